What follows belongs to an exercise in optimizing a design on an open flow for small area, a short achievable clock period and few clock cycles per item; a production flow would make more cautious choices.
Only simulation tests tie the RTL to the original design; equivalence was not proved.
Order is by start time. A run may have started before the one above it ended, and the first run may already hold edits.
The series may have gaps, and a smaller design here may also do less where the tests do not look.

[flow/run.sh]
#!/bin/bash
# synth_recipe.tcl (not shown) runs the flow's synth.tcl, then flattens the netlist and writes it again
# the make line also repeats each setting of config.mk as NAME=value (left out here)
make -C /OpenROAD-flow-scripts/flow DESIGN_CONFIG=/design/flow/config.mk WORK_HOME=/design/flow/orfs CLKGATE_MAP_FILE= SYNTH_SCRIPT=/design/flow/synth_recipe.tcl finish
[flow/config.mk]
export PLATFORM = sky130hd
export DESIGN_NAME = pu24_alu
export DESIGN_NICKNAME = pu24_alu
export VERILOG_FILES = /design/flow/design.v
export SDC_FILE = /design/flow/constraint.sdc
export NUM_CORES = 4
export LEC_CHECK = 0
export CAP_MARGIN = 20
export CORE_MARGIN = 2
export CORE_UTILIZATION = 40
export SLEW_MARGIN = 20
[flow/constraint.sdc]
create_clock -name core_clock -period 20.0 [get_ports {clk}]
set_input_delay 4.0000 -clock core_clock [delete_from_list [all_inputs] [get_ports {clk}]]
set_output_delay 4.0000 -clock core_clock [all_outputs]
set_load 0.01 [all_outputs]
[flow/design.v]
module pu24_alu (
    input  wire        clk,
    input  wire        rst,
    input  wire        in_valid,
    output wire        in_ready,
    input  wire [1:0]  in_op,
    input  wire [31:0] in_a,
    input  wire [31:0] in_b,
    output reg         out_valid,
    output wire [31:0] out_word,
    output wire [3:0]  out_res,
    output reg         out_div0
);
    localparam OP_MUL  = 2'd0;
    localparam OP_MACS = 2'd1;
    localparam OP_MACA = 2'd2;
    localparam OP_DIV  = 2'd3;
    localparam NS = 4;               
    localparam NC = 32 / NS;         
    localparam [31:0] MAXW = 32'h7FFF_FFFF;
    localparam [31:0] MINW = 32'h8000_0001;
    reg [71:0] acc;
    reg [63:0] p_q;        
    reg        cin_q;      
    reg        add_acc;    
    reg        wr_acc;     
    reg        div_busy;
    reg [3:0]  dcnt;
    reg [31:0] rem;        
    reg [31:0] dq;         
    reg [31:0] dvs;        
    reg        d_ovf;      
    reg        d_zero;     
    reg        d_neg;
    reg        d_div0;
    assign in_ready = ~div_busy;
    wire accept = in_valid & ~div_busy;
    wire signed [63:0] prod = $signed(in_a) * $signed(in_b);
    wire [31:0] a_mag = in_a[31] ? (~in_a + 32'd1) : in_a;
    wire [31:0] b_mag = in_b[31] ? (~in_b + 32'd1) : in_b;
    wire        ovf_in = ({7'd0, a_mag[31:7]} >= b_mag);
    integer i;
    reg [31:0] r_n;
    reg [31:0] q_n;
    reg [32:0] t_n;
    reg        b_n;
    always @* begin
        r_n = rem;
        q_n = dq;
        for (i = 0; i < NS; i = i + 1) begin
            b_n = q_n[31];
            t_n = {r_n, b_n} - {1'b0, dvs};
            q_n = {q_n[30:0], ~t_n[32]};
            r_n = t_n[32] ? {r_n[30:0], b_n} : t_n[31:0];
        end
    end
    wire [31:0] q2  = d_zero ? 32'd0 : (d_ovf ? 32'hFFFF_FFFF : q_n);
    wire [63:0] q2s = {9'd0, q2, 23'd0};
    wire [71:0] x = {{8{p_q[63]}}, p_q} + (add_acc ? acc : 72'd0) + {71'd0, cin_q};
    wire        x_neg = x[71];
    wire        c24 = x_neg ? (x[23] & (|x[22:0])) : x[23];
    wire [47:0] r = x[71:24] + {47'd0, c24};
    wire        ovf_p = ~r[47] & (|r[46:31]);
    wire        ovf_n = r[47] & ~((&r[46:31]) & (|r[30:0]));
    assign out_word = ovf_p ? MAXW : (ovf_n ? MINW : r[31:0]);
    always @(posedge clk) begin
        if (rst) begin
            acc       <= 72'd0;
            out_valid <= 1'b0;
            div_busy  <= 1'b0;
        end else begin
            if (out_valid && wr_acc)
                acc <= x;
            out_valid <= 1'b0;
            if (div_busy) begin
                rem  <= r_n;
                dq   <= q_n;
                dcnt <= dcnt - 4'd1;
                if (dcnt == 4'd0) begin
                    div_busy  <= 1'b0;
                    out_valid <= 1'b1;
                    p_q       <= d_neg ? ~q2s : q2s;
                    cin_q     <= d_neg;
                    add_acc   <= 1'b0;
                    wr_acc    <= 1'b0;
                    out_div0  <= d_div0;
                end
            end else if (accept) begin
                if (in_op == OP_DIV) begin
                    div_busy <= 1'b1;
                    dcnt     <= NC - 1;
                    rem      <= {7'd0, a_mag[31:7]};
                    dq       <= {a_mag[6:0], 25'd0};
                    dvs      <= b_mag;
                    d_ovf    <= ovf_in;
                    d_zero   <= (in_a == 32'd0);
                    d_neg    <= in_a[31] ^ in_b[31];
                    d_div0   <= (in_b == 32'd0);
                end else begin
                    out_valid <= 1'b1;
                    p_q       <= prod;
                    cin_q     <= 1'b0;
                    add_acc   <= (in_op == OP_MACA);
                    wr_acc    <= (in_op != OP_MUL);
                    out_div0  <= 1'b0;
                end
            end
        end
    end
    wire [6:0] dsum = out_word[3:0]   + out_word[7:4]   + out_word[11:8]  + out_word[15:12]
                    + out_word[19:16] + out_word[23:20] + out_word[27:24] + out_word[31:28];
    wire [4:0] f1 = dsum[6:4] + dsum[3:0];
    wire [3:0] f2 = f1[4] + f1[3:0];
    assign out_res = (f2 == 4'd15) ? 4'd0 : f2;
endmodule
==> results of run 1 <==
## sequential cells by signal (all words and copies together) (netlist names)
register / count
acc: 72
p_q: 64
dq: 32
dvs: 32
rem: 32
dcnt: 4
add_acc: 1
cin_q: 1
d_div0: 1
d_neg: 1
d_ovf: 1
d_zero: 1
div_busy: 1
out_div0: 1
out_valid: 1
wr_acc: 1
## synth_stat cells (10+ instances only)
| master | instances |
|---|---|
| buf_2 | 14 |
| mux2i_1 | 36 |
| xor2_1 | 139 |
| o21ai_1 | 27 |
| edfxtp_1 | 172 |
| nor4_1 | 23 |
| a211o_1 | 18 |
| a311oi_1 | 18 |
| o31ai_1 | 28 |
| or4_1 | 12 |
| ha_1 | 425 |
| nor2b_1 | 30 |
| and2_1 | 356 |
| a31oi_1 | 28 |
| a211oi_1 | 43 |
| buf_1 | 37 |
| o21ai_0 | 206 |
| nand3_1 | 80 |
| nand4_1 | 46 |
| and4_1 | 13 |
| a21oi_1 | 339 |
| nor3_1 | 92 |
| xnor2_1 | 221 |
| a31o_2 | 11 |
| o31a_1 | 11 |
| or2_2 | 19 |
| fa_1 | 1112 |
| a21o_1 | 131 |
| and3_1 | 44 |
| nand2b_1 | 87 |
| or3_1 | 42 |
| inv_1 | 1297 |
| clkbuf_1 | 341 |
| o21bai_1 | 36 |
| o41ai_1 | 10 |
| a2111oi_0 | 11 |
| o211ai_1 | 22 |
| nor2_1 | 365 |
| mux2_2 | 45 |
| nand2_1 | 1074 |
| o21a_1 | 49 |
| dfxtp_1 | 74 |
## worst max-delay path: cells and delay by family (launching register included)
kind / cells / cell delay, ns
buffers and inverters: 4 / 1.04
AND/OR/NAND/NOR: 14 / 3.02
XOR/XNOR: 4 / 0.79
multiplexers: 1 / 0.46
AO/OA/AOI/OAI: 16 / 3.99
adder cells (fa/ha/maj): 12 / 4.22
flip-flops: 1 / 0.55
## logic make-up (layout without fill, tap and decap cells)
group           after synthesis  count (layout)  synth area share [%]
compound gates             1089            1090                  11.2
xor+xnor                    362             362                  5.07
fa+ha+maj                  1537            1537                  43.9
buf+inv                    1701            1567                  10.2
flops                       246             246                  10.6
mux                          81              81                  1.38
other cells                   0               6                     0
simple gates               2338            2339                  17.7
## path summary, 6_finish.rpt
check                         from  slack (ns)                    to
max          add_acc$_SDFFCE_PP0P_        1.27            out_res[1]
max reg2reg       dvs[1]$_DFFE_PP_        2.17      rem[1]$_DFFE_PP_
min           acc[34]$_SDFFE_PP0P_        0.45  acc[34]$_SDFFE_PP0P_
min reg2reg   acc[34]$_SDFFE_PP0P_        0.45  acc[34]$_SDFFE_PP0P_
## final cells by class
class                      count  area share (%)
antenna                        6          0.0225
clock buffer                  41            1.26
clock inverter                13           0.218
inverter                    1299            7.31
multi-input combinational   5409            74.8
sequential                   246            9.97
tap                         2058            3.86
timing repair buffer         214            2.56
## cells in the final DEF, fill, tap and decap left out, types with 131 or more instances in the layout
cell type  count
inv_1       1297
fa_1        1112
nand2_1     1073
ha_1         425
nor2_1       363
and2_1       355
a21oi_1      339
xnor2_1      219
o21ai_0      206
edfxtp_1     172
xor2_1       138
a21o_1       131
## through the flow
step / hold WS (ns) / instances / worst slack, ns / utilization [%] / cell area [sq um]
floorplan: 0.432 / 7354 / 4.07 / - / 62900
global placement: 0.439 / 9221 / 1.82 / 42.0 / 65600
global route: 0.472 / 9281 / 0.225 / 42.7 / 66700
detailed placement: 0.443 / 9221 / 1.64 / 42.0 / 65600
CTS: 0.452 / 9275 / 0.915 / 42.7 / 66600
finish: 0.450 / 9286 / 1.27 / 42.7 / 66700
## layer usage
metal / global-route usage [%] / share of wire [%] / vias up
met5: 0 / 0.012 / -
met4: 6.12 / 2.4 / 4
met3: 3.67 / 8.3 / 294
met2: 40.7 / 46 / 2058
met1: 35.3 / 44 / 25800
li1: - / - / 22900
==> flow_summary.toml, run 1 <==
[outcome]
outcome = "finished clean"

[synthesis]
syn_nets = 8960
ys_seq_area_share_pct = 10.6
yosys.area.top_type_share_pct = 35.4
synth.distinct_cells = 111
synth_area_leaders = "fa_1, ha_1, edfxtp_1"
postSynth.topFlopCell = "edfxtp_1"
synth_edf_count = 172
yosysTopAreaCell = "fa_1"
synth-seq-cells = 246
avgSynthCellArea_sq_um = 8.55
synth_warnings = 1
synth_area_sq_um = 62900
syn_inst = 7354
ys_async_sr_fraction_pct = 0

[route]
drc = 0
wl_per_cell_um = 21.7
drtAntennaViolNets = 0
num_vias = 51000
drt-initial-drc-count = 3982
wl_um = 202000
drtPass1Iterations = 6
vias_per_cell = 5.50

[worst_setup_path]
arrival_ns = 14.73
r2r_cells = 60
crit_path_max_incr_delay_ns = 0.55
worst_setup_path_start_kind = "flip-flop"
worstPathRequired_ns = 16.00
slowest_stage = "edfxtp_1"
cp_max_fo = 25
crit_type = "flip-flop to output pin"
end_kind = "output pin"

[layout]
final-seq-area_sq_um = 6650
syn2layout_area_growth_pct = 6.05
fill_cells = 15500
drive_gt1_share_pct = 4.42
multiInputGateArea_sq_um = 49900
finalNetCount = 8805

[cts]
cts_htree_levels = 1
cts_setup_buffers = 0
insertion_delay_ns = 0.62
cts_root_buffer = "clkbuf_16"
tritoncts = "done"
path_clk_slew_ns = 0.07
cts_buffers = 29
numClockSinks = 246
clock_path_buffers = 3
cts_hold_buf = 0
post_cts_resized = 0

[floorplanning]
core_sq_um = 156000
chipWidth_um = 401
dieArea_sq_um = 160000
ios = 108
start_util_pct = 40.3
row_count = 145
die_h_um = 401

[timing]
finalCritPeriodShare_pct = 93.6
setup_viol = 0
setup_tns_ns = 0
tightest_slew_ns = 1.10
relSlewSlack_pct = 26.1
rsz0062_at_grt = "false"
slew_violations = 0
min_period_ns = 18.73
clock.fmax_ghz = 0.0534
final.setup_skew_ns = 0.0282
finalHoldViolCount = 0

[placed_design]
io_buffer_count = 107
place_hpwl_um = 150000
routabilityCongestion = 0.914

[flow_run]
max_cap_violations = 0

[min_path]
whs_path_depth = 2
hold_path.class = "flip-flop to flip-flop"

[global_routing]
grtUsageTotal_pct = 25.1
grt_pass1_wl_um = 315000
grt-ovfl-total = 0
antenna_found_initial = 20
grt_max_degree = 86
first_global_vias = 52900
Testbench counts, summed over its fixed seeds: cycles 13,168, items 4,800.
Power of run 1 is left out: the tool's default activity adds up to more than one toggle a clock period on the data nets, which glitch-free logic cannot reach.
--- run 2: outline of the changes from run 1 ---
flow/design.v: 115 -> 3791 lines; modules unchanged: 0
  pu24_alu: edited, 115 -> 3791 lines, shown in part
==> module pu24_alu, changes in run 2, first 55 of 3830 lines <==
@@ -16,71 +16,3755 @@
     localparam OP_MACA = 2'd2;
     localparam OP_DIV  = 2'd3;
-    localparam NS = 4;               
-    localparam NC = 32 / NS;         
+    localparam NC = 32 / 4;        
     localparam [31:0] MAXW = 32'h7FFF_FFFF;
     localparam [31:0] MINW = 32'h8000_0001;
-    reg [71:0] acc;
-    reg [63:0] p_q;        
-    reg        cin_q;      
-    reg        add_acc;    
+    localparam [71:0] KB   = 72'h7F_FFFF;
+    reg [71:0] acc;        
+    reg [71:0] u_q;
+    reg [71:0] v_q;
     reg        wr_acc;     
     reg        div_busy;
-    reg [3:0]  dcnt;
-    reg [31:0] rem;        
-    reg [31:0] dq;         
-    reg [31:0] dvs;        
+    reg [4:0]  dcnt;
+    reg [30:0] rem_q;      
+    reg [31:0] dq_q;       
+    reg [31:0] dvn_q;      
     reg        d_ovf;      
     reg        d_zero;     
     reg        d_neg;
     reg        d_div0;
-    assign in_ready = ~div_busy;
-    wire accept = in_valid & ~div_busy;
-    wire signed [63:0] prod = $signed(in_a) * $signed(in_b);
+    assign in_ready = ~div_busy & ~out_valid;
+    wire accept   = in_valid & in_ready;
+    wire div_last = div_busy & (dcnt == 5'd0);
+    wire is_maca_in = (in_op == OP_MACA);
     wire [31:0] a_mag = in_a[31] ? (~in_a + 32'd1) : in_a;
     wire [31:0] b_mag = in_b[31] ? (~in_b + 32'd1) : in_b;
     wire        ovf_in = ({7'd0, a_mag[31:7]} >= b_mag);
-    integer i;
-    reg [31:0] r_n;
-    reg [31:0] q_n;
-    reg [32:0] t_n;
-    reg        b_n;
-    always @* begin
-        r_n = rem;
-        q_n = dq;
-        for (i = 0; i < NS; i = i + 1) begin
-            b_n = q_n[31];
-            t_n = {r_n, b_n} - {1'b0, dvs};
-            q_n = {q_n[30:0], ~t_n[32]};
-            r_n = t_n[32] ? {r_n[30:0], b_n} : t_n[31:0];
-        end
-    end
==> run 2 against run 1 <==
Compared with the run above: final area is 16% lower; setup slack better by 3.3 ns; sequential cell count rose by 78; largest cell class unchanged; register-to-register slack improved by 2.4 ns; hold slack worse by 0.013 ns; count of clock-buffer cells in the layout rose by 20; synthesized cell count fell by 9.9%; sequential share of layout area up 3.6 points.
==> flow_summary.toml, run 2 <==
[outcome]
outcome = "finished clean"

[global_routing]
grt_max_degree = 152
grt-ovfl-total = 0
antenna_found_initial = 16
first_global_vias = 45900
grtUsageTotal_pct = 29.5
grt_pass1_wl_um = 295000

[worst_setup_path]
worst_setup_path_start_kind = "flip-flop"
r2r-end = "rem_q[13]$_DFFE_PP_"
arrival_ns = 15.76
crit_path_max_incr_delay_ns = 0.80
crit-reg2reg-launch = "dvn_q[2]$_DFFE_PP_"
crit_path_start = "dvn_q[2]$_DFFE_PP_"
cp_max_fo = 50
slowest_stage = "o311ai_0"
crit_end = "rem_q[13]$_DFFE_PP_"
worstPathRequired_ns = 20.35
r2r_cells = 44
crit_type = "flip-flop to flip-flop"
r2r_slack_ns = 4.59
end_kind = "flip-flop"

[layout]
layout_common_cells = "nand2_1, xnor2_1, inv_1"
final_common_cell = "nand2_1"
syn2layout_area_growth_pct = 7.23
fill_cells = 13000
finalNetCount = 7357
drive_gt1_share_pct = 5.38
largestRegisters = "acc: 72 flops, u_q: 72 flops, v_q: 72 flops"

[synthesis]
synth_area_leaders = "fa_1, xnor2_1, nand2_1"
synth.most_common_cell = "nand2_1"
synth_warnings = 1
postSynth.topFlopCell = "dfxtp_1"
synth_edf_count = 106
synth_area_sq_um = 52000
syn_nets = 7589
syn_inst = 6629
synth_commonest_cells = "nand2_1, xnor2_1, inv_1"
synth-seq-cells = 324
yosys.area.top_type_share_pct = 21.6
avgSynthCellArea_sq_um = 7.84
ys_async_sr_fraction_pct = 0
ys_seq_area_share_pct = 14.5
yosysTopAreaCell = "fa_1"
synth.distinct_cells = 89

[cts]
path_clk_slew_ns = 0.06
post_cts_resized = 0
tritoncts = "done"
numClockSinks = 324
cts_root_buffer = "clkbuf_16"
cts_setup_buffers = 0
clock_path_buffers = 3
insertion_delay_ns = 0.65
cts_buffers = 44
cts_hold_buf = 0
cts_htree_levels = 2

[floorplanning]
start_util_pct = 40.2
chipWidth_um = 364
row_count = 132
ios = 108
die_h_um = 364
core_sq_um = 129000
dieArea_sq_um = 133000

[timing]
clock.fmax_ghz = 0.0649
slew_violations = 0
final.setup_skew_ns = 0.0578
min_period_ns = 15.41
setup_tns_ns = 0
rsz0062_at_grt = "false"
tightest_slew_ns = 1.20
finalCritPeriodShare_pct = 77.1
relSlewSlack_pct = 19.9
setup_viol = 0
finalHoldViolCount = 0

[route]
drtPass1Iterations = 6
drt-initial-drc-count = 5092
drc = 0
wl_um = 197000
drtAntennaViolNets = 0
vias_per_cell = 5.68
wl_per_cell_um = 24.1
num_vias = 46500

[flow_run]
max_cap_violations = 0

[placed_design]
io_buffer_count = 107
routabilityCongestion = 0.948
place_hpwl_um = 136000

[min_path]
hold_path.class = "flip-flop to flip-flop"
-- run 2: metal layers --
layer / track usage [%] / wire length (um) / up-vias
met3: 7.59 / 22100 / 531
met4: 12.5 / 9580 / 10
met5: 0 / 57 / -
met1: 39.6 / 81900 / 22400
met2: 44.7 / 83200 / 2438
li1: - / - / 21100
-- run 2: logic make-up (layout without fill, tap and decap cells) --
kind of cell / Yosys count / in the layout / synth area share [%]
compound gates: 1397 / 1397 / 16.4
xor+xnor: 779 / 779 / 13.1
flops: 324 / 324 / 14.5
fa+ha+maj: 891 / 891 / 29.5
simple gates: 2028 / 2028 / 17.0
buf+inv: 1164 / 966 / 8.47
other cells: 0 / 4 / 0
mux: 46 / 46 / 0.958
-- run 2: how the worst min path moves through the flow --
stage          depth (start not counted)            endpoint            startpoint
2_1_floorplan                          1  v_q[71]$_SDFF_PP0_  acc[71]$_SDFFE_PP0P_
3_3_place_gp                           1  v_q[71]$_SDFF_PP0_  acc[71]$_SDFFE_PP0P_
3_5_place_dp                           1  v_q[71]$_SDFF_PP0_  acc[71]$_SDFFE_PP0P_
4_1_cts                                1  v_q[71]$_SDFF_PP0_  acc[71]$_SDFFE_PP0P_
5_1_grt                                1  v_q[69]$_SDFF_PP0_  acc[69]$_SDFFE_PP0P_
6_report                               1  v_q[71]$_SDFF_PP0_  acc[71]$_SDFFE_PP0P_
-- run 2: metrics by stage --
step           std cells  instance area, sq um  util [%]  setup slack [ns]  hold slack [ns]
2_1_floorplan       6629                 52000         -              7.70            0.409
3_3_place_gp        8092                 54200      42.0              4.79            0.427
3_5_place_dp        8092                 54200      42.0              4.58            0.425
4_1_cts             8172                 55700      43.1              4.48            0.435
5_1_grt             8173                 55700      43.1              3.78            0.463
6_report            8177                 55700      43.1              4.59            0.436
-- run 2: critical path: cells and delay by family, from the launching register on --
family | cells | cell delay [ns]
flops | 1 | 0.58
simple gates | 4 | 1.08
fa+ha+maj | 4 | 1.25
buf+inv | 5 | 1.41
compound gates | 28 | 9.33
mux | 3 | 1.31
-- run 2: cell type report --
class                   count  area, sq um  share of cell area (%)
multi-input cells        5141        40200                    72.1
flip-flops and latches    324         7550                    13.5
inverters                 671         2520                    4.52
well taps                1742         2180                    3.91
repair buffers            215         1770                    3.18
clock buffers              61         1240                    2.22
clock inverters            19          259                   0.465
diodes                      4         10.0                  0.0180
Testbench counts for the RTL of run 2, summed over its fixed seeds: cycles 13,168, items 4,800.
Power of run 2 is left out for the same reason.
## Run 3: large edit since run 2, in outline
flow/design.v: 3791 -> 3678 lines; modules unchanged: 0
  pu24_alu: edited, 3791 -> 3678 lines, shown in part
==> module pu24_alu, changes in run 3, first 47 of 2408 lines <==
@@ -16,5 +16,7 @@
     localparam OP_MACA = 2'd2;
     localparam OP_DIV  = 2'd3;
-    localparam NC = 32 / 4;        
+    localparam NC = 11;           
+    localparam S  = 33;           
+    localparam SH = S - 25;
     localparam [31:0] MAXW = 32'h7FFF_FFFF;
     localparam [31:0] MINW = 32'h8000_0001;
@@ -26,7 +28,7 @@
     reg        div_busy;
     reg [4:0]  dcnt;
-    reg [30:0] rem_q;      
-    reg [31:0] dq_q;       
-    reg [31:0] dvn_q;      
+    wire [30:0] rem_q = u_q[30:0];    
+    wire [S-1:0] dq_q = u_q[30+S:31];  
+    wire [31:0] dvn_q = v_q[31:0];    
     reg        d_ovf;      
     reg        d_zero;     
@@ -39,5 +41,7 @@
     wire [31:0] a_mag = in_a[31] ? (~in_a + 32'd1) : in_a;
     wire [31:0] b_mag = in_b[31] ? (~in_b + 32'd1) : in_b;
-    wire        ovf_in = ({7'd0, a_mag[31:7]} >= b_mag);
+    wire        ovf_in = ((a_mag >> SH) >= b_mag);
+    wire [56:0] dvd    = {a_mag, 25'd0};    
+    wire [31:0] rem_in = a_mag >> SH;
     wire bo0 = in_b[0] ^ 1'b0;
     wire bt0 = (in_b[1] ^ in_b[0]) & ~(in_b[0] ^ 1'b0);
@@ -2504,1226 +2508,1064 @@
     wire y0_71 = sp71 ^ g1525;
     wire y1_71 = sp71 ^ (g1525 | p1526);
-    wire dg1529 = dq_q[31] & dvn_q[0];
-    wire dg1530 = rem_q[0] & dvn_q[1];
-    wire dg1531 = rem_q[1] & dvn_q[2];
-    wire dg1532 = rem_q[2] & dvn_q[3];
-    wire dg1533 = rem_q[3] & dvn_q[4];
-    wire dg1534 = rem_q[4] & dvn_q[5];
-    wire dg1535 = rem_q[5] & dvn_q[6];
-    wire dg1536 = rem_q[6] & dvn_q[7];
-    wire dg1537 = rem_q[7] & dvn_q[8];
-    wire dg1538 = rem_q[8] & dvn_q[9];
-    wire dg1539 = rem_q[9] & dvn_q[10];
-    wire dg1540 = rem_q[10] & dvn_q[11];
-    wire dg1541 = rem_q[11] & dvn_q[12];
-    wire dg1542 = rem_q[12] & dvn_q[13];
-    wire dg1543 = rem_q[13] & dvn_q[14];
==> run 3 against run 2 <==
Compared with the run above: still clean; wire length grew 1.4%; final area decreased by 7.0%; sequential share of layout area is 2.9 points lower; count of clock-buffer cells in the layout fell by 32; clock skew fell by 0.031 ns; core utilization down 0.52 points; register-to-register slack improved by 4.2 ns; hold slack improved by 0.021 ns; area after synthesis down 5.9%; die area shrank 5.9%; first-iteration DRC count up 6.6%; final cell count fell by 4.7%; critical path type is now flip-flop to output pin; largest cell class unchanged; highest routed layer unchanged.
==> flow_summary.toml, run 3 <==
[layout]
fill_cells = 12200
final-seq-area_sq_um = 5500
drive_gt1_share_pct = 5.03
final_common_cell = "nand2_1"
syn2layout_area_growth_pct = 6.01
largestRegisters = "acc: 72 flops, u_q: 72 flops, v_q: 72 flops"
multiInputGateArea_sq_um = 39000
finalNetCount = 7064
layout_common_cells = "nand2_1, xnor2_1, inv_1"

[cts]
insertion_delay_ns = 0.58
post_cts_resized = 0
cts_buffers = 24
cts_hold_buf = 0
path_clk_slew_ns = 0.07
clock_path_buffers = 3
cts_setup_buffers = 0
cts_htree_levels = 1
tritoncts = "done"
numClockSinks = 229
cts_root_buffer = "clkbuf_16"

[route]
vias_per_cell = 5.81
drc = 0
drt-initial-drc-count = 5430
wl_um = 200000
drtAntennaViolNets = 0
wl_per_cell_um = 25.6
drtPass1Iterations = 6
num_vias = 45300

[global_routing]
grt_max_degree = 86
grt_pass1_wl_um = 291000
grt-ovfl-total = 0
grtUsageTotal_pct = 31.0
first_global_vias = 42800
antenna_found_initial = 14

[timing]
rsz0062_at_grt = "false"
relSlewSlack_pct = 25.3
min_period_ns = 11.38
setup_viol = 0
final.setup_skew_ns = 0.0267
slew_violations = 0
tightest_slew_ns = 1.11
finalCritPeriodShare_pct = 56.9
setup_tns_ns = 0
clock.fmax_ghz = 0.0879
finalHoldViolCount = 0

[placed_design]
routabilityCongestion = 1.03
place_hpwl_um = 147000
io_buffer_count = 107

[synthesis]
synth.distinct_cells = 107
syn_nets = 7302
synth_edf_count = 91
syn_inst = 6382
ys_async_sr_fraction_pct = 0
synth_commonest_cells = "nand2_1, xnor2_1, inv_1"
synth_warnings = 1
synth-seq-cells = 229
yosysTopAreaCell = "fa_1"
synth.most_common_cell = "nand2_1"
yosys.area.top_type_share_pct = 23.1
avgSynthCellArea_sq_um = 7.66
ys_seq_area_share_pct = 11.2
synth_area_leaders = "fa_1, xnor2_1, nand2_1"
synth_area_sq_um = 48900
postSynth.topFlopCell = "dfxtp_1"

[worst_setup_path]
arrival_ns = 7.38
crit_path_cell_trace = "inv_1, fa_1, fa_1, fa_1, inv_1, fa_1, fa_1, inv_1, fa_1, inv_1, ha_1, inv_1, fa_1, xor2_1, inv_1, ha_1, a21oi_1, nor2_1, nor2_1, mux2i_1, mux2_2, a21o_1, clkdlybuf4s50_1"
end_kind = "output pin"
crit_path_max_incr_delay_ns = 0.71
crit_family = "adder cells"
crit_type = "flip-flop to output pin"
critical_path_buf_inv_count = 7
cp_max_fo = 13
worstPathRequired_ns = 16.00
slowest_stage = "xor2_1"
crit_top_cell = "fa_1"
worst_setup_path_start_kind = "flip-flop"

[floorplanning]
chipWidth_um = 354
die_h_um = 354
dieArea_sq_um = 125000
core_sq_um = 122000
start_util_pct = 40.2
row_count = 128
ios = 108

[min_path]
hold_path.class = "flip-flop to flip-flop"

[flow_run]
max_cap_violations = 0

[outcome]
outcome = "finished clean"
## run 3: kinds of logic (layout without fill, tap and decap cells)
logic type / count (synthesis) / after routing / synth area share, %
adder cells (fa/ha/maj): 851 / 851 / 30.5
multiplexers: 70 / 70 / 1.51
XOR/XNOR: 756 / 756 / 13.5
buffers and inverters: 1156 / 936 / 9.09
other: 0 / 7 / 0
AO/OA/AOI/OAI: 1334 / 1334 / 16.6
flip-flops: 229 / 229 / 11.2
AND/OR/NAND/NOR: 1986 / 1986 / 17.6
## run 3: path summary, 6_finish.rpt
path	start	endpoint	slack, ns	cells past startpoint
setup reg to reg	v_q[2]$_SDFFCE_PP0P_	u_q[8]$_DFF_P_	8.76	36
setup / recovery	v_q[25]$_SDFFCE_PP0P_	out_res[2]	8.62	23
hold reg to reg	acc[69]$_SDFFE_PP0P_	acc[69]$_SDFFE_PP0P_	0.46	2
hold / removal	acc[69]$_SDFFE_PP0P_	acc[69]$_SDFFE_PP0P_	0.46	2
## run 3: tightest hold or removal path, cell delays in order, from the launching register on
cell and delay (ns):
dfxtp_1 0.31, nand2_1 0.05, a21oi_1 0.05
## run 3: cell type report
type                    count  area share [%]
repair buffers            229            3.63
clock buffers              29            1.29
clock inverters            15           0.379
well taps                1625            3.92
diodes                      7          0.0338
multi-input cells        4997            75.3
flip-flops and latches    229            10.6
inverters                 663            4.80
## run 3: per-layer routing
metal	part of all wire [%]	routed length [um]	GRT usage (%)
met1	40	80600	42.0
met5	0.041	81	0
met2	44	87000	48.3
met3	11	21000	5.50
met4	5.5	10900	13.9
## run 3: through the flow
stage	hold WS (ns)	worst slack (ns)	utilization [%]	instances	area [sq um]
2_1_floorplan	0.426	10.50	-	6382	48900
3_3_place_gp	0.433	9.13	41.9	7743	50900
3_5_place_dp	0.441	8.87	41.9	7743	50900
4_1_cts	0.458	8.62	42.6	7787	51800
5_1_grt	0.472	7.96	42.6	7788	51800
6_report	0.458	8.62	42.6	7794	51800
Testbench counts for the RTL of run 3, summed over its fixed seeds: cycles 14,506, items 4,800.
Power of run 3 is left out for the same reason.
==> inputs of run 4 (changes only) <==
==> flow/flow/run.sh (new file) <==
#!/bin/bash
# Layout: the standard flow (standard.sh: standard synthesis, floorplan,
# placement, CTS, routing, finish) unchanged, except that the resizer's
# repair_timing is asked for a larger setup margin, so that it keeps sizing
# and buffering the critical paths well below the clock period. The SDC and
# every other setting are the standard flow's. make's output goes to flow_make.log here;
# ORFS keeps each step's log under orfs/logs/.
set -euo pipefail
MARGIN=$(cat flow/margin.txt)
bash standard.sh SETUP_SLACK_MARGIN="$MARGIN" finish > flow_make.log 2>&1
==> flow/flow/margin.txt (new file) <==
9.5
==> flow/standard.sh (new file) <==
#!/bin/bash
# synth_recipe.tcl (not shown) runs the flow's synth.tcl, then flattens the netlist and writes it again
# the make line also repeats each setting of config.mk as NAME=value (left out here)
make -C /OpenROAD-flow-scripts/flow DESIGN_CONFIG=/design/flow/config.mk WORK_HOME=/design/flow/orfs CLKGATE_MAP_FILE= SYNTH_SCRIPT=/design/flow/synth_recipe.tcl "${@:-finish}"
removed: flow/run.sh
==> run 4 against run 3 <==
Compared with the run above: fmax increased by 9.7%; sequential share of layout area decreased by 0.12 points; wire length increased by 0.81%; setup slack improved by 1.0 ns; largest cell class unchanged; sequential cell count unchanged; hold slack got worse by 0.0019 ns; via count increased by 0.40%; non-clock buffer count increased by 36; first-iteration DRC count decreased by 5.4%; global-route usage increased by 0.15 points; critical endpoint is now out_word[29]; critical path type unchanged.
==> flow_summary.toml, run 4 <==
[route]
drtAntennaViolNets = 0
wl_um = 201000
wl_per_cell_um = 25.7
num_vias = 45400
drtPass1Iterations = 8
drc = 0
drt-initial-drc-count = 5135
vias_per_cell = 5.80

[layout]
largestRegisters = "acc: 72 flops, u_q: 72 flops, v_q: 72 flops"
drive_gt1_share_pct = 6.68
layout_common_cells = "nand2_1, xnor2_1, inv_1"
final_common_cell = "nand2_1"
finalNetCount = 7103
syn2layout_area_growth_pct = 7.39

[cts]
path_clk_slew_ns = 0.07
numClockSinks = 229
insertion_delay_ns = 0.58
clock_path_buffers = 3
cts_buffers = 24
tritoncts = "done"
cts_root_buffer = "clkbuf_16"
cts_htree_levels = 1

[synthesis]
ys_async_sr_fraction_pct = 0
synth.most_common_cell = "nand2_1"
synth-seq-cells = 229
synth.distinct_cells = 107
synth_commonest_cells = "nand2_1, xnor2_1, inv_1"
synth_edf_count = 91
synth_area_sq_um = 48900
avgSynthCellArea_sq_um = 7.66
syn_inst = 6382
ys_seq_area_share_pct = 11.2
synth_area_leaders = "fa_1, xnor2_1, nand2_1"
syn_nets = 7302
yosys.area.top_type_share_pct = 23.1
yosysTopAreaCell = "fa_1"
postSynth.topFlopCell = "dfxtp_1"
synth_warnings = 1

[worst_setup_path]
r2r_cells = 37
cp_max_fo = 8
slowest_stage = "fa_2"
crit_type = "flip-flop to output pin"
critical_path_buf_inv_count = 2
r2r-end = "u_q[14]$_DFF_P_"
worst_setup_path_start_kind = "flip-flop"
worstPathRequired_ns = 16.00
crit_path_max_incr_delay_ns = 0.54
crit_top_cell = "fa_2"
crit_family = "simple AND/OR/NAND/NOR gates"
crit_path_cell_trace = "ha_1, fa_2, a211oi_2, o211ai_1, a21oi_2, o21ai_2, fa_2, nor4b_2, nand4_1, or4_4, nor4_2, nand2_1, or4b_4, o41ai_4, nor4b_4, nand4bb_1, buf_4, nand2b_4, a21o_1, clkdlybuf4s50_1"
r2r_slack_ns = 10.17
end_kind = "output pin"
arrival_ns = 6.37
crit-reg2reg-launch = "v_q[2]$_SDFFCE_PP0P_"

[global_routing]
grt-ovfl-total = 0
first_global_vias = 43000
grtUsageTotal_pct = 31.1
use_met2_pct = 48.8
grt_max_degree = 86
antenna_found_initial = 12
grt_pass1_wl_um = 292000
top_usage_layer = "met2"
use_met1_pct = 42.2
grtUsageMet3_pct = 5.36

[timing]
clock.fmax_ghz = 0.0964
min_period_ns = 10.37
slew_violations = 0
tightest_slew_ns = 1.10
relSlewSlack_pct = 26.4
setup_slack_ns = 9.63
rsz0062_at_grt = "true"
finalHoldViolCount = 0
setup_tns_ns = 0
final.setup_skew_ns = 0.0318
setup_viol = 0
finalCritPeriodShare_pct = 51.8

[floorplanning]
chipWidth_um = 354
row_count = 128
core_sq_um = 122000
start_util_pct = 40.2
ios = 108
dieArea_sq_um = 125000
die_h_um = 354

[min_path]
min_to = "acc[69]$_SDFFE_PP0P_"
whs_path_depth = 2
hold_path_startpoint = "acc[69]$_SDFFE_PP0P_"
hold_path.class = "flip-flop to flip-flop"

[placed_design]
place_hpwl_um = 147000
io_buffer_count = 107
routabilityCongestion = 1.03
post-place-ws_ns = 8.87

[flow_run]
max_cap_violations = 0

[outcome]
outcome = "finished clean"
[run 4: worst max path at each step]
stage / startpoint / to / slack, ns / cells after the start
6_report: v_q[0]$_SDFFCE_PP0P_ / out_word[29] / 9.63 / 20
5_1_grt: v_q[0]$_SDFFCE_PP0P_ / out_word[3] / 9.43 / 20
4_1_cts: v_q[25]$_SDFFCE_PP0P_ / out_res[2] / 9.34 / 23
3_5_place_dp: v_q[2]$_SDFFCE_PP0P_ / u_q[8]$_DFF_P_ / 8.87 / 36
3_3_place_gp: v_q[0]$_SDFFCE_PP0P_ / u_q[8]$_DFF_P_ / 9.13 / 38
2_1_floorplan: v_q[24]$_SDFFCE_PP0P_ / out_res[2] / 10.50 / 23
[run 4: cell type report]
type	instances	area, sq um
Inverter	663	2490
Timing Repair Buffer	265	2200
Clock buffer	29	671
Sequential cell	229	5510
Tap cell	1625	2030
Clock inverter	15	196
Fill cell	12200	69100
Antenna cell	4	10.0
Multi-Input combinational cell	5000	39400
[run 4: worst reg2reg max path: cells and delay by family, from the launching register on]
kind,cells,cell delay [ns]
buffers and inverters,3,0.74
AND/OR/NAND/NOR,6,1.40
flip-flops,1,0.53
multiplexers,1,0.44
AO/OA/AOI/OAI,24,5.65
adder cells (fa/ha/maj),3,0.94
[run 4: cell families (layout without fill, tap and decap cells)]
logic type	count (synthesis)	count (layout)	share of synthesized area, %
flip-flops	229	229	11.2
AND/OR/NAND/NOR	1986	1989	17.6
AO/OA/AOI/OAI	1334	1334	16.6
buffers and inverters	1156	972	9.09
other	0	4	0
multiplexers	70	70	1.51
adder cells (fa/ha/maj)	851	851	30.5
XOR/XNOR	756	756	13.5
[run 4: repair_timing]
| action | in CTS | in global routing |
|---|---|---|
| hold buffers | 0 | 0 |
| cloned | 1 | 2 |
| hold endpoints to repair | 0 | 0 |
| endpoints found under the setup margin | 65 | 68 |
| pin swaps | 5 | 16 |
| resized for setup | 39 | 66 |
| setup buffers | 16 | 20 |
[run 4: metal layers]
| layer | share of wire (%) | up-vias |
|---|---|---|
| met5 | 0.040 | - |
| met4 | 5.4 | 12 |
| met3 | 11 | 573 |
| met2 | 44 | 2580 |
| met1 | 40 | 22000 |
| li1 | - | 20300 |
[run 4: per-stage QoR]
step / cells / hold WS (ns) / instance area (sq um) / utilization [%]
after floorplan: 6382 / 0.426 / 48900 / -
after global placement: 7743 / 0.433 / 50900 / 41.9
after detailed placement: 7743 / 0.441 / 50900 / 41.9
after CTS: 7804 / 0.458 / 52100 / 42.8
after global routing: 7827 / 0.472 / 52500 / 43.2
final: 7830 / 0.456 / 52500 / 43.2
Power of run 4 is left out for the same reason.
==> inputs of run 5 (changes only) <==
==> flow/flow/margin.txt (replaced) <==
11
==> run 5 against run 4 <==
Compared with the run above: still clean; count of clock-buffer cells in the layout is the same; first-iteration DRC count shrank 0.72%; global-route usage grew 0.59 points; register-to-register slack gained 1.1 ns; critical path type unchanged; critical endpoint is now out_res[1]; highest routed layer unchanged.
==> flow_summary.toml, run 5 <==
[synthesis]
avgSynthCellArea_sq_um = 7.66
synth_area_leaders = "fa_1, xnor2_1, nand2_1"
ys_seq_area_share_pct = 11.2
yosys.area.top_type_share_pct = 23.1
postSynth.topFlopCell = "dfxtp_1"
synth.most_common_cell = "nand2_1"
synth-seq-cells = 229
syn_inst = 6382
yosysTopAreaCell = "fa_1"
ys_async_sr_fraction_pct = 0
synth_edf_count = 91
synth_area_sq_um = 48900
syn_nets = 7302
synth_warnings = 1
synth.distinct_cells = 107
synth_commonest_cells = "nand2_1, xnor2_1, inv_1"

[layout]
drive_gt1_share_pct = 10.0
largestRegisters = "acc: 72 flops, u_q: 72 flops, v_q: 72 flops"
layout_common_cells = "nand2_1, xnor2_1, inv_1"
finalNetCount = 7188
syn2layout_area_growth_pct = 10.9
final_common_cell = "nand2_1"

[placed_design]
place_hpwl_um = 145000
post-place-ws_ns = 8.56
routabilityCongestion = 0.985
io_buffer_count = 107

[worst_setup_path]
r2r-end = "u_q[0]$_DFF_P_"
end_kind = "output pin"
r2r_slack_ns = 11.31
r2r_cells = 38
worstPathRequired_ns = 16.00
crit_type = "flip-flop to output pin"
arrival_ns = 6.17
worst_setup_path_start_kind = "flip-flop"
cp_max_fo = 7
crit-reg2reg-launch = "v_q[9]$_SDFFCE_PP0P_"

[cts]
numClockSinks = 229
cts_hold_buf = 0
cts_root_buffer = "clkbuf_16"
clock_path_buffers = 3
tritoncts = "done"
insertion_delay_ns = 0.60
cts_htree_levels = 1
path_clk_slew_ns = 0.07
cts_buffers = 27

[route]
num_vias = 45900
drtAntennaViolNets = 0
drc = 0
vias_per_cell = 5.80
wl_per_cell_um = 26.0
drt-initial-drc-count = 5098
wl_um = 206000
drtPass1Iterations = 8

[min_path]
whs_path_depth = 2
hold_path.class = "flip-flop to flip-flop"
hold_path_startpoint = "acc[26]$_SDFFE_PP0P_"
min_to = "acc[26]$_SDFFE_PP0P_"

[timing]
clock.fmax_ghz = 0.0984
finalHoldViolCount = 0
relSlewSlack_pct = 27.5
setup_viol = 0
setup_tns_ns = 0
rsz0062_at_grt = "true"
finalCritPeriodShare_pct = 50.8
tightest_slew_ns = 1.07
min_period_ns = 10.17
setup_slack_ns = 9.83
slew_violations = 0
final.setup_skew_ns = 0.0262

[floorplanning]
core_sq_um = 122000
row_count = 128
start_util_pct = 40.2
die_h_um = 354
ios = 108
chipWidth_um = 354
dieArea_sq_um = 125000

[global_routing]
grt_pass1_wl_um = 297000
grtUsageTotal_pct = 31.7
antenna_found_initial = 4
grt-ovfl-total = 0
grt_max_degree = 86
first_global_vias = 43800

[flow_run]
max_cap_violations = 0

[outcome]
outcome = "finished clean"
## run 5: cell counts after synthesis
No cell type changed its count.
## run 5: worst max path at each step
| stage | from | endpoint | slack [ns] | cells past startpoint |
|---|---|---|---|---|
| 2_1_floorplan | v_q[26]$_SDFFCE_PP0P_ | out_res[2] | 10.86 | 23 |
| 3_3_place_gp | v_q[2]$_SDFFCE_PP0P_ | u_q[8]$_DFF_P_ | 8.66 | 36 |
| 3_5_place_dp | v_q[2]$_SDFFCE_PP0P_ | u_q[8]$_DFF_P_ | 8.56 | 36 |
| 4_1_cts | v_q[39]$_SDFFCE_PP0P_ | out_res[1] | 9.76 | 18 |
| 5_1_grt | v_q[27]$_SDFFCE_PP0P_ | out_res[1] | 9.74 | 24 |
| 6_report | v_q[27]$_SDFFCE_PP0P_ | out_res[1] | 9.83 | 21 |
## run 5: timing repair
action / 4_1_cts / 5_1_grt
cloned: 4 / 4
setup buffers: 79 / 45
pin swaps: 61 / 78
endpoints found under the hold margin: 0 / 0
gates resized for setup: 330 / 161
setup endpoints to repair: 133 / 109
## run 5: per-stage QoR
step	std cells	cell area [sq um]	hold slack, ns	utilization, %
floorplan	6382	49000	0.426	-
global placement	7732	50900	0.437	41.9
detailed placement	7732	50900	0.442	41.9
CTS	7865	53200	0.457	43.7
global route	7914	54200	0.473	44.6
finish	7915	54200	0.453	44.6
## run 5: cell type report
class                           count  area [sq um]
Timing Repair Buffer              347          3300
Tap cell                         1625          2030
Clock buffer                       29           683
Fill cell                       12000         67400
Multi-Input combinational cell   5000         40000
Sequential cell                   229          5530
Inverter                          663          2530
Clock inverter                     21           169
Antenna cell                        1          2.50
## run 5: cells by family (layout without fill, tap and decap cells)
group,after synthesis,in the layout,synth area share (%)
mux,70,70,1.51
buf+inv,1156,1060,9.09
flops,229,229,11.2
compound gates,1334,1334,16.6
xor+xnor,756,756,13.5
other cells,0,1,0
fa+ha+maj,851,851,30.5
simple gates,1986,1989,17.6
## run 5: metal layers
layer	wire length [um]	part of all wire (%)	track usage [%]
met5	22	0.011	0
met4	11400	5.5	14.8
met3	23100	11	6.77
met2	88900	43	48.8
met1	82500	40	42.5
## run 5: worst max-delay path, stage by stage (launching register included)
cell,delay (ns)
edfxtp_1,0.56
inv_2,0.10
fa_2,0.38
inv_2,0.06
fa_1,0.43
fa_2,0.46
fa_2,0.35
fa_1,0.51
fa_1,0.45
ha_1,0.29
a21o_1,0.20
a21oi_4,0.24
xor2_4,0.11
buf_6,0.14
or2_4,0.24
nand2_2,0.07
nand2_2,0.06
a21oi_1,0.16
nor3_1,0.08
a211o_1,0.31
a31o_1,0.21
buf_2,0.13
Power of run 5 is left out for the same reason.
==> inputs of run 6 (changes only) <==
--- a/flow/config.mk
+++ b/flow/config.mk
@@ -8,4 +8,5 @@
 export CAP_MARGIN = 20
 export CORE_MARGIN = 2
-export CORE_UTILIZATION = 40
+export CORE_UTILIZATION = 60
+export PLACE_DENSITY = 0.72
 export SLEW_MARGIN = 20
==> run 6 against run 5 <==
Compared with the run above: final cell count fell by 7.3%; area after synthesis stayed put; setup slack improved by 0.028 ns; register-to-register slack got worse by 0.13 ns; wire length decreased by 3.6%; first-iteration DRC count increased by 21%; fmax is 0.27% higher; non-clock buffer count is 8 lower; hold slack worse by 0.00087 ns; critical endpoint is now out_res[2]; global-route usage increased by 15 points; sequential share of layout area increased by 0.095 points; core utilization grew 22 points.
==> flow_summary.toml, run 6 <==
[floorplanning]
dieArea_sq_um = 83700
die_h_um = 289
row_count = 104
core_sq_um = 80500
ios = 108
chipWidth_um = 289
start_util_pct = 60.7

[layout]
finalNonFillerCells = 7341
fill_cells = 6979
finalNetCount = 7179
drive_gt1_share_pct = 9.87
syn2layout_area_growth_pct = 9.85
largestRegisters = "acc: 72 flops, u_q: 72 flops, v_q: 72 flops"
final_common_cell = "nand2_1"
layout_common_cells = "nand2_1, xnor2_1, inv_1"

[timing]
tightest_slew_ns = 1.03
setup_viol = 0
finalCritPeriodShare_pct = 50.7
final.setup_skew_ns = 0.0282
setup_slack_ns = 9.86
slew_violations = 0
rsz0062_at_grt = "true"
finalHoldViolCount = 0
min_period_ns = 10.14
clock.fmax_ghz = 0.0986
relSlewSlack_pct = 30.9
setup_tns_ns = 0

[cts]
path_clk_slew_ns = 0.06
insertion_delay_ns = 0.58
clock_path_buffers = 3
tritoncts = "done"
numClockSinks = 229
cts_root_buffer = "clkbuf_16"
cts_htree_levels = 1
cts_buffers = 26

[route]
wl_um = 198000
num_vias = 47300
drtAntennaViolNets = 0
drtPass1Iterations = 6
vias_per_cell = 6.44
drc = 0
drt-initial-drc-count = 6162
wl_per_cell_um = 27.0

[placed_design]
place_hpwl_um = 136000
io_buffer_count = 107
place_inst = 7165
post-place-ws_ns = 8.89
routabilityCongestion = 1.02

[synthesis]
syn_inst = 6382
synth_area_sq_um = 48900
synth-seq-cells = 229
synth_area_leaders = "fa_1, xnor2_1, nand2_1"
yosysTopAreaCell = "fa_1"
synth_commonest_cells = "nand2_1, xnor2_1, inv_1"
syn_nets = 7302
synth_edf_count = 91
synth.most_common_cell = "nand2_1"
yosys.area.top_type_share_pct = 23.1
synth.distinct_cells = 107
postSynth.topFlopCell = "dfxtp_1"
ys_async_sr_fraction_pct = 0
avgSynthCellArea_sq_um = 7.66
synth_warnings = 1
ys_seq_area_share_pct = 11.2

[worst_setup_path]
end_kind = "output pin"
crit_type = "flip-flop to output pin"
cp_max_fo = 5
arrival_ns = 6.14
worst_setup_path_start_kind = "flip-flop"
worstPathRequired_ns = 16.00

[outcome]
outcome = "finished clean"

[min_path]
hold_path.class = "flip-flop to flip-flop"

[global_routing]
grt_max_degree = 90
antenna_found_initial = 5
grt_pass1_wl_um = 289000
grt-ovfl-total = 0
first_global_vias = 45100
grtUsageTotal_pct = 46.4

[flow_run]
max_cap_violations = 0
run 6: worst paths after layout:
kind / start / endpoint / slack, ns / cells after the start
max: v_q[26]$_SDFFCE_PP0P_ / out_res[2] / 9.86 / 24
min: acc[46]$_SDFFE_PP0P_ / acc[46]$_SDFFE_PP0P_ / 0.45 / 2
max reg2reg: v_q[25]$_SDFFCE_PP0P_ / u_q[11]$_DFF_P_ / 11.18 / 39
min reg2reg: acc[46]$_SDFFE_PP0P_ / acc[46]$_SDFFE_PP0P_ / 0.45 / 2
run 6: cell type report:
type                    instances  area [sq um]  area share (%)
clock buffers                  34           743            1.38
clock inverters                14           219           0.408
multi-input cells            5000         39900            74.4
inverters                     663          2550            4.75
diodes                          2          5.00         0.00932
repair buffers                339          3380            6.30
flip-flops and latches        229          5530            10.3
well taps                    1060          1330            2.47
run 6: kinds of logic (layout without fill, tap and decap cells):
kind of cell	after synthesis	after routing	share of synthesized area, %
AOI/OAI and AO/OA	1334	1334	16.6
xor gates and xnor gates	756	756	13.5
adders and majority gates	851	851	30.5
buffers and inverters	1156	1050	9.09
DFF	229	229	11.2
muxes	70	70	1.51
other	0	2	0
and+or+nand+nor	1986	1989	17.6
run 6: routing by layer:
| layer | wire [um] | GRT usage [%] | vias to the layer above |
|---|---|---|---|
| met5 | 32 | 0 | - |
| li1 | - | - | 20500 |
| met1 | 72300 | 60.6 | 22300 |
| met2 | 82200 | 68.2 | 3546 |
| met3 | 29600 | 14.4 | 962 |
| met4 | 14300 | 26.3 | 4 |
run 6: timing repair:
action | CTS | global route
hold endpoints to repair | 0 | 0
endpoints found under the setup margin | 128 | 104
setup buffers | 71 | 43
pin swaps | 52 | 65
hold buffers | 0 | 0
cloned | 9 | 3
gates resized for setup | 345 | 163
run 6: worst max-delay path: stages (launching register included):
cell and delay (ns):
edfxtp_1 0.49, inv_2 0.12, fa_1 0.46, fa_2 0.36, inv_2 0.07, fa_2 0.45, fa_2 0.38, fa_1 0.50
inv_2 0.04, fa_2 0.44, inv_2 0.08, ha_4 0.12, inv_2 0.03, fa_2 0.39, xor2_4 0.27, buf_12 0.16
inv_8 0.03, ha_4 0.20, a21oi_2 0.11, nor2_1 0.05, nor2_1 0.15, mux2i_1 0.10, mux2_4 0.27, a21o_1 0.15
buf_2 0.13
run 6: metrics by stage:
stage	hold slack, ns	utilization (%)	cell area [sq um]
after global placement	0.436	62.3	50200
after CTS	0.452	65.4	52600
after global routing	0.478	66.6	53700
final	0.453	66.7	53700
after detailed placement	0.444	62.3	50200
after floorplan	0.426	-	49000
Power of run 6 is left out for the same reason.
==> inputs of run 7 (changes only) <==
--- a/flow/design.v
+++ b/flow/design.v
@@ -42,6 +42,35 @@
     wire [31:0] b_mag = in_b[31] ? (~in_b + 32'd1) : in_b;
     wire        ovf_in = ((a_mag >> SH) >= b_mag);
-    wire [56:0] dvd    = {a_mag, 25'd0};    
-    wire [31:0] rem_in = a_mag >> SH;
+    localparam MS = 3;           
+    wire [31:0] a_inv = in_a ^ {32{in_a[31]}};
+    wire [31:0] b_inv = in_b ^ {32{in_b[31]}};
+    reg  signed [6:0] ma, mb;
+    integer k;
+    always @* begin
+        ma = -7'sd1;
+        mb = 7'sd0;
+        for (k = 0; k < 32; k = k + 1) begin
+            if (a_inv[k]) ma = k;
+            if (b_inv[k]) mb = k;
+        end
+    end
+    wire signed [7:0] mdiff = mb - ma;        
+    wire [89:0] xw = {33'd0, a_mag, 25'd0};    
+    reg  [4:0]   skip;
+    reg  [30:0]  rem_in;
+    reg  [S-1:0] dq_in;
+    integer m;
+    always @* begin
+        skip   = 5'd0;
+        rem_in = xw >> S;
+        dq_in  = xw[S-1:0];
+        for (m = 1; m <= MS; m = m + 1)
+            if (mdiff > 26 - S + m * 3) begin
+                skip   = m;
+                rem_in = xw >> (S - m * 3);
+                dq_in  = xw << (m * 3);
+            end
+    end
+    wire        d_early = ovf_in | (in_a == 32'd0);
     wire bo0 = in_b[0] ^ 1'b0;
     wire bt0 = (in_b[1] ^ in_b[0]) & ~(in_b[0] ^ 1'b0);
@@ -3638,5 +3667,5 @@
             end
         end else if (in_op == OP_DIV) begin
-            u_q[30+S:0] <= {dvd[S-1:0], rem_in[30:0]};
+            u_q[30+S:0] <= {dq_in, rem_in};
             v_q[31:0] <= ~b_mag;
         end else begin
@@ -3663,5 +3692,5 @@
                 if (in_op == OP_DIV) begin
                     div_busy <= 1'b1;
-                    dcnt     <= NC - 1;
+                    dcnt     <= d_early ? 5'd0 : (NC - 1 - skip);
                     d_ovf    <= ovf_in;
                     d_zero   <= (in_a == 32'd0);
--- a/flow/config.mk
+++ b/flow/config.mk
@@ -6,7 +6,7 @@
 export NUM_CORES = 4
 export LEC_CHECK = 0
+export ABC_AREA = 1
 export CAP_MARGIN = 20
 export CORE_MARGIN = 2
-export CORE_UTILIZATION = 60
-export PLACE_DENSITY = 0.72
+export CORE_UTILIZATION = 40
 export SLEW_MARGIN = 20
==> run 7 against run 6 <==
Compared with the run above: sequential cell count unchanged; wire length up 4.5%; global-route usage fell by 14 points; sequential share of layout area decreased by 0.38 points; area after synthesis shrank 3.3%; final cell count grew 7.5%; first-iteration DRC count is 3.1% lower; hold slack gained 0.016 ns; non-clock buffer count is 175 higher; fmax rose by 2.6%; register-to-register slack gained 0.32 ns; critical path depth stayed put.
==> flow_summary.toml, run 7 <==
[layout]
diodes = 0
fill_cells = 11400
drive_gt1_share_pct = 14.4
final_common_cell = "inv_1"
utilization_pct = 47.5
largestRegisters = "acc: 72 flops, u_q: 72 flops, v_q: 72 flops"
layout_common_cells = "inv_1, nand2_1, xor2_1"
finalNetCount = 7261
syn2layout_area_growth_pct = 18.3

[timing]
setup_tns_ns = 0
setup_slack_ns = 10.12
relSlewSlack_pct = 23.1
rsz0062_at_grt = "true"
clock.fmax_ghz = 0.101
final.setup_skew_ns = 0.0248
finalHoldViolCount = 0
setup_viol = 0
finalCritPeriodShare_pct = 49.4
tightest_slew_ns = 1.15
whs_ns = 0.468
slew_violations = 0
min_period_ns = 9.88

[synthesis]
ys_async_sr_fraction_pct = 0
synth.most_common_cell = "inv_1"
synth_area_sq_um = 47200
synth_warnings = 1
syn_nets = 7086
synth_edf_count = 91
synth_commonest_cells = "inv_1, nand2_1, xor2_1"
syn_inst = 6159
yosysTopAreaCell = "fa_1"
avgSynthCellArea_sq_um = 7.67
synth-seq-cells = 229
yosys.area.top_type_share_pct = 23.9
postSynth.topFlopCell = "dfxtp_1"
synth_area_leaders = "fa_1, xor2_1, inv_1"
ys_seq_area_share_pct = 11.6
synth.distinct_cells = 67

[route]
drc = 0
drtAntennaViolNets = 0
num_vias = 46300
wl_per_cell_um = 26.3
wl_um = 207000
drtPass1Iterations = 8
drt-initial-drc-count = 5968
vias_per_cell = 5.87

[floorplanning]
ios = 108
dieArea_sq_um = 121000
start_util_pct = 40.2
die_h_um = 348
chipWidth_um = 348
core_sq_um = 118000
row_count = 126

[placed_design]
place_hpwl_um = 145000
io_buffer_count = 107
routabilityCongestion = 1.02
post-place-ws_ns = 8.96

[worst_setup_path]
slowest_stage = "fa_2"
worst_setup_path_start_kind = "flip-flop"
crit_family = "adder cells"
crit_type = "flip-flop to output pin"
crit_path_cell_trace = "fa_2, inv_2, fa_2, fa_1, inv_1, fa_2, fa_2, inv_1, fa_2, inv_2, ha_4, inv_2, fa_2, inv_4, ha_4, o21ai_2, inv_1, o211ai_1, nand3_1, nand2_1, inv_1, nand2_1, nand2_1, buf_2"
r2r-end = "u_q[18]$_DFF_P_"
r2r_cells = 55
critical_path_buf_inv_count = 9
arrival_ns = 5.88
crit_path_max_incr_delay_ns = 0.66
end_kind = "output pin"
r2r_slack_ns = 11.50
crit_top_cell = "fa_2"
worstPathRequired_ns = 16.00
cp_max_fo = 5
crit-reg2reg-launch = "v_q[0]$_SDFFCE_PP0P_"

[min_path]
hold_path_startpoint = "acc[7]$_SDFFE_PP1P_"
whs_path_depth = 2
min_to = "acc[7]$_SDFFE_PP1P_"
hold_path.class = "flip-flop to flip-flop"

[flow_run]
max_cap_violations = 0

[cts]
cts_hold_buf = 0
clock_path_buffers = 3
tritoncts = "done"
cts_htree_levels = 1
cts_root_buffer = "clkbuf_16"
insertion_delay_ns = 0.61
path_clk_slew_ns = 0.06
cts_buffers = 27
numClockSinks = 229

[outcome]
outcome = "finished clean"

[global_routing]
first_global_vias = 44000
grtUsageTotal_pct = 32.6
grt-ovfl-total = 0
antenna_found_initial = 3
grt_max_degree = 81
grt_pass1_wl_um = 294000
[run 7: worst reg2reg max path, delay by kind of cell (launching register included)]
family	cells	cell delay (ns)
flip-flops	1	0.36
AND/OR/NAND/NOR	30	3.06
buffers and inverters	7	1.01
AO/OA/AOI/OAI	14	2.58
adder cells (fa/ha/maj)	4	1.39
[run 7: final cells by class]
| class | instances | area [sq um] | area share (%) |
|---|---|---|---|
| multi-input combinational | 4461 | 37700 | 67.5 |
| timing repair inverter | 6 | 76.3 | 0.137 |
| clock inverter | 14 | 134 | 0.240 |
| timing repair buffer | 514 | 5540 | 9.91 |
| inverter | 1095 | 4250 | 7.61 |
| sequential | 229 | 5540 | 9.91 |
| clock buffer | 35 | 716 | 1.28 |
| tap | 1536 | 1920 | 3.44 |
[run 7: cell families (layout without fill, tap and decap cells)]
kind of cell / after synthesis / count (layout) / share of synthesized area [%]
AO/OA/AOI/OAI: 1312 / 1313 / 16.8
XOR/XNOR: 784 / 784 / 14.6
adder cells (fa/ha/maj): 858 / 858 / 31.7
multiplexers: 2 / 2 / 0.0424
AND/OR/NAND/NOR: 1501 / 1504 / 13.4
buffers and inverters: 1473 / 1664 / 11.9
flip-flops: 229 / 229 / 11.6
[run 7: worst max-delay path by stage]
stage / slack [ns] / cells after the start / end / startpoint
global placement: 9.02 / 49 / u_q[27]$_DFF_P_ / in_b[1]
CTS: 10.14 / 25 / out_res[0] / u_q[28]$_DFF_P_
detailed placement: 8.96 / 49 / u_q[27]$_DFF_P_ / in_b[1]
global route: 9.99 / 26 / out_res[1] / u_q[30]$_DFF_P_
floorplan: 10.99 / 20 / v_q[31]$_SDFFCE_PP0P_ / in_b[9]
finish: 10.12 / 24 / out_res[1] / u_q[29]$_DFF_P_
[run 7: metal layers]
metal	GRT usage [%]	wire length [um]
met1	43.3	79700
met3	8.92	26700
met5	0	27
met2	48.6	87400
met4	16.4	13500
[run 7: timing repair]
item,in CTS,in global routing
gates cloned,19,15
endpoints found under the setup margin,141,121
gates resized for setup,496,341
pin swaps,68,108
setup buffers,121,138
[run 7: metrics by stage]
stage | instances | area (sq um)
6_report | 7890 | 55900
5_1_grt | 7890 | 55900
4_1_cts | 7737 | 53200
3_5_place_dp | 7548 | 49700
3_3_place_gp | 7548 | 49700
2_1_floorplan | 6159 | 47300
Testbench counts for the RTL of run 7, summed over its fixed seeds: cycles 13,074, items 4,800.
Power of run 7 is left out for the same reason.
## Run 8: large edit since run 7, in outline
flow/design.v: 3707 -> 3707 lines; modules unchanged: 0
  pu24_alu: edited, 3707 -> 3707 lines, shown in part
==> module pu24_alu, changes in run 8, first 38 of 2074 lines <==
@@ -725,118 +725,118 @@
     wire hs3 = ar23 ^ pp0_23;
     wire hc4 = ar23 & pp0_23;
-    wire fs5 = bn12 ^ ar24 ^ pp0_24;
-    wire fc6 = (bn12 & ar24) | (bn12 & pp0_24) | (ar24 & pp0_24);
+    wire fs5, fc6;
+    assign {fc6, fs5} = {1'b0, bn12} + {1'b0, ar24} + {1'b0, pp0_24};
     wire hs7 = pp1_22 ^ pp2_20;
     wire hc8 = pp1_22 & pp2_20;
-    wire fs9 = ar25 ^ pp0_25 ^ pp1_23;
-    wire fc10 = (ar25 & pp0_25) | (ar25 & pp1_23) | (pp0_25 & pp1_23);
+    wire fs9, fc10;
+    assign {fc10, fs9} = {1'b0, ar25} + {1'b0, pp0_25} + {1'b0, pp1_23};
     wire hs11 = pp2_21 ^ pp3_19;
     wire hc12 = pp2_21 & pp3_19;
-    wire fs13 = bn13 ^ ar26 ^ pp0_26;
-    wire fc14 = (bn13 & ar26) | (bn13 & pp0_26) | (ar26 & pp0_26);
-    wire fs15 = pp1_24 ^ pp2_22 ^ pp3_20;
-    wire fc16 = (pp1_24 & pp2_22) | (pp1_24 & pp3_20) | (pp2_22 & pp3_20);
+    wire fs13, fc14;
+    assign {fc14, fs13} = {1'b0, bn13} + {1'b0, ar26} + {1'b0, pp0_26};
+    wire fs15, fc16;
+    assign {fc16, fs15} = {1'b0, pp1_24} + {1'b0, pp2_22} + {1'b0, pp3_20};
     wire hs17 = pp4_18 ^ pp5_16;
     wire hc18 = pp4_18 & pp5_16;
-    wire fs19 = ar27 ^ pp0_27 ^ pp1_25;
-    wire fc20 = (ar27 & pp0_27) | (ar27 & pp1_25) | (pp0_27 & pp1_25);
-    wire fs21 = pp2_23 ^ pp3_21 ^ pp4_19;
-    wire fc22 = (pp2_23 & pp3_21) | (pp2_23 & pp4_19) | (pp3_21 & pp4_19);
+    wire fs19, fc20;
+    assign {fc20, fs19} = {1'b0, ar27} + {1'b0, pp0_27} + {1'b0, pp1_25};
+    wire fs21, fc22;
+    assign {fc22, fs21} = {1'b0, pp2_23} + {1'b0, pp3_21} + {1'b0, pp4_19};
     wire hs23 = pp5_17 ^ pp6_15;
     wire hc24 = pp5_17 & pp6_15;
-    wire fs25 = bn14 ^ ar28 ^ pp0_28;
-    wire fc26 = (bn14 & ar28) | (bn14 & pp0_28) | (ar28 & pp0_28);
-    wire fs27 = pp1_26 ^ pp2_24 ^ pp3_22;
==> flow/flow/margin.txt (replaced) <==
9.5
==> run 8 against run 7 <==
Compared with the run above: setup slack worse by 0.33 ns; largest cell class unchanged; via count is 4.0% lower; highest routed layer unchanged; clock skew is 0.0086 ns higher; critical path depth decreased by 1.
==> flow_summary.toml, run 8 <==
[outcome]
outcome = "finished clean"

[global_routing]
grt-ovfl-total = 0
antenna_found_initial = 5
grt_max_degree = 86
grtUsageTotal_pct = 32.1
first_global_vias = 43400
grt_pass1_wl_um = 290000

[cts]
cts_htree_levels = 1
path_clk_slew_ns = 0.07
insertion_delay_ns = 0.61
numClockSinks = 229
tritoncts = "done"
cts_hold_buf = 0
cts_root_buffer = "clkbuf_16"
cts_buffers = 29
clock_path_buffers = 3

[timing]
slew_violations = 0
rsz0062_at_grt = "true"
finalCritPeriodShare_pct = 51.1
min_period_ns = 10.21
setup_viol = 0
final.setup_skew_ns = 0.0334
tightest_slew_ns = 1.23
finalHoldViolCount = 0
setup_tns_ns = 0
clock.fmax_ghz = 0.0979
relSlewSlack_pct = 17.8

[route]
drt-initial-drc-count = 5391
vias_per_cell = 5.90
drtPass1Iterations = 5
drtAntennaViolNets = 0
drc = 0
wl_um = 197000
num_vias = 44500
wl_per_cell_um = 26.1

[synthesis]
synth.most_common_cell = "nand2_1"
synth.distinct_cells = 69
synth_area_sq_um = 46900
synth_area_leaders = "fa_1, xor2_1, nand2_1"
avgSynthCellArea_sq_um = 7.69
synth_edf_count = 91
synth-seq-cells = 229
ys_seq_area_share_pct = 11.7
yosys.area.top_type_share_pct = 24.1
synth_commonest_cells = "nand2_1, inv_1, xor2_1"
postSynth.topFlopCell = "dfxtp_1"
syn_inst = 6103
synth_warnings = 1
syn_nets = 7030
ys_async_sr_fraction_pct = 0
yosysTopAreaCell = "fa_1"

[layout]
finalNetCount = 6915
drive_gt1_share_pct = 6.50
layout_common_cells = "nand2_1, inv_1, xor2_1"
fill_cells = 11700
syn2layout_area_growth_pct = 7.42
final_common_cell = "nand2_1"
largestRegisters = "acc: 72 flops, u_q: 72 flops, v_q: 72 flops"

[worst_setup_path]
worstPathRequired_ns = 16.00
crit_path_cell_trace = "fa_1, fa_1, fa_2, fa_1, fa_1, fa_1, ha_1, a21oi_1, o21ba_2, or2_2, nand2_4, nor2_4, inv_2, nand2_2, inv_1, a21oi_1, nand2_1, o21ai_0, nand2_1, o21ai_0, a21oi_1, nand3_1, buf_2"
worst_setup_path_start_kind = "flip-flop"
crit_type = "flip-flop to output pin"
arrival_ns = 6.21
end_kind = "output pin"
cp_max_fo = 10
crit_top_cell = "fa_1"
slowest_stage = "fa_1"
crit_path_max_incr_delay_ns = 0.54

[placed_design]
io_buffer_count = 107
routabilityCongestion = 1.02
place_hpwl_um = 145000

[floorplanning]
ios = 108
die_h_um = 346
dieArea_sq_um = 120000
row_count = 125
start_util_pct = 40.4
chipWidth_um = 346
core_sq_um = 116000

[min_path]
hold_path.class = "flip-flop to flip-flop"

[flow_run]
max_cap_violations = 0
==> run 8: cell types whose count changed in the layout (fill, tap and decap cells not counted), sizes merged, moves of 13 or more <==
cell	change
nor2	+43
buf	-292
o21ai	-40
nand3	+57
xnor2	-17
nand2	+191
o211ai	-13
inv	-214
nor3	-20
o22ai	+20
a22o	-16
a21oi	-37
clkdlybuf4s50	+46
==> run 8: cell type report <==
cell class / count / area [sq um] / share of cell area (%)
multi-input cells: 4611 / 36700 / 72.8
flip-flops and latches: 229 / 5520 / 10.9
inverters: 887 / 3350 / 6.65
repair buffers: 230 / 1980 / 3.93
well taps: 1524 / 1910 / 3.78
clock buffers: 41 / 842 / 1.67
clock inverters: 13 / 96.3 / 0.191
diodes: 1 / 2.50 / 0.00497
==> run 8: worst paths after layout <==
| check | from | endpoint | slack (ns) | cells after the start |
|---|---|---|---|---|
| setup / recovery | v_q[35]$_SDFFCE_PP0P_ | out_res[0] | 9.79 | 23 |
| hold / removal | acc[9]$_SDFFE_PP1P_ | acc[9]$_SDFFE_PP1P_ | 0.47 | 2 |
| setup reg to reg | u_q[63]$_DFF_P_ | u_q[14]$_DFF_P_ | 10.52 | 56 |
| hold reg to reg | acc[9]$_SDFFE_PP1P_ | acc[9]$_SDFFE_PP1P_ | 0.47 | 2 |
==> run 8: stage by stage <==
stage	setup slack (ns)	util, %	instances	hold slack (ns)	instance area (sq um)
after floorplan	10.64	-	6103	0.433	46900
after global placement	9.03	42.4	7470	0.448	49200
after detailed placement	9.08	42.4	7470	0.456	49200
after CTS	9.34	43.2	7530	0.474	50300
after global routing	9.49	43.4	7535	0.494	50400
final	9.79	43.4	7536	0.472	50400
==> run 8: cells by family after synthesis <==
| logic type | share of synthesized area (%) |
|---|---|
| mux | 0.0427 |
| flops | 11.7 |
| compound gates | 15.4 |
| fa+ha+maj | 31.9 |
| xor+xnor | 14.4 |
| simple gates | 16.1 |
| buf+inv | 10.3 |
==> run 8: timing repair <==
action                                  CTS  global route
setup buffers                             6             4
cloned                                    0             1
gates resized for setup                  17            45
pin swaps                                 0             8
endpoints found under the setup margin    4            39
==> run 8: metal layers <==
| metal | vias to the layer above | track usage [%] | routed length (um) |
|---|---|---|---|
| met5 | - | 0 | 33 |
| met4 | 4 | 13.7 | 9640 |
| met3 | 567 | 9.45 | 25400 |
| met2 | 2756 | 46.5 | 81000 |
| met1 | 21500 | 44.2 | 80700 |
| li1 | 19600 | - | - |
==> run 8: worst max-delay path: cells and delay by family, from the launching register on <==
family / cells / cell delay (ns)
AOI/OAI and AO/OA: 6 / 0.69
and+or+nand+nor: 7 / 0.84
DFF: 1 / 0.53
adders and majority gates: 7 / 3.22
buffers and inverters: 3 / 0.32
Testbench counts for the RTL of run 8, summed over its fixed seeds: cycles 13,074, items 4,800.
Power of run 8 is left out for the same reason.
==> inputs of run 9 (changes only) <==
--- a/flow/design.v
+++ b/flow/design.v
@@ -16,6 +16,6 @@
     localparam OP_MACA = 2'd2;
     localparam OP_DIV  = 2'd3;
-    localparam NC = 11;           
-    localparam S  = 33;           
+    localparam NC = 8;           
+    localparam S  = 32;           
     localparam SH = S - 25;
     localparam [31:0] MAXW = 32'h7FFF_FFFF;
@@ -42,5 +42,5 @@
     wire [31:0] b_mag = in_b[31] ? (~in_b + 32'd1) : in_b;
     wire        ovf_in = ((a_mag >> SH) >= b_mag);
-    localparam MS = 3;           
+    localparam MS = 2;           
     wire [31:0] a_inv = in_a ^ {32{in_a[31]}};
     wire [31:0] b_inv = in_b ^ {32{in_b[31]}};
@@ -66,8 +66,8 @@
         dq_in  = xw[S-1:0];
         for (m = 1; m <= MS; m = m + 1)
-            if (mdiff > 26 - S + m * 3) begin
+            if (mdiff > 26 - S + m * 4) begin
                 skip   = m;
-                rem_in = xw >> (S - m * 3);
-                dq_in  = xw << (m * 3);
+                rem_in = xw >> (S - m * 4);
+                dq_in  = xw << (m * 4);
             end
     end
@@ -2657,5 +2657,5 @@
     wire rA3 = rc1638;
     wire rB3 = rs1639;
-    wire dg1641 = dq_q[32] & dvn_q[0];
+    wire dg1641 = dq_q[31] & dvn_q[0];
     wire dg1642 = rem_q[0] & dvn_q[1];
     wire dg1643 = rem_q[1] & dvn_q[2];
@@ -2689,5 +2689,5 @@
     wire dg1671 = rem_q[29] & dvn_q[30];
     wire dg1672 = rem_q[30] & dvn_q[31];
-    wire dp1673 = dq_q[32] ^ dvn_q[0];
+    wire dp1673 = dq_q[31] ^ dvn_q[0];
     wire dp1674 = rem_q[0] ^ dvn_q[1];
     wire dp1675 = rem_q[1] ^ dvn_q[2];
@@ -2721,5 +2721,5 @@
     wire dp1703 = rem_q[29] ^ dvn_q[30];
     wire dp1704 = rem_q[30] ^ dvn_q[31];
-    wire dg1705 = dq_q[32] | dvn_q[0];
+    wire dg1705 = dq_q[31] | dvn_q[0];
     wire g1706 = dg1642 | (dp1674 & dg1705);
     wire p1707 = dp1674 & dp1673;
@@ -2884,5 +2884,5 @@
     wire ge0 = g1864;
     wire dd1866 = ~dp1673;
-    wire dr1867 = ge0 ? dd1866 : dq_q[32];
+    wire dr1867 = ge0 ? dd1866 : dq_q[31];
     wire dd1868 = dp1674 ^ dg1705;
     wire dr1869 = ge0 ? dd1868 : rem_q[0];
@@ -2945,5 +2945,5 @@
     wire dd1926 = dp1703 ^ g1860;
     wire dr1927 = ge0 ? dd1926 : rem_q[29];
-    wire dg1928 = dq_q[31] & dvn_q[0];
+    wire dg1928 = dq_q[30] & dvn_q[0];
     wire dg1929 = dr1867 & dvn_q[1];
     wire dg1930 = dr1869 & dvn_q[2];
@@ -2977,5 +2977,5 @@
     wire dg1958 = dr1925 & dvn_q[30];
     wire dg1959 = dr1927 & dvn_q[31];
-    wire dp1960 = dq_q[31] ^ dvn_q[0];
+    wire dp1960 = dq_q[30] ^ dvn_q[0];
     wire dp1961 = dr1867 ^ dvn_q[1];
     wire dp1962 = dr1869 ^ dvn_q[2];
@@ -3009,5 +3009,5 @@
     wire dp1990 = dr1925 ^ dvn_q[30];
     wire dp1991 = dr1927 ^ dvn_q[31];
-    wire dg1992 = dq_q[31] | dvn_q[0];
+    wire dg1992 = dq_q[30] | dvn_q[0];
     wire g1993 = dg1929 | (dp1961 & dg1992);
     wire p1994 = dp1961 & dp1960;
@@ -3172,5 +3172,5 @@
     wire ge1 = g2151;
     wire dd2153 = ~dp1960;
-    wire dr2154 = ge1 ? dd2153 : dq_q[31];
+    wire dr2154 = ge1 ? dd2153 : dq_q[30];
     wire dd2155 = dp1961 ^ dg1992;
     wire dr2156 = ge1 ? dd2155 : dr1867;
@@ -3233,5 +3233,5 @@
     wire dd2213 = dp1990 ^ g2147;
     wire dr2214 = ge1 ? dd2213 : dr1925;
-    wire dg2215 = dq_q[30] & dvn_q[0];
+    wire dg2215 = dq_q[29] & dvn_q[0];
     wire dg2216 = dr2154 & dvn_q[1];
     wire dg2217 = dr2156 & dvn_q[2];
@@ -3265,5 +3265,5 @@
     wire dg2245 = dr2212 & dvn_q[30];
     wire dg2246 = dr2214 & dvn_q[31];
-    wire dp2247 = dq_q[30] ^ dvn_q[0];
+    wire dp2247 = dq_q[29] ^ dvn_q[0];
     wire dp2248 = dr2154 ^ dvn_q[1];
     wire dp2249 = dr2156 ^ dvn_q[2];
@@ -3297,5 +3297,5 @@
     wire dp2277 = dr2212 ^ dvn_q[30];
     wire dp2278 = dr2214 ^ dvn_q[31];
-    wire dg2279 = dq_q[30] | dvn_q[0];
+    wire dg2279 = dq_q[29] | dvn_q[0];
     wire g2280 = dg2216 | (dp2248 & dg2279);
     wire p2281 = dp2248 & dp2247;
@@ -3460,5 +3460,5 @@
     wire ge2 = g2438;
     wire dd2440 = ~dp2247;
-    wire dr2441 = ge2 ? dd2440 : dq_q[30];
+    wire dr2441 = ge2 ? dd2440 : dq_q[29];
     wire dd2442 = dp2248 ^ dg2279;
     wire dr2443 = ge2 ? dd2442 : dr2154;
@@ -3521,68 +3521,355 @@
     wire dd2500 = dp2277 ^ g2434;
     wire dr2501 = ge2 ? dd2500 : dr2212;
-    wire remn0 = dr2441;
-    wire remn1 = dr2443;
-    wire remn2 = dr2445;
-    wire remn3 = dr2447;
-    wire remn4 = dr2449;
-    wire remn5 = dr2451;
-    wire remn6 = dr2453;
-    wire remn7 = dr2455;
-    wire remn8 = dr2457;
-    wire remn9 = dr2459;
-    wire remn10 = dr2461;
-    wire remn11 = dr2463;
-    wire remn12 = dr2465;
-    wire remn13 = dr2467;
-    wire remn14 = dr2469;
-    wire remn15 = dr2471;
-    wire remn16 = dr2473;
-    wire remn17 = dr2475;
-    wire remn18 = dr2477;
-    wire remn19 = dr2479;
-    wire remn20 = dr2481;
-    wire remn21 = dr2483;
-    wire remn22 = dr2485;
-    wire remn23 = dr2487;
-    wire remn24 = dr2489;
-    wire remn25 = dr2491;
-    wire remn26 = dr2493;
-    wire remn27 = dr2495;
-    wire remn28 = dr2497;
-    wire remn29 = dr2499;
-    wire remn30 = dr2501;
-    wire dqn0 = ge2;
-    wire dqn1 = ge1;
-    wire dqn2 = ge0;
-    wire dqn3 = dq_q[0];
-    wire dqn4 = dq_q[1];
-    wire dqn5 = dq_q[2];
-    wire dqn6 = dq_q[3];
-    wire dqn7 = dq_q[4];
-    wire dqn8 = dq_q[5];
-    wire dqn9 = dq_q[6];
-    wire dqn10 = dq_q[7];
-    wire dqn11 = dq_q[8];
-    wire dqn12 = dq_q[9];
-    wire dqn13 = dq_q[10];
-    wire dqn14 = dq_q[11];
-    wire dqn15 = dq_q[12];
-    wire dqn16 = dq_q[13];
-    wire dqn17 = dq_q[14];
-    wire dqn18 = dq_q[15];
-    wire dqn19 = dq_q[16];
-    wire dqn20 = dq_q[17];
-    wire dqn21 = dq_q[18];
-    wire dqn22 = dq_q[19];
-    wire dqn23 = dq_q[20];
-    wire dqn24 = dq_q[21];
-    wire dqn25 = dq_q[22];
-    wire dqn26 = dq_q[23];
-    wire dqn27 = dq_q[24];
-    wire dqn28 = dq_q[25];
-    wire dqn29 = dq_q[26];
-    wire dqn30 = dq_q[27];
-    wire dqn31 = dq_q[28];
-    wire dqn32 = dq_q[29];
+    wire dg2502 = dq_q[28] & dvn_q[0];
+    wire dg2503 = dr2441 & dvn_q[1];
+    wire dg2504 = dr2443 & dvn_q[2];
+    wire dg2505 = dr2445 & dvn_q[3];
+    wire dg2506 = dr2447 & dvn_q[4];
+    wire dg2507 = dr2449 & dvn_q[5];
+    wire dg2508 = dr2451 & dvn_q[6];
+    wire dg2509 = dr2453 & dvn_q[7];
+    wire dg2510 = dr2455 & dvn_q[8];
+    wire dg2511 = dr2457 & dvn_q[9];
+    wire dg2512 = dr2459 & dvn_q[10];
+    wire dg2513 = dr2461 & dvn_q[11];
+    wire dg2514 = dr2463 & dvn_q[12];
+    wire dg2515 = dr2465 & dvn_q[13];
+    wire dg2516 = dr2467 & dvn_q[14];
+    wire dg2517 = dr2469 & dvn_q[15];
+    wire dg2518 = dr2471 & dvn_q[16];
+    wire dg2519 = dr2473 & dvn_q[17];
+    wire dg2520 = dr2475 & dvn_q[18];
+    wire dg2521 = dr2477 & dvn_q[19];
+    wire dg2522 = dr2479 & dvn_q[20];
+    wire dg2523 = dr2481 & dvn_q[21];
+    wire dg2524 = dr2483 & dvn_q[22];
+    wire dg2525 = dr2485 & dvn_q[23];
+    wire dg2526 = dr2487 & dvn_q[24];
+    wire dg2527 = dr2489 & dvn_q[25];
+    wire dg2528 = dr2491 & dvn_q[26];
+    wire dg2529 = dr2493 & dvn_q[27];
+    wire dg2530 = dr2495 & dvn_q[28];
+    wire dg2531 = dr2497 & dvn_q[29];
+    wire dg2532 = dr2499 & dvn_q[30];
+    wire dg2533 = dr2501 & dvn_q[31];
+    wire dp2534 = dq_q[28] ^ dvn_q[0];
+    wire dp2535 = dr2441 ^ dvn_q[1];
+    wire dp2536 = dr2443 ^ dvn_q[2];
+    wire dp2537 = dr2445 ^ dvn_q[3];
+    wire dp2538 = dr2447 ^ dvn_q[4];
+    wire dp2539 = dr2449 ^ dvn_q[5];
+    wire dp2540 = dr2451 ^ dvn_q[6];
+    wire dp2541 = dr2453 ^ dvn_q[7];
+    wire dp2542 = dr2455 ^ dvn_q[8];
+    wire dp2543 = dr2457 ^ dvn_q[9];
+    wire dp2544 = dr2459 ^ dvn_q[10];
+    wire dp2545 = dr2461 ^ dvn_q[11];
+    wire dp2546 = dr2463 ^ dvn_q[12];
+    wire dp2547 = dr2465 ^ dvn_q[13];
+    wire dp2548 = dr2467 ^ dvn_q[14];
+    wire dp2549 = dr2469 ^ dvn_q[15];
+    wire dp2550 = dr2471 ^ dvn_q[16];
+    wire dp2551 = dr2473 ^ dvn_q[17];
+    wire dp2552 = dr2475 ^ dvn_q[18];
+    wire dp2553 = dr2477 ^ dvn_q[19];
+    wire dp2554 = dr2479 ^ dvn_q[20];
+    wire dp2555 = dr2481 ^ dvn_q[21];
+    wire dp2556 = dr2483 ^ dvn_q[22];
+    wire dp2557 = dr2485 ^ dvn_q[23];
+    wire dp2558 = dr2487 ^ dvn_q[24];
+    wire dp2559 = dr2489 ^ dvn_q[25];
+    wire dp2560 = dr2491 ^ dvn_q[26];
+    wire dp2561 = dr2493 ^ dvn_q[27];
+    wire dp2562 = dr2495 ^ dvn_q[28];
+    wire dp2563 = dr2497 ^ dvn_q[29];
+    wire dp2564 = dr2499 ^ dvn_q[30];
+    wire dp2565 = dr2501 ^ dvn_q[31];
+    wire dg2566 = dq_q[28] | dvn_q[0];
+    wire g2567 = dg2503 | (dp2535 & dg2566);
+    wire p2568 = dp2535 & dp2534;
+    wire g2569 = dg2505 | (dp2537 & dg2504);
+    wire p2570 = dp2537 & dp2536;
+    wire g2571 = dg2507 | (dp2539 & dg2506);
+    wire p2572 = dp2539 & dp2538;
+    wire g2573 = dg2509 | (dp2541 & dg2508);
+    wire p2574 = dp2541 & dp2540;
+    wire g2575 = dg2511 | (dp2543 & dg2510);
+    wire p2576 = dp2543 & dp2542;
+    wire g2577 = dg2513 | (dp2545 & dg2512);
+    wire p2578 = dp2545 & dp2544;
+    wire g2579 = dg2515 | (dp2547 & dg2514);
+    wire p2580 = dp2547 & dp2546;
+    wire g2581 = dg2517 | (dp2549 & dg2516);
+    wire p2582 = dp2549 & dp2548;
+    wire g2583 = dg2519 | (dp2551 & dg2518);
+    wire p2584 = dp2551 & dp2550;
+    wire g2585 = dg2521 | (dp2553 & dg2520);
+    wire p2586 = dp2553 & dp2552;
+    wire g2587 = dg2523 | (dp2555 & dg2522);
+    wire p2588 = dp2555 & dp2554;
+    wire g2589 = dg2525 | (dp2557 & dg2524);
+    wire p2590 = dp2557 & dp2556;
+    wire g2591 = dg2527 | (dp2559 & dg2526);
+    wire p2592 = dp2559 & dp2558;
+    wire g2593 = dg2529 | (dp2561 & dg2528);
+    wire p2594 = dp2561 & dp2560;
+    wire g2595 = dg2531 | (dp2563 & dg2530);
+    wire p2596 = dp2563 & dp2562;
+    wire g2597 = dg2533 | (dp2565 & dg2532);
+    wire p2598 = dp2565 & dp2564;
+    wire g2599 = dg2504 | (dp2536 & g2567);
+    wire p2600 = dp2536 & p2568;
+    wire g2601 = g2569 | (p2570 & g2567);
+    wire p2602 = p2570 & p2568;
+    wire g2603 = dg2508 | (dp2540 & g2571);
+    wire p2604 = dp2540 & p2572;
+    wire g2605 = g2573 | (p2574 & g2571);
+    wire p2606 = p2574 & p2572;
+    wire g2607 = dg2512 | (dp2544 & g2575);
+    wire p2608 = dp2544 & p2576;
+    wire g2609 = g2577 | (p2578 & g2575);
+    wire p2610 = p2578 & p2576;
+    wire g2611 = dg2516 | (dp2548 & g2579);
+    wire p2612 = dp2548 & p2580;
+    wire g2613 = g2581 | (p2582 & g2579);
+    wire p2614 = p2582 & p2580;
+    wire g2615 = dg2520 | (dp2552 & g2583);
+    wire p2616 = dp2552 & p2584;
+    wire g2617 = g2585 | (p2586 & g2583);
+    wire p2618 = p2586 & p2584;
+    wire g2619 = dg2524 | (dp2556 & g2587);
+    wire p2620 = dp2556 & p2588;
+    wire g2621 = g2589 | (p2590 & g2587);
+    wire p2622 = p2590 & p2588;
+    wire g2623 = dg2528 | (dp2560 & g2591);
+    wire p2624 = dp2560 & p2592;
+    wire g2625 = g2593 | (p2594 & g2591);
+    wire p2626 = p2594 & p2592;
+    wire g2627 = dg2532 | (dp2564 & g2595);
+    wire p2628 = dp2564 & p2596;
+    wire g2629 = g2597 | (p2598 & g2595);
+    wire p2630 = p2598 & p2596;
+    wire g2631 = dg2506 | (dp2538 & g2601);
+    wire p2632 = dp2538 & p2602;
+    wire g2633 = g2571 | (p2572 & g2601);
+    wire p2634 = p2572 & p2602;
+    wire g2635 = g2603 | (p2604 & g2601);
+    wire p2636 = p2604 & p2602;
+    wire g2637 = g2605 | (p2606 & g2601);
+    wire p2638 = p2606 & p2602;
+    wire g2639 = dg2514 | (dp2546 & g2609);
+    wire p2640 = dp2546 & p2610;
+    wire g2641 = g2579 | (p2580 & g2609);
+    wire p2642 = p2580 & p2610;
+    wire g2643 = g2611 | (p2612 & g2609);
+    wire p2644 = p2612 & p2610;
+    wire g2645 = g2613 | (p2614 & g2609);
+    wire p2646 = p2614 & p2610;
+    wire g2647 = dg2522 | (dp2554 & g2617);
+    wire p2648 = dp2554 & p2618;
+    wire g2649 = g2587 | (p2588 & g2617);
+    wire p2650 = p2588 & p2618;
+    wire g2651 = g2619 | (p2620 & g2617);
+    wire p2652 = p2620 & p2618;
+    wire g2653 = g2621 | (p2622 & g2617);
+    wire p2654 = p2622 & p2618;
+    wire g2655 = dg2530 | (dp2562 & g2625);
+    wire p2656 = dp2562 & p2626;
+    wire g2657 = g2595 | (p2596 & g2625);
+    wire p2658 = p2596 & p2626;
+    wire g2659 = g2627 | (p2628 & g2625);
+    wire p2660 = p2628 & p2626;
+    wire g2661 = g2629 | (p2630 & g2625);
+    wire p2662 = p2630 & p2626;
+    wire g2663 = dg2510 | (dp2542 & g2637);
+    wire p2664 = dp2542 & p2638;
+    wire g2665 = g2575 | (p2576 & g2637);
+    wire p2666 = p2576 & p2638;
+    wire g2667 = g2607 | (p2608 & g2637);
+    wire p2668 = p2608 & p2638;
+    wire g2669 = g2609 | (p2610 & g2637);
+    wire p2670 = p2610 & p2638;
+    wire g2671 = g2639 | (p2640 & g2637);
+    wire p2672 = p2640 & p2638;
+    wire g2673 = g2641 | (p2642 & g2637);
+    wire p2674 = p2642 & p2638;
+    wire g2675 = g2643 | (p2644 & g2637);
+    wire p2676 = p2644 & p2638;
+    wire g2677 = g2645 | (p2646 & g2637);
+    wire p2678 = p2646 & p2638;
+    wire g2679 = dg2526 | (dp2558 & g2653);
+    wire p2680 = dp2558 & p2654;
+    wire g2681 = g2591 | (p2592 & g2653);
+    wire p2682 = p2592 & p2654;
+    wire g2683 = g2623 | (p2624 & g2653);
+    wire p2684 = p2624 & p2654;
+    wire g2685 = g2625 | (p2626 & g2653);
+    wire p2686 = p2626 & p2654;
+    wire g2687 = g2655 | (p2656 & g2653);
+    wire p2688 = p2656 & p2654;
+    wire g2689 = g2657 | (p2658 & g2653);
+    wire p2690 = p2658 & p2654;
+    wire g2691 = g2659 | (p2660 & g2653);
+    wire p2692 = p2660 & p2654;
+    wire g2693 = g2661 | (p2662 & g2653);
+    wire p2694 = p2662 & p2654;
+    wire g2695 = dg2518 | (dp2550 & g2677);
+    wire p2696 = dp2550 & p2678;
+    wire g2697 = g2583 | (p2584 & g2677);
+    wire p2698 = p2584 & p2678;
+    wire g2699 = g2615 | (p2616 & g2677);
+    wire p2700 = p2616 & p2678;
+    wire g2701 = g2617 | (p2618 & g2677);
+    wire p2702 = p2618 & p2678;
+    wire g2703 = g2647 | (p2648 & g2677);
+    wire p2704 = p2648 & p2678;
+    wire g2705 = g2649 | (p2650 & g2677);
+    wire p2706 = p2650 & p2678;
+    wire g2707 = g2651 | (p2652 & g2677);
+    wire p2708 = p2652 & p2678;
+    wire g2709 = g2653 | (p2654 & g2677);
+    wire p2710 = p2654 & p2678;
+    wire g2711 = g2679 | (p2680 & g2677);
+    wire p2712 = p2680 & p2678;
+    wire g2713 = g2681 | (p2682 & g2677);
+    wire p2714 = p2682 & p2678;
+    wire g2715 = g2683 | (p2684 & g2677);
+    wire p2716 = p2684 & p2678;
+    wire g2717 = g2685 | (p2686 & g2677);
+    wire p2718 = p2686 & p2678;
+    wire g2719 = g2687 | (p2688 & g2677);
+    wire p2720 = p2688 & p2678;
+    wire g2721 = g2689 | (p2690 & g2677);
+    wire p2722 = p2690 & p2678;
+    wire g2723 = g2691 | (p2692 & g2677);
+    wire p2724 = p2692 & p2678;
+    wire g2725 = g2693 | (p2694 & g2677);
+    wire p2726 = p2694 & p2678;
+    wire ge3 = g2725;
+    wire dd2727 = ~dp2534;
+    wire dr2728 = ge3 ? dd2727 : dq_q[28];
+    wire dd2729 = dp2535 ^ dg2566;
+    wire dr2730 = ge3 ? dd2729 : dr2441;
+    wire dd2731 = dp2536 ^ g2567;
+    wire dr2732 = ge3 ? dd2731 : dr2443;
+    wire dd2733 = dp2537 ^ g2599;
+    wire dr2734 = ge3 ? dd2733 : dr2445;
+    wire dd2735 = dp2538 ^ g2601;
+    wire dr2736 = ge3 ? dd2735 : dr2447;
+    wire dd2737 = dp2539 ^ g2631;
+    wire dr2738 = ge3 ? dd2737 : dr2449;
+    wire dd2739 = dp2540 ^ g2633;
+    wire dr2740 = ge3 ? dd2739 : dr2451;
+    wire dd2741 = dp2541 ^ g2635;
+    wire dr2742 = ge3 ? dd2741 : dr2453;
+    wire dd2743 = dp2542 ^ g2637;
+    wire dr2744 = ge3 ? dd2743 : dr2455;
+    wire dd2745 = dp2543 ^ g2663;
+    wire dr2746 = ge3 ? dd2745 : dr2457;
+    wire dd2747 = dp2544 ^ g2665;
+    wire dr2748 = ge3 ? dd2747 : dr2459;
+    wire dd2749 = dp2545 ^ g2667;
+    wire dr2750 = ge3 ? dd2749 : dr2461;
+    wire dd2751 = dp2546 ^ g2669;
+    wire dr2752 = ge3 ? dd2751 : dr2463;
+    wire dd2753 = dp2547 ^ g2671;
+    wire dr2754 = ge3 ? dd2753 : dr2465;
+    wire dd2755 = dp2548 ^ g2673;
+    wire dr2756 = ge3 ? dd2755 : dr2467;
+    wire dd2757 = dp2549 ^ g2675;
+    wire dr2758 = ge3 ? dd2757 : dr2469;
+    wire dd2759 = dp2550 ^ g2677;
+    wire dr2760 = ge3 ? dd2759 : dr2471;
+    wire dd2761 = dp2551 ^ g2695;
+    wire dr2762 = ge3 ? dd2761 : dr2473;
+    wire dd2763 = dp2552 ^ g2697;
+    wire dr2764 = ge3 ? dd2763 : dr2475;
+    wire dd2765 = dp2553 ^ g2699;
+    wire dr2766 = ge3 ? dd2765 : dr2477;
+    wire dd2767 = dp2554 ^ g2701;
+    wire dr2768 = ge3 ? dd2767 : dr2479;
+    wire dd2769 = dp2555 ^ g2703;
+    wire dr2770 = ge3 ? dd2769 : dr2481;
+    wire dd2771 = dp2556 ^ g2705;
+    wire dr2772 = ge3 ? dd2771 : dr2483;
+    wire dd2773 = dp2557 ^ g2707;
+    wire dr2774 = ge3 ? dd2773 : dr2485;
+    wire dd2775 = dp2558 ^ g2709;
+    wire dr2776 = ge3 ? dd2775 : dr2487;
+    wire dd2777 = dp2559 ^ g2711;
+    wire dr2778 = ge3 ? dd2777 : dr2489;
+    wire dd2779 = dp2560 ^ g2713;
+    wire dr2780 = ge3 ? dd2779 : dr2491;
+    wire dd2781 = dp2561 ^ g2715;
+    wire dr2782 = ge3 ? dd2781 : dr2493;
+    wire dd2783 = dp2562 ^ g2717;
+    wire dr2784 = ge3 ? dd2783 : dr2495;
+    wire dd2785 = dp2563 ^ g2719;
+    wire dr2786 = ge3 ? dd2785 : dr2497;
+    wire dd2787 = dp2564 ^ g2721;
+    wire dr2788 = ge3 ? dd2787 : dr2499;
+    wire remn0 = dr2728;
+    wire remn1 = dr2730;
+    wire remn2 = dr2732;
+    wire remn3 = dr2734;
+    wire remn4 = dr2736;
+    wire remn5 = dr2738;
+    wire remn6 = dr2740;
+    wire remn7 = dr2742;
+    wire remn8 = dr2744;
+    wire remn9 = dr2746;
+    wire remn10 = dr2748;
+    wire remn11 = dr2750;
+    wire remn12 = dr2752;
+    wire remn13 = dr2754;
+    wire remn14 = dr2756;
+    wire remn15 = dr2758;
+    wire remn16 = dr2760;
+    wire remn17 = dr2762;
+    wire remn18 = dr2764;
+    wire remn19 = dr2766;
+    wire remn20 = dr2768;
+    wire remn21 = dr2770;
+    wire remn22 = dr2772;
+    wire remn23 = dr2774;
+    wire remn24 = dr2776;
+    wire remn25 = dr2778;
+    wire remn26 = dr2780;
+    wire remn27 = dr2782;
+    wire remn28 = dr2784;
+    wire remn29 = dr2786;
+    wire remn30 = dr2788;
+    wire dqn0 = ge3;
+    wire dqn1 = ge2;
+    wire dqn2 = ge1;
+    wire dqn3 = ge0;
+    wire dqn4 = dq_q[0];
+    wire dqn5 = dq_q[1];
+    wire dqn6 = dq_q[2];
+    wire dqn7 = dq_q[3];
+    wire dqn8 = dq_q[4];
+    wire dqn9 = dq_q[5];
+    wire dqn10 = dq_q[6];
+    wire dqn11 = dq_q[7];
+    wire dqn12 = dq_q[8];
+    wire dqn13 = dq_q[9];
+    wire dqn14 = dq_q[10];
+    wire dqn15 = dq_q[11];
+    wire dqn16 = dq_q[12];
+    wire dqn17 = dq_q[13];
+    wire dqn18 = dq_q[14];
+    wire dqn19 = dq_q[15];
+    wire dqn20 = dq_q[16];
+    wire dqn21 = dq_q[17];
+    wire dqn22 = dq_q[18];
+    wire dqn23 = dq_q[19];
+    wire dqn24 = dq_q[20];
+    wire dqn25 = dq_q[21];
+    wire dqn26 = dq_q[22];
+    wire dqn27 = dq_q[23];
+    wire dqn28 = dq_q[24];
+    wire dqn29 = dq_q[25];
+    wire dqn30 = dq_q[26];
+    wire dqn31 = dq_q[27];
     wire [71:0] tree_u = {hc1102, hc1100, hc1098, hc1096, hc1094, hc1092, hc1090, hc1088, fc1086, fc1084, fc1082, fc1080, fc1078, fc1076, fc1074, fc1072, fc1070, fc1068, fc1066, fc1064, fc1062, fc1060, fc1058, fc1056, fc1054, fc1052, fc1050, fc1048, fc1046, fc1044, fc1042, fc1040, fc1038, fc1036, fc1034, fc1032, fc1030, fc1028, fc1026, fc1024, fc1022, fc1020, fc1018, fc1016, fc1014, fc1012, fc1010, fc1008, fc1006, fc1004, fc1002, fc1000, fc998, fc996, fc994, fc992, fc990, fc988, fc986, fc984, fc982, fc980, fc978, fc976, fc974, fc972, fc970, fc968, fc966, hc964, hc962, hs961};
     wire [71:0] tree_v = {hs1103, hs1101, hs1099, hs1097, hs1095, hs1093, hs1091, hs1089, hs1087, fs1085, fs1083, fs1081, fs1079, fs1077, fs1075, fs1073, fs1071, fs1069, fs1067, fs1065, fs1063, fs1061, fs1059, fs1057, fs1055, fs1053, fs1051, fs1049, fs1047, fs1045, fs1043, fs1041, fs1039, fs1037, fs1035, fs1033, fs1031, fs1029, fs1027, fs1025, fs1023, fs1021, fs1019, fs1017, fs1015, fs1013, fs1011, fs1009, fs1007, fs1005, fs1003, fs1001, fs999, fs997, fs995, fs993, fs991, fs989, fs987, fs985, fs983, fs981, fs979, fs977, fs975, fs973, fs971, fs969, fs967, fs965, hs963, pp0_0};
@@ -3594,5 +3881,5 @@
     wire c56_0 = g1495, c56_1 = g1495 | p1496;
     wire [30:0] rem_n = {remn30, remn29, remn28, remn27, remn26, remn25, remn24, remn23, remn22, remn21, remn20, remn19, remn18, remn17, remn16, remn15, remn14, remn13, remn12, remn11, remn10, remn9, remn8, remn7, remn6, remn5, remn4, remn3, remn2, remn1, remn0};
-    wire [32:0] dq_n = {dqn32, dqn31, dqn30, dqn29, dqn28, dqn27, dqn26, dqn25, dqn24, dqn23, dqn22, dqn21, dqn20, dqn19, dqn18, dqn17, dqn16, dqn15, dqn14, dqn13, dqn12, dqn11, dqn10, dqn9, dqn8, dqn7, dqn6, dqn5, dqn4, dqn3, dqn2, dqn1, dqn0};
+    wire [31:0] dq_n = {dqn31, dqn30, dqn29, dqn28, dqn27, dqn26, dqn25, dqn24, dqn23, dqn22, dqn21, dqn20, dqn19, dqn18, dqn17, dqn16, dqn15, dqn14, dqn13, dqn12, dqn11, dqn10, dqn9, dqn8, dqn7, dqn6, dqn5, dqn4, dqn3, dqn2, dqn1, dqn0};
     wire        q_ovf = d_ovf | (|(dq_n >> 32));
     wire [31:0] q2 = d_zero ? 32'd0 : (q_ovf ? 32'hFFFF_FFFF : dq_n[31:0]);
==> run 9 against run 8 <==
Compared with the run above: still clean; sequential cell count unchanged; sequential share of layout area down 0.45 points; first-iteration DRC count rose by 9.6%; core utilization up 0.63 points; non-clock buffer count increased by 66; clock skew decreased by 0.0090 ns; count of clock-buffer cells in the layout decreased by 2; final area grew 4.6%; register-to-register slack worse by 0.48 ns; critical path depth rose by 4; via count is 4.0% higher; hold slack improved by 0.0028 ns; critical endpoint is now out_word[8]; largest cell class unchanged.
==> flow_summary.toml, run 9 <==
[timing]
relSlewSlack_pct = 22.2
clock.fmax_ghz = 0.0976
finalHoldViolCount = 0
tightest_slew_ns = 1.16
finalCritPeriodShare_pct = 51.2
final.setup_skew_ns = 0.0245
min_period_ns = 10.25
rsz0062_at_grt = "true"
slew_violations = 0
setup_viol = 0
setup_tns_ns = 0
setup_slack_ns = 9.75

[global_routing]
antenna_found_initial = 4
grtUsageTotal_pct = 32.6
grt_max_degree = 75
first_global_vias = 44100
grt_pass1_wl_um = 298000
grt-ovfl-total = 0

[synthesis]
synth-seq-cells = 229
synth.distinct_cells = 67
yosysTopAreaCell = "fa_1"
synth_commonest_cells = "nand2_1, inv_1, xor2_1"
synth_area_sq_um = 48200
synth_area_leaders = "fa_1, xor2_1, ha_1"
synth.most_common_cell = "nand2_1"
syn_nets = 7220
syn_inst = 6257
avgSynthCellArea_sq_um = 7.71
yosys.area.top_type_share_pct = 23.7
ys_async_sr_fraction_pct = 0
synth_edf_count = 92
synth_warnings = 1
ys_seq_area_share_pct = 11.4
postSynth.topFlopCell = "dfxtp_1"

[route]
wl_per_cell_um = 26.2
drc = 0
drt-initial-drc-count = 5909
num_vias = 46300
drtAntennaViolNets = 0
vias_per_cell = 5.90
wl_um = 205000
drtPass1Iterations = 6

[layout]
finalNetCount = 7171
largestRegisters = "acc: 72 flops, u_q: 72 flops, v_q: 72 flops"
syn2layout_area_growth_pct = 9.25
final_common_cell = "nand2_1"
diodes = 0
layout_common_cells = "nand2_1, inv_1, xor2_1"
fill_cells = 12200
drive_gt1_share_pct = 8.54

[floorplanning]
row_count = 127
start_util_pct = 40.3
die_h_um = 351
ios = 108
dieArea_sq_um = 123000
core_sq_um = 120000
chipWidth_um = 351

[placed_design]
place_hpwl_um = 150000
routabilityCongestion = 0.993
post-place-ws_ns = 6.86
io_buffer_count = 107

[outcome]
outcome = "finished clean"

[worst_setup_path]
r2r_slack_ns = 10.04
end_kind = "output pin"
crit_type = "flip-flop to output pin"
critical_path_buf_inv_count = 2
worst_setup_path_start_kind = "flip-flop"
crit_path_start = "v_q[0]$_SDFFCE_PP0P_"
r2r_cells = 73
crit_path_max_incr_delay_ns = 0.70
arrival_ns = 6.25
worstPathRequired_ns = 16.00
crit-reg2reg-launch = "v_q[0]$_SDFFCE_PP0P_"
cp.depth = 27
r2r-end = "u_q[0]$_DFF_P_"
crit_family = "simple AND/OR/NAND/NOR gates"
cp_max_fo = 35
slowest_stage = "fa_1"
crit_end = "out_word[8]"

[cts]
path_clk_slew_ns = 0.06
cts_root_buffer = "clkbuf_16"
cts_buffers = 25
numClockSinks = 229
tritoncts = "done"
insertion_delay_ns = 0.56
cts_htree_levels = 1
clock_path_buffers = 3
cts_hold_buf = 0

[flow_run]
max_cap_violations = 0

[min_path]
hold_path.class = "flip-flop to flip-flop"
==> run 9: changes by cell type after synthesis, sizes merged, moves of 21 or more <==
cell,delta
buf,+25
o21ai,+21
clkbuf,-26
ha,+31
nand2,+24
==> run 9: repair_timing <==
item / CTS / global route
pin swaps: 11 / 35
gates cloned: 3 / 4
resized for setup: 66 / 114
setup buffers: 29 / 40
endpoints found under the setup margin: 36 / 61
==> run 9: cells by family after synthesis <==
kind of cell / share of synthesized area [%]
AOI/OAI and AO/OA: 15.8
xor gates and xnor gates: 14.5
adders and majority gates: 32.1
buffers and inverters: 10.2
DFF: 11.4
and+or+nand+nor: 16.1
==> run 9: worst min path at each step <==
stage	from	to	slack, ns	cells past startpoint
2_1_floorplan	acc[15]$_SDFFE_PP1P_	acc[15]$_SDFFE_PP1P_	0.43	2
3_3_place_gp	acc[20]$_SDFFE_PP1P_	acc[20]$_SDFFE_PP1P_	0.45	2
3_5_place_dp	acc[8]$_SDFFE_PP1P_	acc[8]$_SDFFE_PP1P_	0.46	2
4_1_cts	acc[2]$_SDFFE_PP1P_	acc[2]$_SDFFE_PP1P_	0.48	2
5_1_grt	acc[11]$_SDFFE_PP1P_	acc[11]$_SDFFE_PP1P_	0.50	2
6_report	acc[2]$_SDFFE_PP1P_	acc[2]$_SDFFE_PP1P_	0.47	2
==> run 9: layout make-up <==
class | count | area (sq um) | share of cell area [%]
clock inverter | 7 | 47.5 | 0.0902
timing repair inverter | 3 | 26.3 | 0.0498
tap | 1612 | 2020 | 3.83
sequential | 229 | 5530 | 10.5
timing repair buffer | 296 | 2650 | 5.03
clock buffer | 39 | 749 | 1.42
inverter | 897 | 3410 | 6.48
multi-input combinational | 4756 | 38300 | 72.6
==> run 9: worst min-delay path, cell delays in order (launching register included) <==
cell     delay (ns)
dfxtp_1        0.33
a21oi_1        0.06
o21ai_0        0.06
==> run 9: layer usage <==
metal  share of wire (%)  GRT usage, %
met3                  12          8.70
met2                  41          46.9
met4                 5.1          13.8
met5               0.011             0
met1                  42          45.6
==> run 9: stage by stage <==
stage / cell area, sq um / hold WS, ns / instances / util, %
3_5_place_dp: 50700 / 0.457 / 7717 / 42.3
2_1_floorplan: 48200 / 0.433 / 6257 / -
3_3_place_gp: 50700 / 0.446 / 7717 / 42.3
4_1_cts: 52000 / 0.476 / 7795 / 43.4
6_report: 52700 / 0.475 / 7839 / 44.0
5_1_grt: 52700 / 0.496 / 7839 / 44.0
Testbench counts for the RTL of run 9, summed over its fixed seeds: cycles 12,156, items 4,800.
Power of run 9 is left out for the same reason.
==> inputs of run 10 (changes only) <==
==> flow/flow/margin.txt (replaced) <==
10
==> run 10 against run 9 <==
Compared with the run above: clock skew up 0.0037 ns; global-route usage grew 0.21 points; wire length up 1.7%; still clean.
==> flow_summary.toml, run 10 <==
[synthesis]
synth_edf_count = 92
synth.distinct_cells = 67
synth_commonest_cells = "nand2_1, inv_1, xor2_1"
synth_comb_area_leader = "adder cells"
synth_xor_area_share_pct = 14.5
synth_area_leaders = "fa_1, xor2_1, ha_1"
ys_async_sr_fraction_pct = 0
synth_fa_ha_area_share_pct = 32.1
synth_compound_area_share_pct = 15.8
synth-seq-cells = 229
avgSynthCellArea_sq_um = 7.71
synth.most_common_cell = "nand2_1"
synth_area_sq_um = 48200
synth_warnings = 1
syn_inst = 6257
synthMuxAreaShare_pct = 0
yosys.area.top_type_share_pct = 23.7
yosysTopAreaCell = "fa_1"
syn_nets = 7220
ys_seq_area_share_pct = 11.4
synthSimpleGateAreaFrac_pct = 16.1
postSynth.topFlopCell = "dfxtp_1"

[layout]
largestRegisters = "acc: 72 flops, u_q: 72 flops, v_q: 72 flops"
final_common_cell = "nand2_1"
finalNonFillerCells = 7921
design_area_sq_um = 54300
fill_cells = 12100
utilization_pct = 45.4
layout_common_cells = "nand2_1, inv_1, xor2_1"
finalNetCount = 7251
drive_gt1_share_pct = 12.0
syn2layout_area_growth_pct = 12.6

[cts]
cts_buffers = 25
clock_path_buffers = 3
tritoncts = "done"
path_clk_slew_ns = 0.07
cts_hold_buf = 0
numClockSinks = 229
cts_htree_levels = 1
insertion_delay_ns = 0.56
cts_root_buffer = "clkbuf_16"

[worst_setup_path]
arrival_ns = 5.91
crit_family = "adder cells"
r2r_slack_ns = 10.27
cp.depth = 26
worstPathRequired_ns = 16.00
r2r_cells = 75
crit_type = "flip-flop to output pin"
crit_end = "out_res[0]"
critical_path_buf_inv_count = 11
end_kind = "output pin"
crit_path_start = "v_q[25]$_SDFFCE_PP0P_"
crit_path_max_incr_delay_ns = 0.59
slowest_stage = "fa_2"
crit-reg2reg-launch = "v_q[0]$_SDFFCE_PP0P_"
worst_setup_path_start_kind = "flip-flop"
r2r-end = "u_q[15]$_DFF_P_"
cp_max_fo = 3

[global_routing]
grtUsageTotal_pct = 32.8
antenna_found_initial = 4
grt_max_degree = 75
first_global_vias = 44300
grt-ovfl-total = 0
grt_pass1_wl_um = 300000

[timing]
rsz0062_at_grt = "true"
finalCritPeriodShare_pct = 49.6
setup_tns_ns = 0
slew_violations = 0
min_period_ns = 9.91
clock.fmax_ghz = 0.101
finalHoldViolCount = 0
final.setup_skew_ns = 0.0282
tightest_slew_ns = 1.12
setup_viol = 0
relSlewSlack_pct = 24.8

[floorplanning]
core_sq_um = 120000
row_count = 127
dieArea_sq_um = 123000
die_h_um = 351
ios = 108
chipWidth_um = 351
start_util_pct = 40.3

[route]
drtPass1Iterations = 6
highest_layer = "met5"
wl_met2_um = 86000
num_vias = 46700
wl_met3_um = 25600
m1WireLength_um = 86100
wl_um = 209000
drtAntennaViolNets = 0
drt-initial-drc-count = 5858
wl_per_cell_um = 26.3
drc = 0
vias_per_cell = 5.90

[placed_design]
place_inst = 7717
place_hpwl_um = 150000
place_area_sq_um = 50700
routabilityCongestion = 0.993
io_buffer_count = 107

[flow_run]
max_cap_violations = 0

[min_path]
whs_path_depth = 2
hold_path.class = "flip-flop to flip-flop"

[outcome]
outcome = "finished clean"
==> run 10: cell count changes in the layout (fill, tap and decap cells not counted), sizes merged <==
cell / previous run / this run
buf: 188 / 261
clkbuf: 42 / 46
nand3: 206 / 210
dlymetal6s2s: 3 / 0
diode: 0 / 2
clkinvlp: 5 / 6
inv: 870 / 871
==> run 10: per-stage QoR <==
| step | hold WS, ns | setup slack [ns] |
|---|---|---|
| 2_1_floorplan | 0.433 | 10.54 |
| 3_3_place_gp | 0.446 | 6.95 |
| 3_5_place_dp | 0.457 | 6.86 |
| 4_1_cts | 0.476 | 9.97 |
| 5_1_grt | 0.496 | 9.76 |
| 6_report | 0.473 | 10.09 |
==> run 10: final cells by class <==
cell class	instances	area, sq um	area share, %
Tap cell	1612	2020	3.71
Clock inverter	7	47.5	0.0875
Multi-Input combinational cell	4760	39100	71.9
Timing Repair Buffer	370	3400	6.26
Inverter	897	3430	6.31
Clock buffer	39	749	1.38
Sequential cell	229	5570	10.3
Antenna cell	2	5.00	0.00921
Timing Repair inverter	5	51.3	0.0944
==> run 10: cells by family after synthesis <==
group / Yosys count
fa+ha+maj: 894
xor+xnor: 789
compound gates: 1255
buf+inv: 1273
simple gates: 1817
flops: 229
==> run 10: worst min-delay path by stage <==
stage                     slack, ns                    to                  from
after floorplan                0.43  acc[15]$_SDFFE_PP1P_  acc[15]$_SDFFE_PP1P_
after global placement         0.45  acc[20]$_SDFFE_PP1P_  acc[20]$_SDFFE_PP1P_
after detailed placement       0.46   acc[8]$_SDFFE_PP1P_   acc[8]$_SDFFE_PP1P_
after CTS                      0.48   acc[2]$_SDFFE_PP1P_   acc[2]$_SDFFE_PP1P_
after global routing           0.50  acc[11]$_SDFFE_PP1P_  acc[11]$_SDFFE_PP1P_
final                          0.47   acc[6]$_SDFFE_PP1P_   acc[6]$_SDFFE_PP1P_
==> run 10: per-layer routing <==
metal	vias up	track usage, %
met2	2970	47.5
met1	22700	45.8
li1	20500	-
met3	563	8.77
met4	4	13.7
met5	-	0
==> run 10: what timing repair did <==
action	4_1_cts	5_1_grt
endpoints found under the hold margin	0	0
resized for setup	167	279
pin swaps	27	126
gates cloned	7	9
endpoints found under the setup margin	72	84
setup buffers	61	79
==> run 10: worst min-delay path, cell delays in order (launching register included) <==
cell and delay (ns):
dfxtp_1 0.32, a21oi_1 0.06, o21ai_0 0.06
Power of run 10 is left out for the same reason.
==> inputs of run 11 (changes only) <==
==> flow/run.sh (new file) <==
#!/bin/bash
# synth_recipe.tcl (not shown) runs the flow's synth.tcl, then flattens the netlist and writes it again
# the make line also repeats each setting of config.mk as NAME=value (left out here)
make -C /OpenROAD-flow-scripts/flow DESIGN_CONFIG=/design/flow/config.mk WORK_HOME=/design/flow/orfs CLKGATE_MAP_FILE= SYNTH_SCRIPT=/design/flow/synth_recipe.tcl finish
removed: flow/flow/run.sh
removed: flow/flow/margin.txt
removed: flow/standard.sh
==> run 11 against run 10 <==
Compared with the run above: still clean on timing, DRC and antenna; non-clock buffer count fell by 146; critical path depth increased by 49; wire length down 2.9%; clock skew down 0.0069 ns; area after synthesis stayed put; global-route usage shrank 0.44 points; critical path type is now flip-flop to flip-flop; critical endpoint is now u_q[15]$_DFF_P_.
==> flow_summary.toml, run 11 <==
[timing]
relSlewSlack_pct = 23.3
finalHoldViolCount = 0
clock.fmax_ghz = 0.0756
final.setup_skew_ns = 0.0213
tightest_slew_ns = 1.15
setup_viol = 0
min_period_ns = 13.22
finalCritPeriodShare_pct = 66.1
rsz0062_at_grt = "false"
slew_violations = 0
setup_tns_ns = 0

[cts]
cts_setup_buffers = 0
insertion_delay_ns = 0.56
cts_buffers = 25
cts_hold_buf = 0
path_clk_slew_ns = 0.07
clock_path_buffers = 3
cts_root_buffer = "clkbuf_16"
tritoncts = "done"
numClockSinks = 229
cts_htree_levels = 1
post_cts_resized = 0

[worst_setup_path]
end_kind = "flip-flop"
crit_type = "flip-flop to flip-flop"
crit_path_max_incr_delay_ns = 0.88
worst_setup_path_start_kind = "flip-flop"
crit-reg2reg-launch = "v_q[2]$_SDFFCE_PP0P_"
arrival_ns = 13.64
cp_max_fo = 32
crit_path_start = "v_q[2]$_SDFFCE_PP0P_"
slowest_stage = "inv_1"
crit_top_cell = "nand2_1"
worstPathRequired_ns = 20.41

[global_routing]
grt_max_degree = 75
grt-ovfl-total = 0
grt_pass1_wl_um = 296000
first_global_vias = 43900
antenna_found_initial = 4
grtUsageTotal_pct = 32.3

[synthesis]
synth-seq-cells = 229
synth_area_leaders = "fa_1, xor2_1, ha_1"
synth_area_sq_um = 48200
syn_inst = 6257
synth_commonest_cells = "nand2_1, inv_1, xor2_1"
postSynth.topFlopCell = "dfxtp_1"
synth.most_common_cell = "nand2_1"
synth_warnings = 1
yosysTopAreaCell = "fa_1"
ys_seq_area_share_pct = 11.4
synth.distinct_cells = 67
syn_nets = 7220
avgSynthCellArea_sq_um = 7.71
yosys.area.top_type_share_pct = 23.7
synth_edf_count = 92
ys_async_sr_fraction_pct = 0

[layout]
layout_common_cells = "nand2_1, inv_1, xor2_1"
largestRegisters = "acc: 72 flops, u_q: 72 flops, v_q: 72 flops"
multiInputGateArea_sq_um = 37900
drive_gt1_share_pct = 5.63
final-seq-area_sq_um = 5510
syn2layout_area_growth_pct = 6.75
fill_cells = 12300
final_common_cell = "nand2_1"
finalNetCount = 7095
finalNonFillerCells = 7764

[route]
drtPass1Iterations = 7
drt-initial-drc-count = 5753
wl_um = 202000
num_vias = 45700
drc = 0
drtAntennaViolNets = 0
wl_per_cell_um = 26.1
vias_per_cell = 5.89

[placed_design]
place_hpwl_um = 150000
place_inst = 7717
io_buffer_count = 107
routabilityCongestion = 0.993

[floorplanning]
row_count = 127
start_util_pct = 40.3
dieArea_sq_um = 123000
chipWidth_um = 351
ios = 108
die_h_um = 351
core_sq_um = 120000

[min_path]
hold_path_startpoint = "acc[6]$_SDFFE_PP1P_"
hold_path.class = "flip-flop to flip-flop"

[flow_run]
max_cap_violations = 0

[outcome]
outcome = "finished clean"
[run 11: cell types whose count changed in the layout (fill, tap and decap cells not counted), moves of 28 or more]
cell	before	now
inv_1	792	821
fa_2	31	0
dfxtp_1	107	136
fa_1	539	570
buf_4	222	118
a21oi_1	208	236
nand2_1	968	1016
o21ai_0	219	249
[run 11: worst paths after layout]
kind	endpoint	cells past startpoint	slack, ns
worst max-delay path	u_q[15]$_DFF_P_	75	6.78
worst min-delay path	acc[6]$_SDFFE_PP1P_	2	0.47
worst max register to register	u_q[15]$_DFF_P_	75	6.78
worst min register to register	acc[6]$_SDFFE_PP1P_	2	0.47
[run 11: per-layer routing]
layer | routed length, um | vias to the layer above | global-route usage (%) | share of wire (%)
met1 | 85100 | 22100 | 45.5 | 42
met5 | 23 | - | 0 | 0.011
met3 | 24800 | 563 | 8.60 | 12
li1 | - | 20200 | - | -
met4 | 10300 | 4 | 13.4 | 5.1
met2 | 82200 | 2891 | 46.5 | 41
[run 11: worst max-delay path: cells and delay by family, from the launching register on]
family | cells | cell delay (ns)
fa+ha+maj | 4 | 1.31
simple gates | 45 | 4.63
flops | 1 | 0.57
buf+inv | 8 | 2.78
compound gates | 18 | 3.74
[run 11: final cells by class]
type,count,area share [%]
clock buffer,39,1.46
multi-input combinational,4755,73.5
antenna,1,0.00486
timing repair buffer,224,3.77
tap,1612,3.92
clock inverter,7,0.0923
inverter,897,6.54
sequential,229,10.7
[run 11: kinds of logic after synthesis]
kind of cell | after synthesis | synth area share [%]
simple gates | 1817 | 16.1
buf+inv | 1273 | 10.2
compound gates | 1255 | 15.8
fa+ha+maj | 894 | 32.1
xor+xnor | 789 | 14.5
flops | 229 | 11.4
[run 11: metrics by stage]
| step | cell area [sq um] | hold slack [ns] | utilization, % | setup WS (ns) |
|---|---|---|---|---|
| 2_1_floorplan | 48200 | 0.433 | - | 10.54 |
| 3_3_place_gp | 50700 | 0.446 | 42.3 | 6.95 |
| 3_5_place_dp | 50700 | 0.457 | 42.3 | 6.86 |
| 4_1_cts | 51500 | 0.476 | 43.0 | 6.77 |
| 5_1_grt | 51500 | 0.496 | 43.0 | 5.58 |
| 6_report | 51500 | 0.475 | 43.0 | 6.78 |
Power of run 11 is left out for the same reason.

==> what the ideal ports hide <==
How much do the figures lean on ideal ports? The routed layouts below were timed once more, with nothing changed but the port constraints. Step 1, drivers: a clkbuf_16 drives clk and a buf_2 each remaining input, both assumed. Step 2 times the ports against the registers' clock, not the clock port: input delays grow and output delays shrink by t, the midpoint of the rising clock arrivals with the driver on. Slacks: ideal ports / drivers / drivers and shift; pairs: ideal ports / drivers.
| run | t (ns) | slack for setup (ns) | hold WS [ns] | worst setup path after step 2 |
|---|---|---|---|---|
| run 1 | 0.677 | 1.271 / 1.202 / 1.880 | 0.450 / 0.450 / 0.450 | register to output |
| run 2 | 0.700 | 4.586 / 4.586 / 4.586 | 0.436 / 0.436 / 0.436 | register to register |
| run 3 | 0.619 | 8.621 / 8.566 / 8.759 | 0.458 / 0.458 / 0.458 | register to register |
| run 4 | 0.621 | 9.631 / 9.571 / 9.191 | 0.456 / 0.456 / 0.456 | input to register |
| run 5 | 0.661 | 9.835 / 9.764 / 10.425 | 0.453 / 0.453 / 0.453 | register to output |
| run 6 | 0.637 | 9.863 / 9.794 / 10.430 | 0.453 / 0.453 / 0.453 | register to output |
| run 7 | 0.655 | 10.117 / 10.057 / 10.419 | 0.468 / 0.468 / 0.468 | input to register |
| run 8 | 0.658 | 9.788 / 9.722 / 9.219 | 0.472 / 0.472 / 0.472 | input to register |
| run 9 | 0.607 | 9.754 / 9.694 / 9.228 | 0.475 / 0.475 / 0.475 | input to register |
| run 10 | 0.608 | 10.086 / 10.025 / 9.519 | 0.473 / 0.473 / 0.473 | input to register |
| run 11 | 0.601 | 6.776 / 6.776 / 6.776 | 0.475 / 0.475 / 0.475 | register to register |
After both steps setup and hold are still met in every run listed. The setup slack of run 8, which loses most, moves by -0.066 ns with the drivers and by -0.569 ns with both steps.
